Source: an optimization exercise on an open RTL-to-GDS flow (aim: small area and a short achievable clock period). Production flows keep margins and buffers that such runs may drop. At most, simulation tests tie the RTL to the original design; equivalence was not proved. Order is by start time. A run may have started before the one above it ended, and the first run may already hold edits. The series may have gaps, and a smaller design here may also do less where the tests do not look. For runs 3 to 5, only the layout was checked, not whether the RTL still works. No activity file was given, so power comes from the tool's default toggle rates.

==> design/flow/design.v <==
module lane_guard (
    input             clk,
    input             rst,
    /*verilator lint_off UNUSEDSIGNAL*/
    input      [23:0] lg_map,
    /*verilator lint_on UNUSEDSIGNAL*/
    input             wr_valid,
    input      [39:0] wr_data,
    input      [1:0]  wr_rank_state,
    input      [2:0]  wr_erased_lane,
    input             wr_zero_policy,
    output reg        dw_valid,
    output reg [47:0] dw_data,
    input             rd_valid,
    input      [47:0] rd_data,
    input      [1:0]  rd_rank_state,
    input      [2:0]  rd_erased_lane,
    input             rd_check_en,
    input             rd_hct_loaded,
    output            hr_valid,
    output            hr_first,
    output     [39:0] hr_data,
    output     [1:0]  hr_event,
    output     [3:0]  hr_kind,
    output     [2:0]  hr_lane,
    output            hr_rfail,
    output     [15:0] hr_beats,
    output     [7:0]  hr_bits
);
    localparam ST_PROTECTED = 2'd0;
    localparam ST_ERASED    = 2'd1;
    localparam ST_PL_FAULT  = 2'd2;
    localparam ST_SECOND    = 2'd3;
    localparam EV_NONE  = 2'd0;
    localparam EV_FS16  = 2'd1;
    localparam EV_FS17  = 2'd2;
    wire [2:0] map_lane [0:5];
    genvar g;
    generate
        for (g = 0; g < 6; g = g + 1) begin : g_map
            assign map_lane[g] = lg_map[4*g+2:4*g];
        end
    endgenerate
    function [7:0] gf_mul_a;
        input [7:0] x;
        begin
            gf_mul_a = {x[6:0], 1'b0} ^ (x[7] ? 8'h1D : 8'h00);
        end
    endfunction
    function beat_ok;
        input [39:0] beat;
        reg   [7:0]  acc;
        integer      n;
        begin
            acc = 8'h00;
            for (n = 3; n >= 0; n = n - 1)
                acc = gf_mul_a(acc ^ beat[8*n +: 8]);
            beat_ok = (acc == beat[39:32]);
        end
    endfunction
    reg [47:0] wr_dram;
    reg [7:0]  wr_par;
    integer    wl, wn;
    always @(*) begin
        wr_par  = wr_data[7:0] ^ wr_data[15:8] ^ wr_data[23:16] ^
                  wr_data[31:24] ^ wr_data[39:32];
        wr_dram = 48'd0;
        for (wl = 0; wl < 6; wl = wl + 1) begin
            if (map_lane[5] == wl[2:0])
                wr_dram[8*wl +: 8] = wr_par;
            for (wn = 0; wn < 5; wn = wn + 1) begin
                if (map_lane[wn] == wl[2:0]) begin
                    if (wr_zero_policy &&
                        (wr_rank_state == ST_ERASED || wr_rank_state == ST_SECOND) &&
                        wr_erased_lane == wl[2:0])
                        wr_dram[8*wl +: 8] = 8'h00;
                    else
                        wr_dram[8*wl +: 8] = wr_data[8*wn +: 8];
                end
            end
        end
    end
    always @(posedge clk) begin
        if (rst) begin
            dw_valid <= 1'b0;
            dw_data  <= 48'd0;
        end else begin
            dw_valid <= wr_valid;
            dw_data  <= wr_dram;
        end
    end
    reg [39:0] in_raw [0:15];    
    reg [7:0]  in_par [0:15];    
    reg [3:0]  in_cnt;
    reg [1:0]  in_state;
    reg [2:0]  in_elane;
    reg        in_check;
    reg        in_hct;
    reg        decide;
    reg [39:0] rd_host;
    reg [7:0]  rd_par;
    integer    rn;
    always @(*) begin
        for (rn = 0; rn < 5; rn = rn + 1)
            rd_host[8*rn +: 8] = rd_data[8*map_lane[rn] +: 8];
        rd_par = rd_data[8*map_lane[5] +: 8];
    end
    integer i;
    always @(posedge clk) begin
        if (rst) begin
            in_cnt   <= 4'd0;
            decide   <= 1'b0;
            in_state <= 2'd0;
            in_elane <= 3'd0;
            in_check <= 1'b0;
            in_hct   <= 1'b0;
        end else begin
            decide <= rd_valid && (in_cnt == 4'd15);
            if (rd_valid) begin
                in_cnt         <= in_cnt + 4'd1;
                if (in_cnt == 4'd0) begin
                    in_state <= rd_rank_state;
                    in_elane <= rd_erased_lane;
                    in_check <= rd_check_en;
                    in_hct   <= rd_hct_loaded;
                end
            end
        end
    end
    always @(posedge clk) begin
        if (rd_valid) begin
            in_raw[in_cnt] <= rd_host;
            in_par[in_cnt] <= rd_par;
        end
    end
    reg [7:0]  syn   [0:15];      
    reg [39:0] trial [0:4][0:15];   
    reg        raw_pass;
    reg [4:0]  trial_pass;
    reg        s_nonzero;
    reg [15:0] s_beats;
    reg [7:0]  s_bits;
    integer    b, n;
    always @(*) begin
        raw_pass   = 1'b1;
        trial_pass = 5'b11111;
        s_beats    = 16'd0;
        s_bits     = 8'd0;
        for (b = 0; b < 16; b = b + 1) begin
            syn[b] = in_raw[b][7:0] ^ in_raw[b][15:8] ^ in_raw[b][23:16] ^
                     in_raw[b][31:24] ^ in_raw[b][39:32] ^ in_par[b];
            s_beats[b] = |syn[b];
            s_bits     = s_bits | syn[b];
            if (!beat_ok(in_raw[b]))
                raw_pass = 1'b0;
            for (n = 0; n < 5; n = n + 1) begin
                trial[n][b] = in_raw[b];
                trial[n][b][8*n +: 8] = in_raw[b][8*n +: 8] ^ syn[b];
                if (!beat_ok(trial[n][b]))
                    trial_pass[n] = 1'b0;
            end
        end
        s_nonzero = |s_beats;
    end
    reg [2:0] pick;         
    reg [1:0] d_event;
    reg [3:0] d_kind;
    reg [2:0] d_lane;
    reg       d_rfail;
    reg [2:0] n_cand;
    reg [2:0] cand_n;
    reg [2:0] e_host;       
    integer   c;
    always @(*) begin
        n_cand = {2'b00, raw_pass && s_nonzero};
        cand_n = 3'd5;
        for (c = 0; c < 5; c = c + 1) begin
            if (trial_pass[c]) begin
                n_cand = n_cand + 3'd1;
                cand_n = c[2:0];
            end
        end
        e_host = 3'd5;
        for (c = 0; c < 5; c = c + 1)
            if (map_lane[c] == in_elane)
                e_host = c[2:0];
        pick    = 3'd5;
        d_event = EV_NONE;
        d_kind  = 4'd0;
        d_lane  = 3'd7;
        d_rfail = 1'b0;
        if (in_state == ST_ERASED)
            pick = e_host;
        if (in_check) begin
            case (in_state)
                ST_PROTECTED: begin
                    if (!s_nonzero) begin
                        if (in_hct && !raw_pass) begin
                            d_event = EV_FS17;
                            d_kind  = 4'd7;
                        end
                    end else if (!in_hct) begin
                        d_event = EV_FS17;
                        d_kind  = 4'd4;
                    end else if (n_cand == 3'd1 && cand_n != 3'd5) begin
                        pick    = cand_n;
                        d_event = EV_FS16;
                        d_kind  = 4'd0;
                        d_lane  = map_lane[cand_n];
                    end else if (n_cand == 3'd1) begin
                        d_event = EV_FS16;
                        d_kind  = 4'd1;
                        d_lane  = map_lane[5];
                    end else if (n_cand == 3'd0) begin
                        d_event = EV_FS17;
                        d_kind  = 4'd2;
                    end else begin
                        d_event = EV_FS17;
                        d_kind  = 4'd3;
                    end
                end
                ST_ERASED: begin
                    if (in_hct && !((e_host == 3'd5) ? raw_pass : trial_pass[e_host])) begin
                        d_event = EV_FS17;
                        d_kind  = 4'd5;
                        d_rfail = 1'b1;
                    end
                end
                default: begin  
                    if (in_hct && !raw_pass) begin
                        d_event = EV_FS17;
                        d_kind  = 4'd6;
                        d_rfail = (in_state == ST_PL_FAULT);
                    end
                end
            endcase
        end
    end
    reg [39:0] out_line [0:15];
    reg [3:0]  out_cnt;
    reg        out_busy;
    reg [1:0]  out_event;
    reg [3:0]  out_kind;
    reg [2:0]  out_lane;
    reg        out_rfail;
    reg [15:0] out_beats;
    reg [7:0]  out_bits;
    always @(posedge clk) begin
        if (rst) begin
            out_cnt   <= 4'd0;
            out_busy  <= 1'b0;
            out_event <= 2'd0;
            out_kind  <= 4'd0;
            out_lane  <= 3'd0;
            out_rfail <= 1'b0;
            out_beats <= 16'd0;
            out_bits  <= 8'd0;
        end else if (decide) begin
            out_cnt   <= 4'd0;
            out_busy  <= 1'b1;
            out_event <= d_event;
            out_kind  <= d_kind;
            out_lane  <= d_lane;
            out_rfail <= d_rfail;
            out_beats <= s_beats;
            out_bits  <= s_bits;
        end else if (out_busy) begin
            out_cnt <= out_cnt + 4'd1;
            if (out_cnt == 4'd15)
                out_busy <= 1'b0;
        end
    end
    always @(posedge clk) begin
        if (decide)
            for (i = 0; i < 16; i = i + 1)
                out_line[i] <= (pick == 3'd5) ? in_raw[i] : trial[pick][i];
    end
    assign hr_valid = out_busy;
    assign hr_first = out_busy && (out_cnt == 4'd0);
    assign hr_data  = out_line[out_cnt];
    assign hr_event = out_event;
    assign hr_kind  = out_kind;
    assign hr_lane  = out_lane;
    assign hr_rfail = out_rfail;
    assign hr_beats = out_beats;
    assign hr_bits  = out_bits;
endmodule
==> design/flow/run.sh <==
#!/bin/bash
# synth_recipe.tcl (not shown) runs the flow's synth.tcl, then flattens the netlist and writes it again
# the make line also repeats each setting of config.mk as NAME=value (left out here)
make -C /OpenROAD-flow-scripts/flow DESIGN_CONFIG=/design/flow/config.mk WORK_HOME=/design/flow/orfs CLKGATE_MAP_FILE= SYNTH_SCRIPT=/design/flow/synth_recipe.tcl finish
==> design/flow/config.mk <==
export PLATFORM = sky130hd
export DESIGN_NAME = lane_guard
export DESIGN_NICKNAME = lane_guard
export VERILOG_FILES = /design/flow/design.v
export SDC_FILE = /design/flow/constraint.sdc
export NUM_CORES = 4
export LEC_CHECK = 0
export CAP_MARGIN = 40
export CORE_MARGIN = 2
export CORE_UTILIZATION = 25
export PLACE_DENSITY = 0.35
export SLEW_MARGIN = 40
==> design/flow/constraint.sdc <==
create_clock -name core_clock -period 14.0 [get_ports {clk}]
set_input_delay 2.8000 -clock core_clock [delete_from_list [all_inputs] [get_ports {clk}]]
set_output_delay 2.8000 -clock core_clock [all_outputs]
set_load 0.01 [all_outputs]
==> results of run 1 <==
==> worst max-delay path by stage <==
stage / from / to / cells after the start
after floorplan: decide / out_bits[7] / 5
after global placement: in_raw[3][28] / out_line[11][11] / 34
after detailed placement: in_raw[7][22] / out_line[11][11] / 34
after CTS: in_raw[7][22] / out_line[11][11] / 34
after global routing: in_raw[7][22] / out_line[11][11] / 34
final: in_raw[7][22] / out_line[11][11] / 36
==> flip-flops by register name, indices dropped and copies added, names as in the netlist, 2 cells and up <==
name,count
dw_data,48
in_elane,3
in_cnt,4
out_bits,8
out_line,640
out_event,2
in_par,128
out_beats,16
in_raw,640
out_kind,3
in_state,2
out_cnt,4
out_lane,3
==> cells in the final DEF (no fill, tap or decap), drive strengths merged, types with 238 or more instances in the layout <==
cell,count
xor2,472
buf,1167
clkbuf,241
nor2,337
edfxtp,1408
o21ai,376
clkdlybuf4s50,238
nand2,248
xnor3,437
xnor2,1442
a21oi,572
==> layer usage <==
metal	part of all wire [%]	wire, um	vias up
met5	0.074	684	-
met4	7.5	69440	60
met3	9.2	85090	1335
met2	42	393900	6584
met1	41	380700	50390
li1	-	-	36040
==> final cells by class <==
cell class | instances | share of cell area, %
antenna | 57 | 0.1079
clock buffer | 241 | 3.941
clock inverter | 112 | 0.7868
inverter | 154 | 0.4393
multi-input combinational | 6565 | 46.01
sequential | 1507 | 33.50
tap | 5640 | 5.340
timing repair buffer | 1405 | 9.875
==> metrics by stage <==
step	cell area [um^2]	worst slack [ns]	hold slack (ns)	power [mW]
2_1_floorplan	105400	4.930	0.4493	6.708
3_3_place_gp	123100	2.010	0.4447	8.816
3_5_place_dp	125600	2.576	0.4515	8.895
4_1_cts	131900	2.518	0.4686	14.08
5_1_grt	132000	2.403	0.4824	14.30
6_report	132100	2.109	0.4640	14.16
==> report_power, final <==
group | switching (mW) | leakage [nW] | internal, mW
combinational | 2.64 | 32.2 | 1.22
sequential | 0.0860 | 13.6 | 5.01
clock | 2.32 | 3.07 | 2.88
==> cells by family (layout without fill, tap and decap cells) <==
kind of cell	count (synthesis)	after routing	synth area share (%)
other	1	58	0.003557
AO/OA/AOI/OAI	2391	2391	15.91
flip-flops	1507	1507	41.98
XOR/XNOR	2463	2463	27.78
multiplexers	272	272	3.163
AND/OR/NAND/NOR	1425	1425	7.385
buffers and inverters	924	1912	3.623
adder cells (fa/ha/maj)	13	13	0.1543
==> worst register-to-register path, delay by kind of cell, from the launching register on <==
| family | cells | cell delay, ns |
|---|---|---|
| xor gates and xnor gates | 6 | 2.52 |
| adders and majority gates | 4 | 1.14 |
| DFF | 1 | 0.84 |
| AOI/OAI and AO/OA | 3 | 0.33 |
| and+or+nand+nor | 13 | 5.11 |
| buffers and inverters | 10 | 1.77 |
==> summary.txt, run 1 <==
- Outcome: no timing/DRC/antenna violations
- DRC: 0
- Max FO, Critical Path: 10
- Crit. End Element: register
- Fillers: 42350
- Post-synthesis sequential area ratio: 41.98%
- Netlist Area Pre-Place: 105400 um^2
- Post-route setup TNS: 0 ns
- Avg Cell Area, Syn: between 10 and 15 um^2
- Leading area contributor after synthesis: edfxtp_1
- Most used cell, CP: buf_4
- Layout area overhead: 25.33%
- Register Area: around 44000 um^2
- Post-cts sizing count: 0
- Met1 usage: between 50% and 60%
- H-tree depth: 4
- CTS Buf Count: 197
- Top-area cell type share of the netlist area: between 40% and 50%
- Iteration-0 DRC Markers: 16320
- Cts hold-fix bufs: 0
- Initial core utilization: 25.09%
- YS warnings: 4
- First-pass GRT wire length: ~1100000 um
- Placed cell count: roughly 15000
- Via count: 94400
- Fmax: 84.09 MHz
- Ys flop type: edfxtp_1
- Crit path max-delay family: simple AND/OR/NAND/NOR gates
- Max transition margin: 27.81%
- Worst Setup Path Type: reg2reg
- Grt met3 use: between 10 and 15%
- Min-Delay Path Class: reg2reg
- Fin nets: 9972
- Flop2flop setup slack: 2.11 ns
- Period minus WS final: 11.89 ns
- Largest net degree at the start of global routing: roughly 120
- Setup Skew: about 0.12 ns
- Drt first pass iters: 6
- Port Buffers: between 200 and 250
- Worst path slowest cell: edfxtp_1
- Later-pin clock latency in the skew report: 1.01 ns
- Share of the clock period used by the worst path: 84.94%
- Die Area: ~430000 um^2
- Remaining Overflow, GRT: 0
- Worst vdd ir: approximately 120 uV
- Core area: 420200 um^2
- Worst Path Arrival: approximately 13 ns
- GRT Overall Usage: 42.33%
- Vias in the first global route: 85280
- Layer with the highest usage: met2
- Final WL: ~930000 um
- Leakage: 48.83 nW
- RD Place Congestion: 1.089
- CTS tree: done
- Count leader, synth: xnor2_1
- CTS Buffer Depth: 4
- Antenna-violating nets left: 0
- Crit path required time: around 15 ns
- Routed len/inst: ~60 um
- Row count: 238
- Synthesis-stage register bit count: 1507
- CP max stage delay: 0.84 ns
- Hold path startpoint: out_kind[2]
- Final setup fails: 0
- EDFF count, synth: 1408
- Fraction of layout cells with a size suffix above 1: 20.59%
- CP startpoint kind: register
- Hold depth: 1
- Synth top cells by count: xnor2_1 (1440), edfxtp_1 (1408), a21oi_1 (572)
- Fin. Hold Viols: 0
- M2 GR Usage: ~63%
- Max cap viols: 0
- Slew @ Worst Pin: 1.075 ns
- Initial antenna violation count: 177
- Pwr dens: between 100 and 150 nW/um^2
- CTS root buffer: clkbuf_16
- Sink Count: 1507
- RR Startpoint: in_raw[7][22]
- Die H: 653.4 um
- IO Pins: about 250
- Worst reg2reg path depth: 36
- Vias/cell: ~6.0
- Final Non-Filler Cells: 15680
- R2r endpoint: out_line[11][11]
- Asr flop ratio synth: 0%
- Setup bufs post-CTS: 0
- Post-Syn Instances: 8996
- Die width: 653.4 um
- Clock transition at path regs: 0.07 ns
- Post-DP HPWL: between 700000 and 800000 um
- Top cells by area, synth: edfxtp_1 (40%), xnor2_1 (12%), xnor3_1 (9.3%)
- Worst path buffer plus inverter count: 10
- Synth unique cells: 102
- Post-Route Utilization: 31.45%
- RSZ-0062 raised after global routing: false
- Syn nets: slightly above 9000
- Multi-input logic area: ~61000 um^2
- Max-slew violations: 0
- Hold EP: out_kind[2]
==> run 2: changes to the inputs <==
==> design/flow/design.v (replaced) <==
module lane_guard (
    input             clk,
    input             rst,
    /*verilator lint_off UNUSEDSIGNAL*/
    input      [23:0] lg_map,
    /*verilator lint_on UNUSEDSIGNAL*/
    input             wr_valid,
    input      [39:0] wr_data,
    input      [1:0]  wr_rank_state,
    input      [2:0]  wr_erased_lane,
    input             wr_zero_policy,
    output reg        dw_valid,
    output reg [47:0] dw_data,
    input             rd_valid,
    input      [47:0] rd_data,
    input      [1:0]  rd_rank_state,
    input      [2:0]  rd_erased_lane,
    input             rd_check_en,
    input             rd_hct_loaded,
    output reg        hr_valid,
    output reg        hr_first,
    output reg [39:0] hr_data,
    output reg [1:0]  hr_event,
    output reg [3:0]  hr_kind,
    output reg [2:0]  hr_lane,
    output reg        hr_rfail,
    output reg [15:0] hr_beats,
    output reg [7:0]  hr_bits
);
    localparam ST_PROTECTED = 2'd0;
    localparam ST_ERASED    = 2'd1;
    localparam ST_PL_FAULT  = 2'd2;
    localparam EV_NONE  = 2'd0;
    localparam EV_FS16  = 2'd1;
    localparam EV_FS17  = 2'd2;
    integer d, n, i;
    reg [35:0] sel;
    always @(posedge clk)
        for (d = 0; d < 6; d = d + 1)
            for (n = 0; n < 6; n = n + 1)
                sel[6*d+n] <= (lg_map[4*n +: 3] == d);
    reg [2:0] lane_of [0:5];
    always @(*)
        for (n = 0; n < 6; n = n + 1) begin
            lane_of[n] = 3'd0;
            for (d = 0; d < 6; d = d + 1)
                if (sel[6*d+n]) lane_of[n] = lane_of[n] | d[2:0];
        end
    function [7:0] gf_mul_a;
        input [7:0] x;
        begin
            gf_mul_a = {x[6:0], 1'b0} ^ (x[7] ? 8'h1D : 8'h00);
        end
    endfunction
    reg [47:0] wr_dram;
    reg [7:0]  wr_par;
    reg [7:0]  wr_lane;
    reg        wr_zact;
    always @(*) begin
        wr_par  = wr_data[7:0] ^ wr_data[15:8] ^ wr_data[23:16] ^
                  wr_data[31:24] ^ wr_data[39:32];
        wr_zact = wr_zero_policy && wr_rank_state[0];    
        for (d = 0; d < 6; d = d + 1) begin
            wr_lane = 8'd0;
            for (n = 0; n < 5; n = n + 1)
                wr_lane = wr_lane | (wr_data[8*n +: 8] & {8{sel[6*d+n]}});
            if (wr_zact && wr_erased_lane == d)
                wr_lane = 8'd0;
            wr_dram[8*d +: 8] = wr_lane | (wr_par & {8{sel[6*d+5]}});
        end
    end
    always @(posedge clk) begin
        dw_valid <= wr_valid && !rst;
        dw_data  <= wr_dram;
    end
    reg [39:0] rd_host;
    reg [7:0]  rd_syn;
    reg [4:0]  rd_eh;         
    always @(*) begin
        rd_syn = 8'd0;
        for (d = 0; d < 6; d = d + 1)
            rd_syn = rd_syn ^ rd_data[8*d +: 8];
        for (n = 0; n < 5; n = n + 1) begin
            rd_host[8*n +: 8] = 8'd0;
            rd_eh[n] = 1'b0;
            for (d = 0; d < 6; d = d + 1) begin
                rd_host[8*n +: 8] = rd_host[8*n +: 8] |
                                    (rd_data[8*d +: 8] & {8{sel[6*d+n]}});
                if (rd_erased_lane == d && sel[6*d+n])
                    rd_eh[n] = 1'b1;
            end
        end
    end
    wire       take = rd_valid && !rst;
    reg  [3:0] in_cnt;        
    reg  [1:0] b_state;       
    reg  [4:0] b_eh;
    reg        b_check;
    reg        b_hct;
    reg        new0;          
    reg        first0;        
    reg        last0;         
    always @(posedge clk) begin
        if (rst) begin
            in_cnt <= 4'd0;
            new0   <= 1'b0;
        end else begin
            new0 <= rd_valid;
            if (rd_valid)
                in_cnt <= in_cnt + 4'd1;
        end
        first0 <= (in_cnt == 4'd0);
        last0  <= (in_cnt == 4'd15);
        if (take && in_cnt == 4'd0) begin
            b_state <= rd_rank_state;
            b_eh    <= rd_eh;
            b_check <= rd_check_en;
            b_hct   <= rd_hct_loaded;
        end
    end
    reg [39:0] q_h [0:15];
    reg [7:0]  q_s [0:15];
    reg [15:0] q_v;
    reg [15:0] q_en;          
    reg [16:0] blk;           
    wire       complete;      
    reg        dlv;           
    reg [3:0]  dcnt;
    wire       go = complete || dlv;    
    always @(*) begin
        blk[16] = !go;
        for (i = 15; i >= 0; i = i - 1)
            blk[i] = q_v[i] && blk[i+1];
        q_en[0] = take;
        for (i = 1; i < 16; i = i + 1)
            q_en[i] = q_v[i-1] && !blk[i];
    end
    always @(posedge clk) begin
        if (rst) begin
            q_v <= 16'd0;
        end else begin
            for (i = 0; i < 15; i = i + 1)
                q_v[i] <= q_en[i] || (q_v[i] && !q_en[i+1]);
            q_v[15] <= q_en[15] || (q_v[15] && !go);
        end
    end
    always @(posedge clk) begin
        if (q_en[0]) begin
            q_h[0] <= rd_host;
            q_s[0] <= rd_syn;
        end
        for (i = 1; i < 16; i = i + 1)
            if (q_en[i]) begin
                q_h[i] <= q_h[i-1];
                q_s[i] <= q_s[i-1];
            end
    end
    reg [7:0] cw;             
    reg [7:0] sw [0:4];       
    reg [5:0] ok;             
    reg [5:0] acc;
    reg [5:0] pass;
    always @(*) begin
        cw = 8'h00;
        for (n = 3; n >= 0; n = n - 1)
            cw = gf_mul_a(cw ^ q_h[0][8*n +: 8]);
        cw = cw ^ q_h[0][39:32];
        sw[4] = q_s[0];
        sw[0] = gf_mul_a(q_s[0]);
        sw[1] = gf_mul_a(sw[0]);
        sw[2] = gf_mul_a(sw[1]);
        sw[3] = gf_mul_a(sw[2]);
        for (n = 0; n < 5; n = n + 1)
            ok[n] = (cw == sw[n]);
        ok[5] = (cw == 8'h00);
        pass = (first0 ? 6'h3F : acc) & ok;
    end
    always @(posedge clk)
        if (new0)
            acc <= pass;
    assign complete = new0 && last0;
    reg [15:0] s_beats;
    reg [7:0]  s_bits;
    reg        s_nz;
    reg        raw_pass;
    reg [4:0]  tp;
    reg        c_raw;
    reg [4:0]  one_t;
    reg        only_raw, no_cand;
    reg        eh_none, e_pass;
    reg [4:0]  pick;
    reg [1:0]  d_event;
    reg [3:0]  d_kind;
    reg [2:0]  d_lane;
    reg        d_rfail;
    always @(*) begin
        s_bits = 8'd0;
        for (i = 0; i < 16; i = i + 1) begin
            s_beats[i] = |q_s[15-i];
            s_bits     = s_bits | q_s[i];
        end
        s_nz     = |s_bits;
        raw_pass = pass[5];
        tp       = pass[4:0];
        c_raw    = s_nz && raw_pass;
        for (n = 0; n < 5; n = n + 1)
            one_t[n] = tp[n] && !c_raw && ((tp & ~(5'd1 << n)) == 5'd0);
        only_raw = c_raw && (tp == 5'd0);
        no_cand  = !c_raw && (tp == 5'd0);
        eh_none  = (b_eh == 5'd0);
        e_pass   = eh_none ? raw_pass : |(tp & b_eh);
        pick    = 5'd0;
        d_event = EV_NONE;
        d_kind  = 4'd0;
        d_lane  = 3'd7;
        d_rfail = 1'b0;
        if (b_state == ST_ERASED)
            pick = b_eh;
        if (b_check) begin
            case (b_state)
                ST_PROTECTED: begin
                    if (!s_nz) begin
                        if (b_hct && !raw_pass) begin
                            d_event = EV_FS17;
                            d_kind  = 4'd7;
                        end
                    end else if (!b_hct) begin
                        d_event = EV_FS17;
                        d_kind  = 4'd4;
                    end else if (one_t != 5'd0) begin
                        pick    = one_t;
                        d_event = EV_FS16;
                        d_kind  = 4'd0;
                        d_lane  = 3'd0;
                        for (n = 0; n < 5; n = n + 1)
                            if (one_t[n]) d_lane = d_lane | lane_of[n];
                    end else if (only_raw) begin
                        d_event = EV_FS16;
                        d_kind  = 4'd1;
                        d_lane  = lane_of[5];
                    end else if (no_cand) begin
                        d_event = EV_FS17;
                        d_kind  = 4'd2;
                    end else begin
                        d_event = EV_FS17;
                        d_kind  = 4'd3;
                    end
                end
                ST_ERASED: begin
                    if (b_hct && !e_pass) begin
                        d_event = EV_FS17;
                        d_kind  = 4'd5;
                        d_rfail = 1'b1;
                    end
                end
                default: begin  
                    if (b_hct && !raw_pass) begin
                        d_event = EV_FS17;
                        d_kind  = 4'd6;
                        d_rfail = (b_state == ST_PL_FAULT);
                    end
                end
            endcase
        end
    end
    reg  [4:0] pick_q;
    wire [4:0] pick_now = complete ? pick : pick_q;
    reg [39:0] fix;
    always @(*)
        for (n = 0; n < 5; n = n + 1)
            fix[8*n +: 8] = q_s[15] & {8{pick_now[n]}};
    always @(posedge clk) begin
        if (rst) begin
            dlv      <= 1'b0;
            dcnt     <= 4'd0;
            hr_valid <= 1'b0;
            hr_first <= 1'b0;
        end else begin
            hr_valid <= go;
            hr_first <= complete;
            if (complete) begin
                dlv  <= 1'b1;
                dcnt <= 4'd1;
            end else if (dlv) begin
                dcnt <= dcnt + 4'd1;
                if (dcnt == 4'd15)
                    dlv <= 1'b0;
            end
        end
        if (complete)
            pick_q <= pick;
        hr_data  <= q_h[15] ^ fix;
        hr_event <= d_event;
        hr_kind  <= d_kind;
        hr_lane  <= d_lane;
        hr_rfail <= d_rfail;
        hr_beats <= s_beats;
        hr_bits  <= s_bits;
    end
endmodule
==> run 2 against run 1 <==
- cell count is 72% lower
- sequential share of layout area is 28 points higher
- core utilization is 0.16 points lower
- synthesized area is 66% lower
- first-iteration DRC count is 86% lower
- maximum frequency grew to 2.6 times the previous value
- register-to-register slack better by 7.4 ns
- clock power is 46% lower
- worst hold slack worse by 0.071 ns
- critical endpoint is now dw_data[47]
- largest power group is now registers
==> summary.txt, run 2 <==
- Sink Count: 976 (-35%)
- Initial core utilization: 25.25% (+0.16 points)
- Initial antenna violation count: 20 (-89%)
- Crit path max-delay family: buffers and inverters
- Die H: 382.4 um (-41%)
- Synth unique cells: 76 (-25%)
- Worst Path Arrival: 1.74 ns (-10.97 ns)
- Post-route setup TNS: 0 ns (unchanged)
- Count leader, synth: edfxtp_1
- Vias/cell: 4.558 (-24%)
- RSZ-0062 raised after global routing: false
- Max transition margin: 45.44% (+18 points)
- Final WL: 99630 um (-89%)
- EDFF count, synth: 783 (-44%)
- Max-slew violations: 0 (unchanged)
- Clock transition at path regs: 0.06 ns (about the same)
- M2 GR Usage: 21.28% (-41 points)
- Layer with the highest usage: met2
- CTS tree: done
- Later-pin clock latency in the skew report: 0.72 ns (-0.29 ns)
- Drt first pass iters: 10 (+4)
- Final setup fails: 0 (unchanged)
- Antenna-violating nets left: 0 (unchanged)
- Post-Route Utilization: 31.29% (-0.16 points)
- DRC: 0 (unchanged)
- Netlist Area Pre-Place: 35800 um^2 (-66%)
- Die Area: 146200 um^2 (-66%)
- Outcome: no timing/DRC/antenna violations
- Biggest regs: q_h (640), q_s (128), dw_data (48)
- Layout area overhead: 23.90%
- Commonest non-fill, non-tap cell in the layout: edfxtp_1
- Leading area contributor after synthesis: edfxtp_1
- Grt met3 use: 3.766% (-6.4 points)
- Worst Setup Path Type: reg2out
- Fillers: 13840 (-67%)
- Crit path required time: 11.20 ns (-3.62 ns)
- Worst vdd ir: 98.86 uV (-17%)
- Worst path buffer plus inverter count: 1 (-9)
- Die width: 382.4 um (-41%)
- Commonest non-fill, non-tap cells in the layout: edfxtp_1 (783), clkdlybuf4s50_1 (245), dfxtp_1 (190)
- Most flops, register: q_h
- Worst path slowest cell: clkdlybuf4s50_1
- Top cells by area, synth: edfxtp_1 (66%), dfxtp_1 (11%), a22oi_1 (3.6%)
- Row count: 138 (-42%)
- Asr flop ratio synth: 0% (unchanged)
- Max reg flops: 640
- CTS Buffer Depth: 3 (-1)
- Post-cts sizing count: 0 (unchanged)
- H-tree depth: 3 (-1)
- Post-DP HPWL: 65100 um (-91%)
- IO Pins: 254 (unchanged)
- CTS Buf Count: 109 (-45%)
- Pwr Total: 6.556 mW (-54%)
- Largest net degree at the start of global routing: 50 (-59%)
- First-pass GRT wire length: 146300 um (-87%)
- Period minus WS final: 4.536 ns (-7.355 ns)
- Cells along the critical path: clkdlybuf4s50_1
- Cts hold-fix bufs: 0 (unchanged)
- Iteration-0 DRC Markers: 2363 (-86%)
- Share of the clock period used by the worst path: 32.40% (-53 points)
- CTS root buffer: clkbuf_16
- Fin. Hold Viols: 0 (unchanged)
- RD Place Congestion: 0.8049 (-26%)
- Pwr dens: 147.8 nW/um^2 (+38%)
- Top-area cell type share of the netlist area: 65.68% (+26 points)
- Via count: 20330 (-78%)
- GRT Overall Usage: 13.49% (-29 points)
- Routed len/inst: 22.34 um (-62%)
- Max FO, Critical Path: 1 (-9)
- Vias in the first global route: 21050 (-75%)
- Setup bufs post-CTS: 0 (unchanged)
- Synthesis-stage register bit count: 976 (-35%)
- Core area: 141800 um^2 (-66%)
- Crit. End Element: output port
- Ys flop type: edfxtp_1
- Fmax: 220.4 MHz (+160%)
- Port Buffers: 245 (unchanged)
- YS warnings: 5 (+1)
- Slew @ Worst Pin: 0.8110 ns (-0.2641 ns)
- Syn nets: 2322 (-75%)
- Synth top cells by count: edfxtp_1 (783), dfxtp_1 (193), a22oi_1 (174)
- Leakage: 14.67 nW (-70%)
- Fraction of layout cells with a size suffix above 1: 11.03% (-9.6 points)
- Min-Delay Path Class: reg2reg
- Post-synthesis sequential area ratio: 76.47% (+34 points)
- Avg Cell Area, Syn: 16.35 um^2 (+39%)
- CP max stage delay: 0.59 ns (-0.25 ns)
- Max cap viols: 0 (unchanged)
- Remaining Overflow, GRT: 0 (unchanged)
- CP startpoint kind: register
- Met1 usage: 17.54% (-38 points)
- Setup Skew: 0.05294 ns (-0.07160 ns)
- Fin nets: 2602 (-74%)
- Post-Syn Instances: 2190 (-76%)
==> run 2: changes by cell type after synthesis, sizes merged, moves of 371 or more <==
cell | previous run | this run
o21ai | 376 | 5
xor2 | 472 | 71
xnor3 | 437 | 17
edfxtp | 1408 | 783
a21oi | 572 | 37
clkbuf | 512 | 105
xnor2 | 1442 | 118
==> run 2: path summary, 6_finish.rpt <==
check                    from          end  slack, ns  cells after the start
hold / removal     q_h[4][31]   q_h[5][31]       0.39                      0
hold reg to reg    q_h[4][31]   q_h[5][31]       0.39                      0
setup / recovery  dw_data[47]  dw_data[47]       9.46                      1
setup reg to reg    q_s[0][5]   hr_data[6]       9.53                     11
==> run 2: where the power goes <==
group | switching (mW) | internal [mW]
sequential | 0.0459 | 3.16
clock | 1.18 | 1.65
combinational | 0.286 | 0.230
==> run 2: layout make-up <==
type                            count  area, um^2  share of cell area, %
Sequential cell                   976       27380                  61.73
Multi-Input combinational cell   1070        8048                  18.14
Timing Repair Buffer              301        2880                  6.494
Clock buffer                      126        2853                  6.432
Tap cell                         1890        2365                  5.332
Clock inverter                     80       770.7                  1.738
Inverter                           12       45.04                 0.1016
Antenna cell                        5       12.51                0.02821
==> run 2: through the flow <==
| stage | cells | setup WS, ns | cell area [um^2] | hold slack (ns) |
|---|---|---|---|---|
| finish | 4460 | 9.464 | 44350 | 0.3934 |
| global route | 4460 | 9.394 | 44350 | 0.3945 |
| CTS | 4454 | 9.405 | 44330 | 0.3858 |
| detailed placement | 4248 | 8.949 | 40710 | 0.4045 |
| global placement | 4246 | 8.968 | 40650 | 0.4016 |
| floorplan | 2190 | 7.897 | 35800 | 0.4003 |
==> run 2: kinds of logic (layout without fill, tap and decap cells) <==
| family | after synthesis | in the layout | synth area share [%] |
|---|---|---|---|
| xor gates and xnor gates | 213 | 213 | 6.281 |
| and+or+nand+nor | 461 | 461 | 6.665 |
| buffers and inverters | 144 | 519 | 1.569 |
| other | 1 | 6 | 0.01048 |
| DFF | 976 | 976 | 76.47 |
| muxes | 18 | 18 | 0.5278 |
| adders and majority gates | 3 | 3 | 0.1049 |
| AOI/OAI and AO/OA | 374 | 374 | 8.371 |
==> run 2: routing by layer <==
metal	wire length [um]	vias up	part of all wire (%)
met5	138	-	0.14
met4	3578	22	3.6
met3	8496	256	8.5
met2	45430	969	46
met1	41990	9994	42
li1	-	9089	-
==> run 3: changes to the inputs <==
--- a/design/flow/design.v
+++ b/design/flow/design.v
@@ -122,50 +122,69 @@
     reg [7:0]  q_s [0:15];
     reg [15:0] q_v;
-    reg [15:0] q_en;          
-    reg [16:0] blk;           
+    reg        pol;
+    reg [15:1] ld;            
+    reg [15:1] ld_n;          
     wire       complete;      
     reg        dlv;           
     reg [3:0]  dcnt;
     wire       go = complete || dlv;    
+    reg [15:0] v_nx;
+    reg        go_nx;
+    reg [16:1] full_nx;       
+    reg [15:1] ld_nx;
     always @(*) begin
-        blk[16] = !go;
-        for (i = 15; i >= 0; i = i - 1)
-            blk[i] = q_v[i] && blk[i+1];
-        q_en[0] = take;
+        v_nx[0] = take || (q_v[0] && !ld[1]);
+        for (i = 1; i < 15; i = i + 1)
+            v_nx[i] = ld[i] || (q_v[i] && !ld[i+1]);
+        v_nx[15] = ld[15] || (q_v[15] && !go);
+        go_nx = (take && in_cnt == 4'd15) || (complete || (dlv && dcnt != 4'd15));
+        full_nx[16] = 1'b1;
+        for (i = 15; i >= 1; i = i - 1)
+            full_nx[i] = v_nx[i] && full_nx[i+1];
         for (i = 1; i < 16; i = i + 1)
-            q_en[i] = q_v[i-1] && !blk[i];
+            ld_nx[i] = v_nx[i-1] && (go_nx || !full_nx[i]);
     end
     always @(posedge clk) begin
         if (rst) begin
-            q_v <= 16'd0;
+            q_v  <= 16'd0;
+            pol  <= 1'b0;
+            ld   <= 15'd0;
+            ld_n <= {15{1'b1}};
         end else begin
-            for (i = 0; i < 15; i = i + 1)
-                q_v[i] <= q_en[i] || (q_v[i] && !q_en[i+1]);
-            q_v[15] <= q_en[15] || (q_v[15] && !go);
+            q_v  <= v_nx;
+            pol  <= !pol;
+            ld   <= ld_nx;
+            ld_n <= ~ld_nx;
         end
     end
+    wire [39:0] in_h = rd_host ^ {40{pol}};
+    wire [7:0]  in_s = rd_syn ^ {8{pol}};
     always @(posedge clk) begin
-        if (q_en[0]) begin
-            q_h[0] <= rd_host;
-            q_s[0] <= rd_syn;
+        q_h[0] <= ~(take ? in_h : q_h[0]);
+        q_s[0] <= ~(take ? in_s : q_s[0]);
+        for (i = 1; i < 16; i = i + 1) begin
+            q_h[i] <= ~((q_h[i-1] | {40{ld_n[i]}}) & (q_h[i] | {40{ld[i]}}));
+            q_s[i] <= ~((q_s[i-1] | {8{ld_n[i]}})  & (q_s[i] | {8{ld[i]}}));
         end
-        for (i = 1; i < 16; i = i + 1)
-            if (q_en[i]) begin
-                q_h[i] <= q_h[i-1];
-                q_s[i] <= q_s[i-1];
-            end
     end
+    wire [39:0] h0  = q_h[0] ^ {40{pol}};
+    wire [7:0]  s0  = q_s[0] ^ {8{pol}};
     reg [7:0] cw;             
     reg [7:0] sw [0:4];       
     reg [5:0] ok;             
-    reg [5:0] acc;
-    reg [5:0] pass;
+    reg [6:0] acc;            
+    reg [6:0] pass;
+    reg [15:0] sb_acc;        
+    reg [7:0]  bits_acc;      
+    reg [15:0] s_beats;
+    reg [7:0]  s_bits;
+    reg        nz0;
     always @(*) begin
         cw = 8'h00;
         for (n = 3; n >= 0; n = n - 1)
-            cw = gf_mul_a(cw ^ q_h[0][8*n +: 8]);
-        cw = cw ^ q_h[0][39:32];
-        sw[4] = q_s[0];
-        sw[0] = gf_mul_a(q_s[0]);
+            cw = gf_mul_a(cw ^ h0[8*n +: 8]);
+        cw = cw ^ h0[39:32];
+        sw[4] = s0;
+        sw[0] = gf_mul_a(s0);
         sw[1] = gf_mul_a(sw[0]);
         sw[2] = gf_mul_a(sw[1]);
@@ -174,12 +193,17 @@
             ok[n] = (cw == sw[n]);
         ok[5] = (cw == 8'h00);
-        pass = (first0 ? 6'h3F : acc) & ok;
+        pass[5:0] = (first0 ? 6'h3F : acc[5:0]) & ok;
+        nz0       = |s0;
+        pass[6]   = (first0 ? 1'b0 : acc[6]) | nz0;
+        s_beats   = {nz0, sb_acc[15:1]};
+        s_bits    = (first0 ? 8'd0 : bits_acc) | s0;
     end
     always @(posedge clk)
-        if (new0)
-            acc <= pass;
+        if (new0) begin
+            acc      <= pass;
+            sb_acc   <= s_beats;
+            bits_acc <= s_bits;
+        end
     assign complete = new0 && last0;
-    reg [15:0] s_beats;
-    reg [7:0]  s_bits;
     reg        s_nz;
     reg        raw_pass;
@@ -195,10 +219,5 @@
     reg        d_rfail;
     always @(*) begin
-        s_bits = 8'd0;
-        for (i = 0; i < 16; i = i + 1) begin
-            s_beats[i] = |q_s[15-i];
-            s_bits     = s_bits | q_s[i];
-        end
-        s_nz     = |s_bits;
+        s_nz     = pass[6];
         raw_pass = pass[5];
         tp       = pass[4:0];
@@ -269,5 +288,5 @@
     always @(*)
         for (n = 0; n < 5; n = n + 1)
-            fix[8*n +: 8] = q_s[15] & {8{pick_now[n]}};
+            fix[8*n +: 8] = pick_now[n] ? q_s[15] : {8{pol}};
     always @(posedge clk) begin
         if (rst) begin
==> design/flow/flow/run.sh (new file) <==
#!/bin/bash
# Standard layout with plain buffers on the ports (instead of the default
# delay buffers) and timing repair aimed well below the clock period.
set -euo pipefail
export BUFFER_PORTS_ARGS="-buffer_cell sky130_fd_sc_hd__buf_2"
export SETUP_SLACK_MARGIN=10
bash standard.sh > standard.log 2>&1
==> design/flow/standard.sh (new file) <==
#!/bin/bash
# synth_recipe.tcl (not shown) runs the flow's synth.tcl, then flattens the netlist and writes it again
# the make line also repeats each setting of config.mk as NAME=value (left out here)
make -C /OpenROAD-flow-scripts/flow DESIGN_CONFIG=/design/flow/config.mk WORK_HOME=/design/flow/orfs CLKGATE_MAP_FILE= SYNTH_SCRIPT=/design/flow/synth_recipe.tcl "${@:-finish}"
==> design/flow/config.mk (replaced) <==
export PLATFORM = sky130hd
export DESIGN_NAME = lane_guard
export DESIGN_NICKNAME = lane_guard
export VERILOG_FILES = /design/flow/design.v
export SDC_FILE = /design/flow/constraint.sdc
export NUM_CORES = 4
export LEC_CHECK = 0
export CAP_MARGIN = 20
export CORE_MARGIN = 2
export CORE_UTILIZATION = 45
export CTS_BUF_LIST = sky130_fd_sc_hd__clkbuf_4 sky130_fd_sc_hd__clkbuf_8
export CTS_CLUSTER_SIZE = 30
export PLACE_DENSITY = 0.6
export SLEW_MARGIN = 20
removed: design/flow/run.sh
==> run 3 against run 2 <==
- critical path type is now in2reg
- non-clock buffer count is 47 higher
- still clean on timing, DRC and antenna
- die area is 45% lower
- core utilization is 23 points higher
- highest routed layer unchanged
==> summary.txt, run 3 <==
- Commonest non-fill, non-tap cell in the layout: dfxtp_1
- R2r endpoint: hr_data[18]
- Max cap viols: 0 (unchanged)
- Cells along the critical path: buf_12 > buf_12 > nor3_4 > nor4b_4 > nor4b_4 > nor4b_4 > nand2b_1 > or3_4 > nor3_4 > inv_1 > o21a_1
- Outcome: no timing/DRC/antenna violations
- Avg Cell Area, Syn: 11.00 um^2 (-33%)
- Setup Skew: 0.04524 ns (-0.007702 ns)
- Asr flop ratio synth: 0% (unchanged)
- Synthesis-stage register bit count: 1031 (+5.6%)
- RR Startpoint: q_h[0][22]
- Period minus WS final: 4.072 ns (-0.4646 ns)
- Max transition margin: 15.03% (-30 points)
- Pwr dens: 238.8 nW/um^2 (+62%)
- Min-Delay Path Class: reg2reg
- Worst path slowest cell: or3_4
- Crit path required time: 14.68 ns (+3.48 ns)
- Count leader, synth: dfxtp_1
- Max FO, Critical Path: 2 (+1)
- CTS Buf Count: 160 (+47%)
- CTS root buffer: clkbuf_8
- Later-pin clock latency in the skew report: 0.82 ns (+0.10 ns)
- Initial core utilization: 45.51% (+20 points)
- Pwr Total: 10.08 mW (+54%)
- WHS: 0.3420 ns (-0.05141 ns)
- Netlist Area Pre-Place: 35310 um^2 (-1.4%)
- Post-route setup TNS: 0 ns (unchanged)
- YS warnings: 5 (unchanged)
- Final setup fails: 0 (unchanged)
- Fin nets: 3546 (+36%)
- EDFF count, synth: 39 (-95%)
- Ys flop type: dfxtp_1
- Worst Setup Path Type: in2reg
- Worst Path Arrival: 4.75 ns (+3.01 ns)
- Initial antenna violation count: 10 (-50%)
- Max-slew violations: 0 (unchanged)
- Remaining Overflow, GRT: 0 (unchanged)
- RD Place Congestion: 0.8960 (+11%)
- Hold path startpoint: sb_acc[1]
- DRC: 0 (unchanged)
- RSZ-0062 raised after global routing: true
- Port Buffers: 245 (unchanged)
- Commonest non-fill, non-tap cells in the layout: dfxtp_1 (913), o22ai_1 (727), xnor2_1 (202)
- Leading area contributor after synthesis: dfxtp_1
- CTS Buffer Depth: 3 (unchanged)
- Via count: 27080 (+33%)
- GRT Overall Usage: 23.80% (+10 points)
- Most flops, register: q_h
- Multi-input logic area: 13330 um^2 (+66%)
- Hold depth: 0 (unchanged)
- CP startpoint kind: primary input
- Top cells by area, synth: dfxtp_1 (56%), o22ai_1 (13%), xnor2_1 (5.2%)
- IO Pins: 254 (unchanged)
- Vias in the first global route: 26390 (+25%)
- Crit. End Element: register
- Routed len/inst: 22.05 um (-1.3%)
- Slew @ Worst Pin: 1.273 ns (+0.4618 ns)
- Most used cell, CP: nor4b_4
- Row count: 102 (-26%)
- Die width: 284.1 um (-26%)
- Synth unique cells: 75 (-1.3%)
- Syn nets: 3343 (+44%)
- Post-synthesis sequential area ratio: 59.56% (-17 points)
- Drt first pass iters: 10 (unchanged)
- Register Area: 21140 um^2 (-23%)
- Flop2flop setup slack: 10.01 ns (+0.48 ns)
- H-tree depth: 4 (+1)
- CTS tree: done
- Max reg flops: 640 (unchanged)
- Final WL: 101300 um (+1.7%)
- Fillers: 6772 (-51%)
- Synth top cells by count: dfxtp_1 (992), o22ai_1 (727), clkbuf_1 (255)
- Fmax: 245.6 MHz (+11%)
- CP max stage delay: 0.37 ns (-0.22 ns)
- Fin. Hold Viols: 0 (unchanged)
- Die Area: 80730 um^2 (-45%)
- Antenna-violating nets left: 0 (unchanged)
- Biggest regs: q_h (640), q_s (128), dw_data (48)
- Die H: 284.1 um (-26%)
- Vias/cell: 5.894 (+29%)
- First-pass GRT wire length: 153000 um (+4.6%)
- Sink Count: 1031 (+5.6%)
- Post-Syn Instances: 3211 (+47%)
- Post-DP HPWL: 64850 um (-0.38%)
- Iteration-0 DRC Markers: 2748 (+16%)
- Layout area overhead: 19.58%
- Worst vdd ir: 106.7 uV (+7.9%)
- Share of the clock period used by the worst path: 29.08% (-3.3 points)
- Top-area cell type share of the netlist area: 56.24% (-9.4 points)
- Leakage: 16.53 nW (+13%)
- Clock transition at path regs: 0.06 ns (about the same)
- Fraction of layout cells with a size suffix above 1: 22.40% (+11 points)
- Hold EP: hr_beats[0]
- Largest net degree at the start of global routing: 94 (+88%)
- Core area: 77590 um^2 (-45%)
- Worst reg2reg path depth: 14 (+3)
-- run 3: routing by layer --
layer | share of wire (%) | vias up | wire length, um | GRT usage (%)
met5 | 0.013 | - | 13 | 0
met4 | 4.1 | 2 | 4198 | 10.61
met3 | 8.0 | 338 | 8146 | 5.152
met2 | 45 | 1183 | 45640 | 37.63
met1 | 43 | 12910 | 43290 | 31.30
li1 | - | 12640 | - | -
-- run 3: layout make-up --
class                   count  share of cell area, %
repair buffers            348                  6.226
flip-flops and latches   1031                  50.06
well taps                1040                  3.082
clock inverters            35                  1.102
clock buffers             258                  7.461
multi-input cells        1823                  31.56
diodes                      9                0.05334
inverters                  50                 0.4534
-- run 3: repair_timing --
item                                    4_1_cts  5_1_grt
setup buffers                                22       25
gates resized for setup                     135       95
hold buffers                                  0        0
pin swaps                                     7       15
endpoints found under the setup margin      204      165
gates cloned                                  2        5
-- run 3: cells by family (layout without fill, tap and decap cells) --
group | after synthesis | after routing | synth area share [%]
flops | 1031 | 1031 | 59.56
mux | 56 | 56 | 1.669
compound gates | 1146 | 1149 | 21.85
simple gates | 347 | 347 | 5.031
xor+xnor | 266 | 266 | 7.810
buf+inv | 360 | 691 | 3.937
other cells | 1 | 10 | 0.01062
fa+ha+maj | 4 | 4 | 0.1347
-- run 3: worst max-delay path by stage --
stage | startpoint | endpoint | slack [ns]
finish | rst | ld[1] | 9.93
global route | rst | ld[1] | 9.83
CTS | hr_data[15] | hr_data[15] | 9.85
detailed placement | rst | ld[1] | 8.32
global placement | rst | ld[1] | 8.31
floorplan | rd_valid | ld[1] | 9.39
-- run 3: power by group --
group / internal [mW] / switching [mW]
logic: 1.34 / 1.10
registers: 4.16 / 0.767
clock network: 1.53 / 1.19
-- run 3: worst max-delay path, delay by kind of cell --
kind            cells  cell delay (ns)
compound gates      1             0.16
buf+inv             3             0.24
simple gates        7             1.56
-- run 3: metrics by stage --
| step | cell area, um^2 | setup slack, ns | std cells | util, % |
|---|---|---|---|---|
| finish | 42220 | 9.928 | 4594 | 54.42 |
| global route | 42220 | 9.826 | 4591 | 54.41 |
| CTS | 41540 | 9.851 | 4555 | 53.54 |
| detailed placement | 37100 | 8.324 | 4238 | 47.81 |
| global placement | 37090 | 8.315 | 4238 | 47.80 |
| floorplan | 35370 | 9.395 | 3211 | - |
==> run 4: changes to the inputs <==
--- a/design/flow/design.v
+++ b/design/flow/design.v
@@ -168,6 +168,4 @@
         end
     end
-    wire [39:0] h0  = q_h[0] ^ {40{pol}};
-    wire [7:0]  s0  = q_s[0] ^ {8{pol}};
     reg [7:0] cw;             
     reg [7:0] sw [0:4];       
@@ -180,9 +178,19 @@
     reg [7:0]  s_bits;
     reg        nz0;
+    reg [7:0]  rd_cw;
+    reg [7:0]  cw0;           
+    reg [7:0]  s0;            
     always @(*) begin
-        cw = 8'h00;
+        rd_cw = 8'h00;
         for (n = 3; n >= 0; n = n - 1)
-            cw = gf_mul_a(cw ^ h0[8*n +: 8]);
-        cw = cw ^ h0[39:32];
+            rd_cw = gf_mul_a(rd_cw ^ rd_host[8*n +: 8]);
+        rd_cw = rd_cw ^ rd_host[39:32];
+    end
+    always @(posedge clk) begin
+        cw0 <= rd_cw;
+        s0  <= rd_syn;
+    end
+    always @(*) begin
+        cw = cw0;
         sw[4] = s0;
         sw[0] = gf_mul_a(s0);
--- a/design/flow/config.mk
+++ b/design/flow/config.mk
@@ -8,7 +8,7 @@
 export CAP_MARGIN = 20
 export CORE_MARGIN = 2
-export CORE_UTILIZATION = 45
+export CORE_UTILIZATION = 40
 export CTS_BUF_LIST = sky130_fd_sc_hd__clkbuf_4 sky130_fd_sc_hd__clkbuf_8
 export CTS_CLUSTER_SIZE = 30
-export PLACE_DENSITY = 0.6
+export PLACE_DENSITY = 0.55
 export SLEW_MARGIN = 20
==> run 4 against run 3 <==
- still clean
- core utilization is 7.2 points lower
- combinational power is about 30% lower
- non-clock buffer count fell by 24
- via count fell by 4.9%
- cell count is 0.59% higher
- critical endpoint unchanged
- largest cell class unchanged
==> summary.txt, run 4 <==
- CTS root buffer: clkbuf_8
- YS warnings: 5 (unchanged)
- Top cells by area, synth: dfxtp_1 (58%), o22ai_1 (13%), xnor2_1 (5.5%)
- Ys flop type: dfxtp_1
- CTS tree: done
- First-pass GRT wire length: 148400 um (-3.0%)
- Remaining Overflow, GRT: 0 (unchanged)
- Post-synthesis sequential area ratio: 61.39% (+1.8 points)
- CP max stage delay: 0.55 ns (+0.18 ns)
- Slew @ Worst Pin: 1.199 ns (-0.07407 ns)
- Post-Syn Instances: 3162 (-1.5%)
- Post-DP HPWL: 62720 um (-3.3%)
- Routed len/inst: 20.43 um (-7.3%)
- RD Place Congestion: 0.8814 (-1.6%)
- IO Pins: 254 (unchanged)
- Drt first pass iters: 10 (unchanged)
- Top-area cell type share of the netlist area: 58.02% (+1.8 points)
- CTS Buf Count: 161 (+0.63%)
- Avg Cell Area, Syn: 11.00 um^2 (about the same)
- Setup Skew: 0.03876 ns (-0.006482 ns)
- Port Buffers: 245 (unchanged)
- Layer with the highest usage: met2
- R2r endpoint: hr_event[1]
- Initial core utilization: 40.21% (-5.3 points)
- Crit. End Element: register
- Largest net degree at the start of global routing: 51 (-46%)
- Fmax: 233.4 MHz (-5.0%)
- Worst vdd ir: 111.3 uV (+4.4%)
- Final setup fails: 0 (unchanged)
- Synth unique cells: 61 (-19%)
- Biggest regs: q_h (640), q_s (128), dw_data (48)
- Vias in the first global route: 25990 (-1.5%)
- Fraction of layout cells with a size suffix above 1: 20.13% (-2.3 points)
- Iteration-0 DRC Markers: 2309 (-16%)
- Crit path required time: 14.70 ns (+0.02 ns)
- Register Area: 21420 um^2 (+1.4%)
- Cells along the critical path: buf_8 > buf_12 > nand2b_4 > inv_4 > and2_4 > nor4_4 > nor4bb_4 > nand2b_1 > or4_4 > or2_4 > o21a_1
- Max cap viols: 0 (unchanged)
- Outcome: no timing/DRC/antenna violations
- Pwr dens: 225.4 nW/um^2 (-5.6%)
- Synthesis-stage register bit count: 1047 (+1.6%)
- EDFF count, synth: 39 (unchanged)
- Layout area overhead: 17.49%
- Max transition margin: 19.98% (+4.9 points)
- H-tree depth: 4 (unchanged)
- Post-Route Utilization: 47.25% (-7.2 points)
- Worst Path Arrival: 4.98 ns (+0.23 ns)
- Max FO, Critical Path: 4 (+2)
- Commonest non-fill, non-tap cells in the layout: dfxtp_1 (952), o22ai_1 (726), xnor2_1 (215)
- Synth top cells by count: dfxtp_1 (1008), o22ai_1 (726), clkbuf_1 (237)
- Max-slew violations: 0 (unchanged)
- Met1 usage: 26.06% (-5.2 points)
- CP endpoint: ld[1]
- Hold path startpoint: sb_acc[1]
- Leakage: 15.69 nW (-5.1%)
- GRT Overall Usage: 20.74% (-3.1 points)
- Vias/cell: 5.574 (-5.4%)
- CTS Buffer Depth: 3 (unchanged)
- Count leader, synth: dfxtp_1
- Max reg flops: 640 (unchanged)
- Post-route setup TNS: 0 ns (unchanged)
- Commonest non-fill, non-tap cell in the layout: dfxtp_1
- Die width: 298.9 um (+5.2%)
- RSZ-0062 raised after global routing: true
- Multi-input logic area: 12250 um^2 (-8.1%)
- Grt met3 use: 5.300% (+0.15 points)
- Leading area contributor after synthesis: dfxtp_1
- Syn nets: 3294 (-1.5%)
- Flop2flop setup slack: 10.25 ns (+0.24 ns)
- Row count: 108 (+5.9%)
- Most flops, register: q_h
- Die H: 298.9 um (+5.2%)
- DRC: 0 (unchanged)
- Final WL: 94420 um (-6.8%)
- Worst path slowest cell: or4_4
- CP startpoint kind: primary input
- Fin. Hold Viols: 0 (unchanged)
- Crit. Startpoint: rst
- Die Area: 89320 um^2 (+11%)
- Netlist Area Pre-Place: 34780 um^2 (-1.5%)
- M2 GR Usage: 33.47% (-4.2 points)
- Fin nets: 3473 (-2.1%)
- Period minus WS final: 4.285 ns (+0.2131 ns)
- Antenna-violating nets left: 0 (unchanged)
- Sink Count: 1047 (+1.6%)
- Core area: 86480 um^2 (+11%)
- Worst reg2reg path depth: 8 (-6)
- Asr flop ratio synth: 0% (unchanged)
- RR Startpoint: s0[1]
- Worst Setup Path Type: in2reg
- Via count: 25760 (-4.9%)
- Clock transition at path regs: 0.06 ns (about the same)
- Fillers: 7991 (+18%)
- Share of the clock period used by the worst path: 30.61% (+1.5 points)
- Later-pin clock latency in the skew report: 0.81 ns (about the same)
- Min-Delay Path Class: reg2reg
- Initial antenna violation count: 18 (+8)
-- run 4: cell count changes after synthesis, sizes merged, moves of 6 or more --
| cell | delta |
|---|---|
| buf | +19 |
| xnor3 | -19 |
| clkbuf | -18 |
| dfxtp | +16 |
| inv | -14 |
| o21ai | -9 |
| nand2 | -8 |
| xor2 | +8 |
| nor2 | -6 |
| xnor2 | +6 |
| xor3 | -6 |
-- run 4: worst min path at each step --
stage / to / depth (start not counted)
detailed placement: hr_beats[0] / 0
global placement: hr_beats[0] / 0
floorplan: hr_beats[0] / 0
global route: hr_beats[4] / 0
CTS: hr_beats[0] / 0
finish: hr_beats[0] / 0
-- run 4: stage by stage --
| step | total power [mW] | cell area (um^2) | setup WS, ns | std cells | hold slack [ns] |
|---|---|---|---|---|---|
| 5_1_grt | 9.752 | 40860 | 9.672 | 4621 | 0.3757 |
| 3_3_place_gp | 6.585 | 36830 | 7.445 | 4314 | 0.3298 |
| 4_1_cts | 9.284 | 40600 | 9.697 | 4604 | 0.3444 |
| 6_report | 9.211 | 40860 | 9.715 | 4621 | 0.3420 |
| 3_5_place_dp | 6.680 | 36830 | 7.390 | 4314 | 0.3468 |
| 2_1_floorplan | 6.062 | 34920 | 9.115 | 3162 | 0.3233 |
-- run 4: cell families (layout without fill, tap and decap cells) --
kind of cell             after synthesis  after routing  synth area share (%)
AND/OR/NAND/NOR                      337            340                 4.987
adder cells (fa/ha/maj)                3              3                0.1079
other                                  1             15               0.01078
buffers and inverters                347            634                 3.846
flip-flops                          1047           1047                 61.39
XOR/XNOR                             255            255                 6.508
multiplexers                          54             54                 1.641
AO/OA/AOI/OAI                       1118           1118                 21.51
-- run 4: routing by layer --
metal | share of wire, % | up-vias
li1 | - | 12360
met1 | 43 | 12180
met2 | 46 | 965
met3 | 7.3 | 245
met4 | 3.1 | 6
met5 | 0.040 | -
-- run 4: cell type report --
| class | count | area share [%] |
|---|---|---|
| Clock buffer | 243 | 7.450 |
| Timing Repair Buffer | 324 | 5.518 |
| Multi-Input combinational cell | 1771 | 29.97 |
| Tap cell | 1155 | 3.537 |
| Clock inverter | 31 | 0.6706 |
| Sequential cell | 1047 | 52.43 |
| Inverter | 36 | 0.3368 |
| Antenna cell | 14 | 0.08574 |
-- run 4: critical path, delay by kind of cell --
family,cells,cell delay [ns]
and+or+nand+nor,7,1.78
buffers and inverters,3,0.23
AOI/OAI and AO/OA,1,0.18
-- run 4: power breakdown --
part	internal, mW	leakage [nW]	switching, mW
logic	0.961	5.08	0.735
registers	4.22	8.84	0.744
clock network	1.40	1.76	1.15
total	6.58	15.7	2.63
-- run 4: what timing repair did --
action	in CTS	in global routing
setup buffers	11	3
gates resized for setup	76	54
hold buffers	0	0
hold endpoints to repair	0	0
setup endpoints to repair	181	160
pin swaps	7	6
gates cloned	5	0
==> run 5: changes to the inputs <==
--- a/design/flow/design.v
+++ b/design/flow/design.v
@@ -35,16 +35,17 @@
     localparam EV_FS17  = 2'd2;
     integer d, n, i;
+    reg [17:0] map_q;
     reg [35:0] sel;
     always @(posedge clk)
+        for (n = 0; n < 6; n = n + 1)
+            map_q[3*n +: 3] <= lg_map[4*n +: 3];
+    always @(*)
         for (d = 0; d < 6; d = d + 1)
             for (n = 0; n < 6; n = n + 1)
-                sel[6*d+n] <= (lg_map[4*n +: 3] == d);
+                sel[6*d+n] = (map_q[3*n +: 3] == d);
     reg [2:0] lane_of [0:5];
     always @(*)
-        for (n = 0; n < 6; n = n + 1) begin
-            lane_of[n] = 3'd0;
-            for (d = 0; d < 6; d = d + 1)
-                if (sel[6*d+n]) lane_of[n] = lane_of[n] | d[2:0];
-        end
+        for (n = 0; n < 6; n = n + 1)
+            lane_of[n] = map_q[3*n +: 3];
     function [7:0] gf_mul_a;
         input [7:0] x;
@@ -101,4 +102,5 @@
     reg        first0;        
     reg        last0;         
+    reg  [3:0] idx0;          
     always @(posedge clk) begin
         if (rst) begin
@@ -111,4 +113,5 @@
         end
         first0 <= (in_cnt == 4'd0);
+        idx0   <= in_cnt;
         last0  <= (in_cnt == 4'd15);
         if (take && in_cnt == 4'd0) begin
@@ -134,9 +137,9 @@
     reg [15:1] ld_nx;
     always @(*) begin
-        v_nx[0] = take || (q_v[0] && !ld[1]);
+        v_nx[0] = rd_valid;
         for (i = 1; i < 15; i = i + 1)
             v_nx[i] = ld[i] || (q_v[i] && !ld[i+1]);
         v_nx[15] = ld[15] || (q_v[15] && !go);
-        go_nx = (take && in_cnt == 4'd15) || (complete || (dlv && dcnt != 4'd15));
+        go_nx = (rd_valid && in_cnt == 4'd15) || (complete || (dlv && dcnt != 4'd15));
         full_nx[16] = 1'b1;
         for (i = 15; i >= 1; i = i - 1)
@@ -158,10 +161,12 @@
         end
     end
-    wire [39:0] in_h = rd_host ^ {40{pol}};
-    wire [7:0]  in_s = rd_syn ^ {8{pol}};
+    wire [39:0] h0p = q_h[0] ^ {40{pol}};
+    wire [7:0]  s0p = q_s[0] ^ {8{pol}};
     always @(posedge clk) begin
-        q_h[0] <= ~(take ? in_h : q_h[0]);
-        q_s[0] <= ~(take ? in_s : q_s[0]);
-        for (i = 1; i < 16; i = i + 1) begin
+        q_h[0] <= rd_host;
+        q_s[0] <= rd_syn;
+        q_h[1] <= ~((h0p | {40{ld_n[1]}}) & (q_h[1] | {40{ld[1]}}));
+        q_s[1] <= ~((s0p | {8{ld_n[1]}})  & (q_s[1] | {8{ld[1]}}));
+        for (i = 2; i < 16; i = i + 1) begin
             q_h[i] <= ~((q_h[i-1] | {40{ld_n[i]}}) & (q_h[i] | {40{ld[i]}}));
             q_s[i] <= ~((q_s[i-1] | {8{ld_n[i]}})  & (q_s[i] | {8{ld[i]}}));
@@ -173,12 +178,8 @@
     reg [6:0] acc;            
     reg [6:0] pass;
-    reg [15:0] sb_acc;        
-    reg [7:0]  bits_acc;      
-    reg [15:0] s_beats;
-    reg [7:0]  s_bits;
     reg        nz0;
     reg [7:0]  rd_cw;
     reg [7:0]  cw0;           
-    reg [7:0]  s0;            
+    wire [7:0] s0 = q_s[0];   
     always @(*) begin
         rd_cw = 8'h00;
@@ -187,8 +188,6 @@
         rd_cw = rd_cw ^ rd_host[39:32];
     end
-    always @(posedge clk) begin
+    always @(posedge clk)
         cw0 <= rd_cw;
-        s0  <= rd_syn;
-    end
     always @(*) begin
         cw = cw0;
@@ -204,13 +203,14 @@
         nz0       = |s0;
         pass[6]   = (first0 ? 1'b0 : acc[6]) | nz0;
-        s_beats   = {nz0, sb_acc[15:1]};
-        s_bits    = (first0 ? 8'd0 : bits_acc) | s0;
     end
     always @(posedge clk)
-        if (new0) begin
-            acc      <= pass;
-            sb_acc   <= s_beats;
-            bits_acc <= s_bits;
-        end
+        if (new0)
+            acc <= pass;
+    wire restart = new0 && first0;
+    always @(posedge clk) begin
+        for (i = 0; i < 16; i = i + 1)
+            hr_beats[i] <= (hr_beats[i] && !restart) || (new0 && idx0 == i && nz0);
+        hr_bits <= (hr_bits & ~{8{restart}}) | (s0 & {8{new0}});
+    end
     assign complete = new0 && last0;
     reg        s_nz;
@@ -322,6 +322,4 @@
         hr_lane  <= d_lane;
         hr_rfail <= d_rfail;
-        hr_beats <= s_beats;
-        hr_bits  <= s_bits;
     end
 endmodule
==> design/flow/flow/run.sh (replaced) <==
#!/bin/bash
# Standard layout with: plain buffers on the ports (instead of the default
# delay buffers), a shallower clock tree of large clusters, and timing repair
# aimed well below the clock period.
set -euo pipefail
export BUFFER_PORTS_ARGS="-buffer_cell sky130_fd_sc_hd__buf_2"
export SETUP_SLACK_MARGIN=10
export CTS_ARGS="-sink_clustering_enable -repair_clock_nets -root_buf sky130_fd_sc_hd__clkbuf_16 -sink_clustering_size 30 -sink_clustering_max_diameter 90 -buf_list sky130_fd_sc_hd__clkbuf_16"
bash standard.sh > standard.log 2>&1
==> design/flow/config.mk (replaced) <==
export PLATFORM = sky130hd
export DESIGN_NAME = lane_guard
export DESIGN_NICKNAME = lane_guard
export VERILOG_FILES = /design/flow/design.v
export SDC_FILE = /design/flow/constraint.sdc
export NUM_CORES = 4
export LEC_CHECK = 0
export CAP_MARGIN = 20
export CORE_MARGIN = 2
export CORE_UTILIZATION = 45
export PLACE_DENSITY = 0.6
export SLEW_MARGIN = 20
==> run 5 against run 4 <==
- still clean on timing, DRC and antenna
- setup slack improved by 0.21 ns
- clock power fell by 44%
- die area fell by 14%
- wire length fell by 6.4%
- worst hold slack improved by 0.067 ns
- non-clock buffer count fell by 6
- register-to-register slack got worse by 0.12 ns
- synthesized cell count fell by 3.0%
==> summary.txt, run 5 <==
- Outcome: no timing/DRC/antenna violations
- Grt met3 use: 3.915% (-1.4 points)
- CTS root buffer: clkbuf_16
- Netlist Area Pre-Place: 33550 um^2 (-3.5%)
- Post-route setup TNS: 0 ns (unchanged)
- Hold path startpoint: in_cnt[3]
- Post-DP HPWL: 60190 um (-4.0%)
- Later-pin clock latency in the skew report: 0.62 ns (-0.19 ns)
- Via count: 24480 (-4.9%)
- Placed cell count: 4049 (-6.1%)
- R2r endpoint: hr_data[14]
- Hold depth: 0 (unchanged)
- Core area: 74070 um^2 (-14%)
- IO Pins: 254 (unchanged)
- Row count: 100 (-7.4%)
- Vias/cell: 5.941 (+6.6%)
- Remaining Overflow, GRT: 0 (unchanged)
- Synth unique cells: 80 (+31%)
- Port Buffers: 245 (unchanged)
- Max transition margin: 24.53% (+4.6 points)
- Max reg flops: 640 (unchanged)
- Leading area contributor after synthesis: dfxtp_1
- Worst Setup Path Type: in2reg
- Clock transition at path regs: 0.11 ns (+0.05 ns)
- Min-Delay Path Class: reg2reg
- Syn nets: 3198 (-2.9%)
- Fraction of layout cells with a size suffix above 1: 13.59% (-6.5 points)
- Largest net degree at the start of global routing: 53 (+3.9%)
- Fin. Hold Viols: 0 (unchanged)
- Antenna-violating nets left: 0 (unchanged)
- First-pass GRT wire length: 139600 um (-5.9%)
- Power share of the combinational group: 20.7% (+2.3 points)
- Worst vdd ir: 91.48 uV (-18%)
- Leakage: 14.32 nW (-8.7%)
- DRC: 0 (unchanged)
- Worst path slowest cell: or3_4
- Layer with the highest usage: met2
- CTS Buf Count: 41 (-75%)
- Synth top cells by count: dfxtp_1 (985), o22ai_1 (720), clkbuf_1 (220)
- Setup Skew: 0.02267 ns (-0.01609 ns)
- H-tree depth: 2 (-2)
- Switching fraction of total power: 29.32% (+0.73 points)
- Vias in the first global route: 23990 (-7.7%)
- Share of the clock period used by the worst path: 29.14% (-1.5 points)
- Top cells by area, synth: dfxtp_1 (59%), o22ai_1 (13%), xnor2_1 (4.1%)
- Non-Filler Cell Area, Final: 36800 um^2 (-9.9%)
- Clock power frac: 18.3% (-9.4 points)
- Register Area: 20210 um^2 (-5.7%)
- Ys flop type: dfxtp_1
- Asr flop ratio synth: 0% (unchanged)
- Final WL: 88410 um (-6.4%)
- Layout area overhead: 9.688%
- Seq pwr share: 61.0% (+7.1 points)
- Switching power: 2.281 mW (-13%)
- Avg Cell Area, Syn: 10.94 um^2 (-0.50%)
- Top-area cell type share of the netlist area: 58.77% (+0.75 points)
- Post-Syn Instances: 3066 (-3.0%)
- Worst Path Arrival: 4.60 ns (-0.38 ns)
- Final setup fails: 0 (unchanged)
- Biggest regs: q_h (640), q_s (128), dw_data (48)
- RD Place Congestion: 0.8837 (+0.26%)
- Fmax: 245.2 MHz (+5.0%)
- Max FO, Critical Path: 4 (unchanged)
- M2 GR Usage: 36.95% (+3.5 points)
- Crit. End Element: register
- Met1 usage: 29.47% (+3.4 points)
- YS warnings: 5 (unchanged)
- Commonest non-fill, non-tap cell in the layout: dfxtp_1
- GRT Overall Usage: 22.41% (+1.7 points)
- Drt first pass iters: 9 (-1)
- Fin nets: 3262 (-6.1%)
- Die Area: 76760 um^2 (-14%)
- Iteration-0 DRC Markers: 2156 (-6.6%)
- Period minus WS final: 4.079 ns (-0.2058 ns)
- Post-Route Utilization: 49.69% (+2.4 points)
- Initial antenna violation count: 18 (unchanged)
- Die H: 277.1 um (-7.3%)
- Sink Count: 1001 (-4.4%)
- Most flops, register: q_h
- CTS Buffer Depth: 3 (unchanged)
- Multi-input logic area: 12230 um^2 (-0.16%)
- Hold EP: idx0[3]
- Max-slew violations: 0 (unchanged)
- Die width: 277.1 um (-7.3%)
- Fillers: 6711 (-16%)
- Commonest non-fill, non-tap cells in the layout: dfxtp_1 (982), o22ai_1 (720), buf_2 (244)
- Placed Area: 35500 um^2 (-3.6%)
- Max cap viols: 0 (unchanged)
- Worst reg2reg path depth: 9 (+1)
- EDFF count, synth: 16 (-59%)
- RR Startpoint: q_s[0][5]
- Cells along the critical path: buf_8 > and2_4 > nor4b_4 > and3b_2 > nand3b_1 > or3_4 > or3_4 > o21a_1
- Cts hold-fix bufs: 0 (unchanged)
- Count leader, synth: dfxtp_1
- Routed len/inst: 21.45 um (+5.0%)
- Most used cell, CP: or3_4
- RSZ-0062 raised after global routing: true
- Pwr dens: 211.4 nW/um^2 (-6.2%)
- Post-synthesis sequential area ratio: 60.20% (-1.2 points)
- CP startpoint kind: primary input
- Flop2flop setup slack: 10.13 ns (-0.12 ns)
- Crit path required time: 14.52 ns (-0.18 ns)
- CTS tree: done
- Initial core utilization: 45.30% (+5.1 points)
- Slew @ Worst Pin: 1.130 ns (-0.06905 ns)
- CP max stage delay: 0.38 ns (-0.17 ns)
- Final Non-Filler Cells: 4121 (-11%)
- Int Power: 5.498 mW (-16%)
- Synthesis-stage register bit count: 1001 (-4.4%)
## run 5: cell count changes after synthesis, moves of 13 or more
cell / previous run / this run
xnor2_1: 218 / 156
edfxtp_1: 39 / 16
clkbuf_1: 237 / 220
a21o_1: 10 / 26
dfxtp_1: 1008 / 985
a21oi_1: 74 / 49
mux2i_1: 48 / 34
nor2_1: 94 / 53
xor2_1: 35 / 104
a22o_1: 50 / 37
## run 5: area by class of cell
cell class	count	area share, %
clock buffer	42	2.856
inverter	42	0.4318
antenna	10	0.06799
multi-input combinational	1726	33.22
timing repair buffer	318	4.848
sequential	1001	54.90
tap	969	3.294
clock inverter	13	0.3808
## run 5: cells by family (layout without fill, tap and decap cells)
| kind of cell | count (synthesis) | in the layout | share of synthesized area [%] |
|---|---|---|---|
| compound gates | 1125 | 1125 | 22.64 |
| xor+xnor | 266 | 266 | 7.182 |
| fa+ha+maj | 3 | 3 | 0.1119 |
| buf+inv | 339 | 415 | 4.016 |
| flops | 1001 | 1001 | 60.20 |
| mux | 34 | 34 | 1.014 |
| other cells | 1 | 11 | 0.01118 |
| simple gates | 297 | 297 | 4.818 |
## run 5: worst max path at each step
stage | from | end | cells after the start
floorplan | rd_valid | ld[1] | 7
global placement | rd_valid | ld[1] | 8
detailed placement | rd_valid | ld[1] | 8
CTS | rd_valid | ld[1] | 8
global route | rd_valid | ld[1] | 8
finish | rd_valid | ld[1] | 8
## run 5: per-stage QoR
stage | hold slack [ns] | power (mW) | worst slack [ns]
after floorplan | 0.3710 | 5.866 | 9.507
after global placement | 0.3873 | 6.339 | 9.098
after detailed placement | 0.3903 | 6.437 | 9.080
after CTS | 0.4096 | 7.832 | 9.907
after global routing | 0.4179 | 8.243 | 9.881
final | 0.4089 | 7.778 | 9.921
## run 5: timing repair
| item | in CTS | in global routing |
|---|---|---|
| pin swaps | 3 | 2 |
| gates resized for setup | 5 | 4 |
| setup buffers | 6 | 1 |
| setup endpoints to repair | 12 | 10 |
## run 5: critical path, delay by kind of cell
kind | cells | cell delay, ns
simple gates | 6 | 1.52
buf+inv | 1 | 0.10
compound gates | 1 | 0.19
## run 5: routing by layer
layer | part of all wire [%] | up-vias
li1 | - | 11730
met4 | 3.4 | 14
met5 | 0.12 | -
met1 | 43 | 11640
met3 | 6.9 | 237
met2 | 46 | 866
## run 5: power by group through the flow
stage          Combinational, mW  Sequential (mW)  Clock (mW)
6_report                    1.61             4.75        1.42
3_3_place_gp                1.55             4.79           0
2_1_floorplan               1.29             4.57           0
4_1_cts                     1.61             4.76        1.46
3_5_place_dp                1.61             4.83           0
5_1_grt                     1.77             4.90        1.57
==> run 6: changes to the inputs <==
--- a/design/flow/design.v
+++ b/design/flow/design.v
@@ -133,5 +133,6 @@
     wire       go = complete || dlv;    
     reg [15:0] v_nx;
-    reg        go_nx;
+    reg        go_rest;       
+    reg        cnt15;         
     reg [16:1] full_nx;       
     reg [15:1] ld_nx;
@@ -141,10 +142,13 @@
             v_nx[i] = ld[i] || (q_v[i] && !ld[i+1]);
         v_nx[15] = ld[15] || (q_v[15] && !go);
-        go_nx = (rd_valid && in_cnt == 4'd15) || (complete || (dlv && dcnt != 4'd15));
+        go_rest  = complete || (dlv && dcnt != 4'd15);
+        cnt15    = (in_cnt == 4'd15);
         full_nx[16] = 1'b1;
         for (i = 15; i >= 1; i = i - 1)
             full_nx[i] = v_nx[i] && full_nx[i+1];
-        for (i = 1; i < 16; i = i + 1)
-            ld_nx[i] = v_nx[i-1] && (go_nx || !full_nx[i]);
+        ld_nx[1] = rd_valid && (go_rest || !full_nx[1] || cnt15);
+        for (i = 2; i < 16; i = i + 1)
+            ld_nx[i] = (v_nx[i-1] && (go_rest || !full_nx[i])) ||
+                       (rd_valid && v_nx[i-1] && cnt15);
     end
     always @(posedge clk) begin
==> design/flow/flow/run.sh (replaced) <==
#!/bin/bash
# Standard layout with: plain buffers on the ports (instead of the default
# delay buffers), a shallower clock tree of large clusters, and timing repair
# aimed well below the clock period.
set -euo pipefail
export BUFFER_PORTS_ARGS="-buffer_cell sky130_fd_sc_hd__buf_2"
export SETUP_SLACK_MARGIN=10
export CTS_ARGS="-sink_clustering_enable -repair_clock_nets -root_buf sky130_fd_sc_hd__clkbuf_16 -sink_clustering_size 25 -sink_clustering_max_diameter 80 -buf_list sky130_fd_sc_hd__clkbuf_16"
bash standard.sh > standard.log 2>&1
==> run 6 against run 5 <==
- still clean on timing, DRC and antenna
- synthesized cell count shrank 0.49%
- clock skew is 0.010 ns higher
- first-iteration DRC count hardly changed
- sequential cell count stayed put
- power rose by 1.0%
- design area about the same
- setup slack better by 0.10 ns
- cell count is 0.34% lower
- clock power is 7% higher
- largest cell class unchanged
- highest routed layer unchanged
==> summary.txt, run 6 <==
- YS warnings: 5 (unchanged)
- IO Pins: 254 (unchanged)
- Synth unique cells: 73 (-8.8%)
- Non-Filler Cell Area, Final: 36810 um^2 (about the same)
- EDFF count, synth: 16 (unchanged)
- Antenna-violating nets left: 0 (unchanged)
- Vias/cell: 5.960 (+0.32%)
- Share of the clock period used by the worst path: 28.40% (-0.74 points)
- GRT Overall Usage: 22.03% (-0.38 points)
- CTS root buffer: clkbuf_16
- Hold depth: 0 (unchanged)
- Post-synthesis sequential area ratio: 60.41% (+0.21 points)
- Most flops, register: q_h
- Switching power: 2.281 mW (about the same)
- Placed Area: 35390 um^2 (-0.29%)
- Initial core utilization: 45.67% (+0.38 points)
- Fmax: 251.5 MHz (+2.6%)
- Iteration-0 DRC Markers: 2158 (+0.093%)
- Layout area overhead: 10.09%
- Fin nets: 3253 (-0.28%)
- Power share of the combinational group: 20.3% (-0.4 points)
- Asr flop ratio synth: 0% (unchanged)
- CTS tree: done
- Max reg flops: 640 (unchanged)
- Sink Count: 1001 (unchanged)
- Setup ws final: 10.02 ns (+0.1035 ns)
- Pwr dens: 213.5 nW/um^2 (+1.0%)
- Leakage: 14.40 nW (+0.58%)
- CTS Buf Count: 48 (+17%)
- Synth top cells by count: dfxtp_1 (985), o22ai_1 (721), clkbuf_1 (219)
- Seq pwr share: 60.3% (-0.7 points)
- Max FO, Critical Path: 6 (+2)
- Post-DP HPWL: 59050 um (-1.9%)
- Synthesis-stage register bit count: 1001 (unchanged)
- Top-area cell type share of the netlist area: 58.98% (+0.20 points)
- Core area: 73210 um^2 (-1.2%)
- Clock power frac: 19.3% (+1.0 points)
- Vias in the first global route: 23970 (-0.050%)
- Via count: 24480 (-0.016%)
- Biggest regs: q_h (640), q_s (128), dw_data (48)
- Worst vdd ir: 117.1 uV (+28%)
- Commonest non-fill, non-tap cell in the layout: dfxtp_1
- Hold EP: idx0[3]
- Final setup fails: 0 (unchanged)
- Post-route setup TNS: 0 ns (unchanged)
- Avg Cell Area, Syn: 10.96 um^2 (+0.14%)
- Die Area: 76500 um^2 (-0.34%)
- Ys flop type: dfxtp_1
- Top cells by area, synth: dfxtp_1 (59%), o22ai_1 (13%), xnor2_1 (4.2%)
- Setup bufs post-CTS: 0 (-6)
- Dpl ws: 9.398 ns (+0.3183 ns)
- Outcome: no timing/DRC/antenna violations
- Count leader, synth: dfxtp_1
- RR Startpoint: q_s[0][1]
- Final Non-Filler Cells: 4107 (-0.34%)
- Netlist Area Pre-Place: 33440 um^2 (-0.35%)
- RSZ-0062 raised after global routing: false
- Routed len/inst: 21.47 um (about the same)
- Hold path startpoint: in_cnt[3]
- CTS Buffer Depth: 3 (unchanged)
- Port Buffers: 245 (unchanged)
- Commonest non-fill, non-tap cells in the layout: dfxtp_1 (982), o22ai_1 (721), buf_2 (245)
- Die H: 276.6 um (-0.17%)
- Max cap viols: 0 (unchanged)
- Post-Syn Instances: 3051 (-0.49%)
- Remaining Overflow, GRT: 0 (unchanged)
- Worst Path Arrival: 4.49 ns (-0.11 ns)
- H-tree depth: 2 (unchanged)
- Worst reg2reg path depth: 9 (unchanged)
- Slew @ Worst Pin: 1.090 ns (-0.03956 ns)
- Drt first pass iters: 9 (unchanged)
- Placed cell count: 4030 (-0.47%)
- R2r endpoint: hr_data[19]
- Die width: 276.6 um (-0.17%)
- Int Power: 5.577 mW (+1.4%)
- Later-pin clock latency in the skew report: 0.64 ns (+0.02 ns)
- Crit path required time: 14.52 ns (about the same)
- Clock transition at path regs: 0.09 ns (-0.02 ns)
- Pwr Total: 7.858 mW (+1.0%)
- DRC: 0 (unchanged)
- Period minus WS final: 3.976 ns (-0.1035 ns)
- Final WL: 88170 um (-0.27%)
- Cts hold-fix bufs: 0 (unchanged)
- RD Place Congestion: 0.9021 (+2.1%)
- Initial antenna violation count: 20 (+2)
- CP startpoint kind: primary input
- Min-Delay Path Class: reg2reg
- Leading area contributor after synthesis: dfxtp_1
- Switching fraction of total power: 29.03% (-0.29 points)
- Fin. Hold Viols: 0 (unchanged)
- Worst Setup Path Type: in2reg
- Flop2flop setup slack: 10.22 ns (+0.09 ns)
- Largest net degree at the start of global routing: 51 (-3.8%)
- Max-slew violations: 0 (unchanged)
- Syn nets: 3183 (-0.47%)
- First-pass GRT wire length: 137300 um (-1.7%)
- Fraction of layout cells with a size suffix above 1: 13.41% (-0.18 points)
- Max transition margin: 26.93% (+2.4 points)
- Setup Skew: 0.03266 ns (+0.009996 ns)
- Row count: 99 (-1.0%)
- Crit. End Element: register
[run 6: layer usage]
layer	global-route usage [%]	up-vias	wire length, um
met5	0	-	51
li1	-	11650	-
met3	4.522	227	5836
met4	9.023	8	3225
met1	28.12	11730	38080
met2	36.43	864	40980
[run 6: repair_timing]
| item | CTS | global route |
|---|---|---|
| gates cloned | 0 | 0 |
| pin swaps | 0 | 1 |
| setup endpoints to repair | 1 | 20 |
| gates resized for setup | 1 | 2 |
[run 6: worst max-delay path by stage]
stage                      from          end  slack (ns)  cells after the start
global placement    rd_data[14]       cw0[4]        9.46                      8
finish              rd_data[44]       cw0[2]       10.02                      7
floorplan           rd_data[47]       cw0[4]       10.02                      7
detailed placement  rd_data[44]       cw0[2]        9.40                      7
CTS                 dw_data[14]  dw_data[14]       10.00                      1
global route        rd_data[44]       cw0[2]       10.00                      7
[run 6: final cells by class]
class | instances | area, um^2
fill | 6421 | 36400
sequential | 1001 | 20210
multi-input combinational | 1711 | 12070
timing repair buffer | 315 | 1752
clock buffer | 48 | 1201
tap | 959 | 1200
clock inverter | 13 | 170.2
inverter | 44 | 170.2
antenna | 16 | 40.04
[run 6: cell families after synthesis]
kind of cell | after synthesis | synth area share, %
compound gates | 1108 | 22.38
flops | 1001 | 60.41
buf+inv | 339 | 4.019
simple gates | 293 | 4.588
xor+xnor | 262 | 7.155
mux | 44 | 1.321
fa+ha+maj | 3 | 0.1123
other cells | 1 | 0.01122
[run 6: worst max-delay path, cell delays in order]
cell	delay, ns
buf_2	0.14
a22oi_1	0.22
nand3_1	0.23
xnor2_1	0.23
xnor2_2	0.37
xor2_1	0.29
xnor2_1	0.19
[run 6: per-stage QoR]
step / hold WS (ns) / util, %
floorplan: 0.3710 / -
global placement: 0.3878 / 48.35
detailed placement: 0.3930 / 48.35
CTS: 0.4064 / 50.22
global route: 0.4233 / 50.27
finish: 0.4044 / 50.28
[run 6: power by group through the flow]
| stage | Clock, mW | Sequential [mW] | Combinational (mW) |
|---|---|---|---|
| floorplan | 0 | 4.57 | 1.28 |
| finish | 1.52 | 4.74 | 1.60 |
| global route | 1.66 | 4.90 | 1.75 |
| detailed placement | 0 | 4.82 | 1.60 |
| CTS | 1.57 | 4.75 | 1.60 |
| global placement | 0 | 4.79 | 1.53 |
==> run 7: changes to the inputs <==
--- a/design/flow/config.mk
+++ b/design/flow/config.mk
@@ -8,5 +8,5 @@
 export CAP_MARGIN = 20
 export CORE_MARGIN = 2
-export CORE_UTILIZATION = 45
-export PLACE_DENSITY = 0.6
+export CORE_UTILIZATION = 48
+export PLACE_DENSITY = 0.63
 export SLEW_MARGIN = 20
==> run 7 against run 6 <==
- largest power group unchanged
- still clean
- critical path type is now reg2out
- count of clock-buffer cells in the layout decreased by 1
- power decreased by 0.55%
- cell count decreased by 0.88%
- sequential share of layout area increased by 0.15 points
- core utilization increased by 3.1 points
- sequential power about the same
==> summary.txt, run 7 <==
- CTS root buffer: clkbuf_16
- Antenna-violating nets left: 0 (unchanged)
- Initial antenna violation count: 14 (-30%)
- Cells along the critical path: buf_2
- Netlist Area Pre-Place: 33440 um^2 (unchanged)
- Iteration-0 DRC Markers: 2297 (+6.4%)
- Post-synthesis sequential area ratio: 60.41% (unchanged)
- Syn nets: 3183 (unchanged)
- Crit. End Element: output port
- Sink Count: 1001 (unchanged)
- Slew @ Worst Pin: 1.067 ns (-0.02273 ns)
- Fmax: 251.8 MHz (about the same)
- Row count: 96 (-3.0%)
- Compound-Gate Fraction of Synth Area: 22.38% (unchanged)
- Max reg flops: 640 (unchanged)
- Top Layer Used: met5
- Crit path required time: 11.20 ns (-3.32 ns)
- CTS Buffer Depth: 3 (unchanged)
- WL met1: 36640 um (-3.8%)
- Seq pwr share: 60.7% (+0.4 points)
- Max cap viols: 0 (unchanged)
- Adder-cell share of the synthesized area: 0.1123% (unchanged)
- Switching fraction of total power: 28.89% (-0.15 points)
- Worst path slowest cell: dfxtp_1
- Leakage: 14.38 nW (-0.15%)
- Routed len/inst: 21.12 um (-1.6%)
- Top-area cell type share of the netlist area: 58.98% (unchanged)
- Synthesis-stage register bit count: 1001 (unchanged)
- Post-DP HPWL: 57670 um (-2.3%)
- Avg Cell Area, Syn: 10.96 um^2 (unchanged)
- CTS tree: done
- Met3 routed WL: 6012 um (+3.0%)
- XOR/XNOR Fraction of Synth Area: 7.155% (unchanged)
- Crit path max-delay family: flip-flops
- Final Non-Filler Cells: 4071 (-0.88%)
- Count leader, synth: dfxtp_1
- EDFF count, synth: 16 (unchanged)
- Vias in the first global route: 24080 (+0.45%)
- RSZ-0062 raised after global routing: false
- DRC: 0 (unchanged)
- Biggest regs: q_h (640), q_s (128), dw_data (48)
- Worst path buffer plus inverter count: 1 (unchanged)
- Post-route setup TNS: 0 ns (unchanged)
- Top cells by area, synth: dfxtp_1 (59%), o22ai_1 (13%), xnor2_1 (4.2%)
- Simple-gate portion of the synthesized area: 4.588% (unchanged)
- Die Area: 71780 um^2 (-6.2%)
- Worst Setup Path Type: reg2out
- GRT Overall Usage: 23.45% (+1.4 points)
- Mux share of post-synthesis cell area: 1.321% (unchanged)
- Final setup fails: 0 (unchanged)
- Int Power: 5.558 mW (-0.34%)
- Post-Syn Instances: 3051 (unchanged)
- Setup bufs post-CTS: 0 (unchanged)
- Main combinational cell family by area after synthesis: compound AO/OA/AOI/OAI gates
- Final WL: 85990 um (-2.5%)
- Remaining Overflow, GRT: 0 (unchanged)
- Largest net degree at the start of global routing: 51 (unchanged)
- YS warnings: 5 (unchanged)
- Share of the clock period used by the worst path: 28.37% (about the same)
- CTS Buf Count: 47 (-2.1%)
- Pwr dens: 212.9 nW/um^2 (-0.27%)
- Synth top cells by count: dfxtp_1 (985), o22ai_1 (721), clkbuf_1 (219)
- Via count: 24570 (+0.39%)
- Clock power frac: 18.9% (-0.4 points)
- Initial core utilization: 48.58% (+2.9 points)
- Setup Skew: 0.03548 ns (+0.002820 ns)
- Max FO, Critical Path: 1 (-5)
- Leading area contributor after synthesis: dfxtp_1
- Outcome: no timing/DRC/antenna violations
- Commonest non-fill, non-tap cells in the layout: dfxtp_1 (982), o22ai_1 (721), buf_2 (245)
- Placed cell count: 4000 (-0.74%)
- H-tree depth: 2 (unchanged)
- Fin. Hold Viols: 0 (unchanged)
- First-pass GRT wire length: 135400 um (-1.4%)
- Worst Path Arrival: 1.17 ns (-3.32 ns)
- Clock transition at path regs: 0.09 ns (about the same)
- Fraction of layout cells with a size suffix above 1: 13.36% (-0.051 points)
- Commonest non-fill, non-tap cell in the layout: dfxtp_1
- Switching power: 2.258 mW (-1.0%)
- Max-slew violations: 0 (unchanged)
- Asr flop ratio synth: 0% (unchanged)
- Max transition margin: 28.61% (+1.7 points)
- Period minus WS final: 3.972 ns (-0.003900 ns)
- Post-cts sizing count: 1 (unchanged)
- Synth unique cells: 73 (unchanged)
- CP startpoint kind: register
- Min-Delay Path Class: reg2reg
- Layout area overhead: 9.793%
- RD Place Congestion: 0.9130 (+1.2%)
- Most flops, register: q_h
- Power share of the combinational group: 20.4% (about the same)
- Vias/cell: 6.036 (+1.3%)
- Die width: 267.9 um (-3.1%)
- Fin nets: 3250 (-0.092%)
- IO Pins: 254 (unchanged)
- CP max stage delay: 0.40 ns (+0.03 ns)
- Die H: 267.9 um (-3.1%)
- Port Buffers: 245 (unchanged)
- Detail Route met2 WL: 40210 um (-1.9%)
- Worst vdd ir: 116.3 uV (-0.70%)
- Ys flop type: dfxtp_1
- Later-pin clock latency in the skew report: 0.63 ns (about the same)
- Core area: 68830 um^2 (-6.0%)
- Fillers: 5914 (-7.9%)
- Drt first pass iters: 11 (+2)
- Cts hold-fix bufs: 0 (unchanged)
## run 7: cell counts after synthesis
No cell type changed its count.
## run 7: cell families (layout without fill, tap and decap cells)
group	after synthesis	count (layout)
XOR/XNOR	262	262
multiplexers	44	44
AND/OR/NAND/NOR	293	293
AO/OA/AOI/OAI	1108	1108
adder cells (fa/ha/maj)	3	3
flip-flops	1001	1001
buffers and inverters	339	417
other	1	12
## run 7: path summary, 6_finish.rpt
check | endpoint | cells past startpoint | from | slack (ns)
worst max-delay path | dw_data[0] | 1 | dw_data[0] | 10.03
worst min-delay path | idx0[1] | 0 | in_cnt[1] | 0.41
worst max register to register | hr_data[24] | 9 | q_s[0][4] | 10.27
worst min register to register | idx0[1] | 0 | in_cnt[1] | 0.41
## run 7: area by class of cell
| class | instances | area (um^2) | area share [%] |
|---|---|---|---|
| Sequential cell | 1001 | 20210 | 55.04 |
| Multi-Input combinational cell | 1711 | 12090 | 32.94 |
| Timing Repair Buffer | 313 | 1737 | 4.731 |
| Clock buffer | 47 | 1176 | 3.204 |
| Tap cell | 931 | 1165 | 3.173 |
| Inverter | 44 | 170.2 | 0.4635 |
| Clock inverter | 13 | 136.4 | 0.3715 |
| Antenna cell | 11 | 27.53 | 0.07498 |
## run 7: power by group through the flow
stage,sequential [mW],clock (mW),combinational [mW]
final,4.74,1.48,1.59
after global placement,4.78,0,1.52
after detailed placement,4.82,0,1.59
after floorplan,4.57,0,1.28
after global routing,4.89,1.62,1.76
after CTS,4.75,1.52,1.60
## run 7: per-layer routing
metal  vias to the layer above  GRT usage, %
met4                         4         9.165
met2                       944         38.82
li1                      11640             -
met3                       236         4.508
met5                         -             0
met1                     11750         30.32
## run 7: stage by stage
| stage | hold WS, ns | setup WS [ns] | power (mW) | cell area (um^2) | util [%] |
|---|---|---|---|---|---|
| after global routing | 0.4341 | 10.00 | 8.277 | 36700 | 53.33 |
| after floorplan | 0.3710 | 10.02 | 5.849 | 33450 | - |
| after global placement | 0.3851 | 9.463 | 6.306 | 35340 | 51.35 |
| after CTS | 0.4086 | 10.00 | 7.866 | 36660 | 53.26 |
| after detailed placement | 0.3953 | 9.447 | 6.411 | 35340 | 51.35 |
| final | 0.4112 | 10.03 | 7.815 | 36710 | 53.34 |
==> run 8: changes to the inputs <==
--- a/design/flow/flow/run.sh
+++ b/design/flow/flow/run.sh
@@ -5,5 +5,5 @@
 set -euo pipefail
 export BUFFER_PORTS_ARGS="-buffer_cell sky130_fd_sc_hd__buf_2"
-export SETUP_SLACK_MARGIN=10
+export SETUP_SLACK_MARGIN=10.15
 export CTS_ARGS="-sink_clustering_enable -repair_clock_nets -root_buf sky130_fd_sc_hd__clkbuf_16 -sink_clustering_size 25 -sink_clustering_max_diameter 80 -buf_list sky130_fd_sc_hd__clkbuf_16"
 bash standard.sh > standard.log 2>&1
==> run 8 against run 7 <==
- critical path depth increased by 5
- register-to-register slack improved by 0.09 ns
- combinational power is 4% higher
- sequential power barely moved
- setup slack gained 0.065 ns
- largest cell class unchanged
- die area did not move
- synthesized area did not move
- power grew 1.5%
- first-iteration DRC count fell by 2.2%
- largest power group unchanged
- design area up 2.0%
- sequential cell count is the same
- global-route usage up 0.79 points
==> summary.txt, run 8 <==
- Outcome: no timing/DRC/antenna violations
- Post-Syn Instances: 3051 (unchanged)
- Crit. End Element: register
- Initial core utilization: 48.58% (unchanged)
- CTS tree: done
- CTS root buffer: clkbuf_16
- Die Area: 71780 um^2 (unchanged)
- Setup Skew: 0.02378 ns (-0.01171 ns)
- Placed cell count: 4002 (+0.050%)
- Max cap viols: 0 (unchanged)
- Register Area: 20300 um^2 (+0.47%)
- Max FO, Critical Path: 8 (+7)
- Later-pin clock latency in the skew report: 0.63 ns (about the same)
- Iteration-0 DRC Markers: 2247 (-2.2%)
- Largest net degree at the start of global routing: 51 (unchanged)
- Antenna-violating nets left: 0 (unchanged)
- Ys flop type: dfxtp_1
- Crit. Startpoint: wr_zero_policy
- Fraction of layout cells with a size suffix above 1: 16.42% (+3.1 points)
- Leading area contributor after synthesis: dfxtp_1
- Avg Cell Area, Syn: 10.96 um^2 (unchanged)
- Fmax: 256.0 MHz (+1.7%)
- Drt first pass iters: 10 (-1)
- Post-route setup TNS: 0 ns (unchanged)
- Commonest non-fill, non-tap cell in the layout: dfxtp_1
- CP startpoint kind: primary input
- Most flops, register: q_h
- Sink Count: 1001 (unchanged)
- Slew @ Worst Pin: 1.013 ns (-0.05396 ns)
- Hold path startpoint: in_cnt[3]
- Initial antenna violation count: 21 (+7)
- Die width: 267.9 um (unchanged)
- Synthesis-stage register bit count: 1001 (unchanged)
- Final Non-Filler Cells: 4089 (+0.44%)
- Die H: 267.9 um (unchanged)
- Min-Delay Path Class: reg2reg
- Post-DP HPWL: 59250 um (+2.7%)
- Crit path required time: 14.48 ns (+3.28 ns)
- GRT Overall Usage: 24.24% (+0.79 points)
- Worst Path Arrival: 4.39 ns (+3.22 ns)
- EDFF count, synth: 16 (unchanged)
- Netlist Area Pre-Place: 33440 um^2 (unchanged)
- Pwr Total: 7.929 mW (+1.5%)
- Syn nets: 3183 (unchanged)
- RD Place Congestion: 0.8934 (-2.1%)
- Vias in the first global route: 24130 (+0.20%)
- First-pass GRT wire length: 139300 um (+2.9%)
- Leakage: 14.60 nW (+1.6%)
- CTS Buffer Depth: 3 (unchanged)
- Multi-input logic area: 12130 um^2 (+0.32%)
- Share of the clock period used by the worst path: 27.90% (-0.47 points)
- CTS Buf Count: 48 (+2.1%)
- Fillers: 5915 (+0.017%)
- Fin. Hold Viols: 0 (unchanged)
- Core area: 68830 um^2 (unchanged)
- Max-slew violations: 0 (unchanged)
- Fin nets: 3263 (+0.40%)
- Worst vdd ir: 99.24 uV (-15%)
- Via count: 24600 (+0.12%)
- Layout area overhead: 12.01%
- Asr flop ratio synth: 0% (unchanged)
- Max reg flops: 640 (unchanged)
- Placed Area: 35400 um^2 (+0.15%)
- Top-area cell type share of the netlist area: 58.98% (unchanged)
- Vias/cell: 6.017 (-0.32%)
- Biggest regs: q_h (640), q_s (128), dw_data (48)
- Top cells by area, synth: dfxtp_1 (59%), o22ai_1 (13%), xnor2_1 (4.2%)
- Non-Filler Cell Area, Final: 37450 um^2 (+2.0%)
- YS warnings: 5 (unchanged)
- Final setup fails: 0 (unchanged)
- H-tree depth: 2 (unchanged)
- Row count: 96 (unchanged)
- IO Pins: 254 (unchanged)
- Worst Setup Path Type: in2reg
- Post-synthesis sequential area ratio: 60.41% (unchanged)
- Cts hold-fix bufs: 0 (unchanged)
- Remaining Overflow, GRT: 0 (unchanged)
- Port Buffers: 245 (unchanged)
- Max transition margin: 32.30% (+3.7 points)
- DRC: 0 (unchanged)
- Count leader, synth: dfxtp_1
- Period minus WS final: 3.906 ns (-0.06540 ns)
- Synth top cells by count: dfxtp_1 (985), o22ai_1 (721), clkbuf_1 (219)
- RR Startpoint: q_s[0][5]
- Clock transition at path regs: 0.09 ns (about the same)
- Final WL: 88690 um (+3.1%)
- Pwr dens: 211.7 nW/um^2 (-0.55%)
- RSZ-0062 raised after global routing: true
- Commonest non-fill, non-tap cells in the layout: dfxtp_1 (908), o22ai_1 (721), buf_2 (171)
- Routed len/inst: 21.69 um (+2.7%)
- Synth unique cells: 73 (unchanged)
==> run 8: area by class of cell <==
cell class	instances	area share, %
Sequential cell	1001	54.20
Antenna cell	15	0.1002
Tap cell	931	3.110
Multi-Input combinational cell	1711	32.39
Inverter	44	0.4543
Clock inverter	14	0.4176
Clock buffer	48	3.207
Timing Repair Buffer	325	6.114
==> run 8: where the power goes <==
part	total, mW	internal (mW)	leakage, nW	switching, mW
Sequential	4.76	4.04	8.44	0.729
Combinational	1.66	0.969	5.48	0.687
Clock	1.51	0.637	0.677	0.873
Total	7.93	5.64	14.6	2.29
==> run 8: cell families after synthesis <==
logic type | after synthesis | share of synthesized area, %
AOI/OAI and AO/OA | 1108 | 22.38
DFF | 1001 | 60.41
buffers and inverters | 339 | 4.019
and+or+nand+nor | 293 | 4.588
xor gates and xnor gates | 262 | 7.155
muxes | 44 | 1.321
adders and majority gates | 3 | 0.1123
other | 1 | 0.01122
==> run 8: path summary, 6_finish.rpt <==
check	end	slack (ns)	cells after the start
max	dw_data[19]	10.09	6
min	idx0[3]	0.41	0
max reg2reg	hr_data[38]	10.36	9
min reg2reg	idx0[3]	0.41	0
==> run 8: per-layer routing <==
| layer | vias to the layer above | routed length [um] | global-route usage, % |
|---|---|---|---|
| li1 | 11670 | - | - |
| met1 | 11800 | 37740 | 31.00 |
| met2 | 886 | 41810 | 40.72 |
| met3 | 236 | 5927 | 5.150 |
| met4 | 10 | 3140 | 8.229 |
| met5 | - | 72 | 0 |
==> run 8: per-stage QoR <==
stage               setup slack, ns  util, %  hold WS, ns
finish                        10.09    54.42       0.4087
global route                  10.07    54.40       0.4191
CTS                           10.08    53.98       0.4081
detailed placement            9.469    51.43       0.3909
global placement              9.495    51.43       0.3860
floorplan                     10.03        -       0.3710
==> run 8: critical path, stage by stage <==
cell,delay (ns)
buf_2,0.08
nand2_1,0.10
nor3b_1,0.25
nor2b_1,0.83
a21oi_1,0.10
a21o_1,0.23
==> run 8: what timing repair did <==
item	CTS	global route
gates cloned	0	0
setup buffers	8	2
resized for setup	91	63
hold endpoints to repair	0	0
pin swaps	1	0
endpoints found under the setup margin	130	134

## afterwards: timing with drivers on the ports
No port has a modelled driver above. Below, the same layouts with a new extraction and two added sets of constraints. Step 1 sets driving cells, clkbuf_16 on the clock port and buf_2 on the other inputs (assumed; they add their load-dependent delay and slew). Step 2 adds t to the input delays and takes it off the output delays; t is the mean of the earliest and latest rising clock arrival at the registers after step 1. Input paths then give back, and output paths get back, about the clock's delay inside the block. Slacks: ideal ports / drivers / drivers and shift; pairs: ideal ports / drivers.
| run | shift t [ns] | setup slack, ns | slew at the worst register clock pin (ns) |
|---|---|---|---|
| run 1 | 1.072 | 2.109 / 2.109 / 2.109 | 0.09 / 0.09 |
| run 2 | 0.768 | 9.464 / 9.392 / 8.954 | 0.06 / 0.06 |
| run 3 | 0.857 | 9.928 / 9.881 / 9.064 | 0.08 / 0.08 |
| run 4 | 0.857 | 9.715 / 9.726 / 8.869 | 0.07 / 0.07 |
| run 5 | 0.666 | 9.921 / 9.926 / 9.260 | 0.11 / 0.11 |
| run 6 | 0.686 | 10.024 / 9.976 / 9.376 | 0.10 / 0.10 |
| run 7 | 0.667 | 10.028 / 9.970 / 9.454 | 0.10 / 0.10 |
| run 8 | 0.667 | 10.094 / 10.052 / 9.463 | 0.10 / 0.10 |
After both steps every run listed still meets setup and hold. The setup slack of run 3, which loses most, moves by -0.047 ns with the drivers and by -0.864 ns with both steps.
